Background: an optimization exercise with open tools, aiming at small area. Do not read the settings as production practice.
Only simulation tests tie the RTL to the original design; equivalence was not proved.
The runs stand in the order in which they began. Some may have run side by side, so a run need not build on the results above it, and the first need not be the original design.
Some runs may be left out. An edit can pass the tests and still lose a function that they never use.

==> flow/design.v <==
module recip_rom (
    input  wire [5:0]  lbm1,
    output reg  [24:0] r
);
    always @(*) begin
        case (lbm1)
            6'd0: r = 25'd16777216;
            6'd1: r = 25'd8388608;
            6'd2: r = 25'd5592405;
            6'd3: r = 25'd4194304;
            6'd4: r = 25'd3355443;
            6'd5: r = 25'd2796203;
            6'd6: r = 25'd2396745;
            6'd7: r = 25'd2097152;
            6'd8: r = 25'd1864135;
            6'd9: r = 25'd1677722;
            6'd10: r = 25'd1525201;
            6'd11: r = 25'd1398101;
            6'd12: r = 25'd1290555;
            6'd13: r = 25'd1198373;
            6'd14: r = 25'd1118481;
            6'd15: r = 25'd1048576;
            6'd16: r = 25'd986895;
            6'd17: r = 25'd932068;
            6'd18: r = 25'd883011;
            6'd19: r = 25'd838861;
            6'd20: r = 25'd798915;
            6'd21: r = 25'd762601;
            6'd22: r = 25'd729444;
            6'd23: r = 25'd699051;
            6'd24: r = 25'd671089;
            6'd25: r = 25'd645278;
            6'd26: r = 25'd621378;
            6'd27: r = 25'd599186;
            6'd28: r = 25'd578525;
            6'd29: r = 25'd559241;
            6'd30: r = 25'd541201;
            6'd31: r = 25'd524288;
            6'd32: r = 25'd508400;
            6'd33: r = 25'd493448;
            6'd34: r = 25'd479349;
            6'd35: r = 25'd466034;
            6'd36: r = 25'd453438;
            6'd37: r = 25'd441506;
            6'd38: r = 25'd430185;
            6'd39: r = 25'd419430;
            6'd40: r = 25'd409200;
            6'd41: r = 25'd399458;
            6'd42: r = 25'd390168;
            6'd43: r = 25'd381300;
            6'd44: r = 25'd372827;
            6'd45: r = 25'd364722;
            6'd46: r = 25'd356962;
            6'd47: r = 25'd349525;
            6'd48: r = 25'd342392;
            6'd49: r = 25'd335544;
            6'd50: r = 25'd328965;
            6'd51: r = 25'd322639;
            6'd52: r = 25'd316551;
            6'd53: r = 25'd310689;
            6'd54: r = 25'd305040;
            6'd55: r = 25'd299593;
            6'd56: r = 25'd294337;
            6'd57: r = 25'd289262;
            6'd58: r = 25'd284360;
            6'd59: r = 25'd279620;
            6'd60: r = 25'd275036;
            6'd61: r = 25'd270600;
            6'd62: r = 25'd266305;
            6'd63: r = 25'd262144;
            default: r = 25'd0;
        endcase
    end
endmodule
module decim_chain (
    input  wire        clk,
    input  wire        rst,
    input  wire        bit_valid,
    input  wire        bit_in,
    input  wire        resync,
    input  wire        cfg_we,
    input  wire [15:0] cfg_data,
    output wire [15:0] cfg_q,
    output reg         out_valid,
    output reg  [24:0] out_data,
    output reg         out_settled
);
    localparam IW = 26;    
    localparam SW = 31;    
    reg  [1:0] preset;
    reg  [2:0] lacode_c;    
    reg  [5:0] lbm1_c;
    reg  [2:0] lacode;      
    reg  [5:0] lbm1;
    always @(*) begin
        case (preset)
            2'b00:   begin lacode = 3'b010; lbm1 = 6'd0; end   
            2'b01:   begin lacode = 3'b010; lbm1 = 6'd3; end   
            2'b10:   begin lacode = 3'b100; lbm1 = 6'd3; end   
            default: begin lacode = lacode_c; lbm1 = lbm1_c; end
        endcase
    end
    assign cfg_q = {preset, 2'b00, lacode, 3'b000, lbm1};
    wire cfg_ok  = cfg_we && !(cfg_data[15:14] == 2'b11 && cfg_data[11:9] > 3'b100);
    wire clr     = resync || cfg_ok;    
    always @(posedge clk) begin
        if (rst) begin
            preset   <= 2'b11;     
            lacode_c <= 3'b100;
            lbm1_c   <= 6'd15;
        end else if (cfg_ok) begin
            preset   <= cfg_data[15:14];
            lacode_c <= cfg_data[11:9];
            lbm1_c   <= cfg_data[5:0];
        end
    end
    reg  [IW-1:0] i1, i2, i3;
    reg  [7:0]    acnt;          
    wire [7:0]    la_m1 = (8'd16 << lacode) - 8'd1;
    wire [IW-1:0] x  = bit_in ? {{(IW-1){1'b0}}, 1'b1} : {IW{1'b1}};
    wire [IW-1:0] n1 = i1 + x;
    wire [IW-1:0] n2 = i2 + n1;
    wire [IW-1:0] n3 = i3 + n2;
    reg           a_go;          
    reg  [2:0]    a_lacode;
    reg  [5:0]    a_lbm1;
    always @(posedge clk) begin
        if (rst) begin
            i1 <= 0; i2 <= 0; i3 <= 0; acnt <= 0;
            a_go <= 1'b0; a_lacode <= 3'b0; a_lbm1 <= 6'd0;
        end else begin
            a_go <= 1'b0;
            if (clr) begin
                i1 <= 0; i2 <= 0; i3 <= 0; acnt <= 0;
            end else if (bit_valid) begin
                i1 <= n1; i2 <= n2; i3 <= n3;
                if (acnt == la_m1) begin
                    acnt     <= 0;
                    a_go     <= 1'b1;
                    a_lacode <= lacode;
                    a_lbm1   <= lbm1;
                end else begin
                    acnt <= acnt + 8'd1;
                end
            end
        end
    end
    reg  [IW-1:0] d1, d2, d3;    
    wire [IW-1:0] c1 = i3 - d1;
    wire [IW-1:0] c2 = c1 - d2;
    wire [IW-1:0] c3 = c2 - d3;
    reg  [IW-1:0] a_scaled;
    always @(*) begin
        case (a_lacode)
            3'd0:    a_scaled = c3 << 11;    
            3'd1:    a_scaled = c3 << 8;     
            3'd2:    a_scaled = c3 << 5;     
            3'd3:    a_scaled = c3 << 2;     
            default: a_scaled = {c3[IW-1], c3[IW-1:1]};   
        endcase
    end
    wire [SW-1:0] a_ext = {{(SW-IW){a_scaled[IW-1]}}, a_scaled};
    reg  [SW-1:0] s_acc;
    reg  [5:0]    bcnt;          
    reg  [1:0]    nout;          
    wire [SW-1:0] s_sum = s_acc + a_ext;
    reg           b_go;
    reg  [SW-1:0] b_sum;
    reg  [5:0]    b_lbm1;
    reg           b_settled;
    always @(posedge clk) begin
        if (rst) begin
            d1 <= 0; d2 <= 0; d3 <= 0;
            s_acc <= 0; bcnt <= 0; nout <= 0;
            b_go <= 1'b0; b_sum <= 0; b_lbm1 <= 0; b_settled <= 1'b0;
        end else begin
            b_go <= 1'b0;
            if (a_go) begin
                if (bcnt == a_lbm1) begin
                    b_go      <= 1'b1;
                    b_sum     <= s_sum;
                    b_lbm1    <= a_lbm1;
                    b_settled <= (a_lbm1 == 6'd0) ? (nout == 2'd2 || nout == 2'd3)
                                                  : (nout != 2'd0);
                end
            end
            if (clr) begin
                d1 <= 0; d2 <= 0; d3 <= 0;
                s_acc <= 0; bcnt <= 0; nout <= 0;
            end else if (a_go) begin
                d1 <= i3; d2 <= c1; d3 <= c2;
                if (bcnt == a_lbm1) begin
                    s_acc <= 0;
                    bcnt  <= 0;
                    if (nout != 2'd3) nout <= nout + 2'd1;
                end else begin
                    s_acc <= s_sum;
                    bcnt  <= bcnt + 6'd1;
                end
            end
        end
    end
    wire [24:0] r;
    recip_rom u_rom (.lbm1(b_lbm1), .r(r));
    wire signed [56:0] prod = $signed(b_sum) * $signed({1'b0, r});
    always @(posedge clk) begin
        if (rst) begin
            out_valid   <= 1'b0;
            out_data    <= 25'd0;
            out_settled <= 1'b0;
        end else begin
            out_valid <= b_go;
            if (b_go) begin
                out_data    <= prod[48:24];
                out_settled <= b_settled;
            end
        end
    end
endmodule
module ci_decim_bank (
    input  wire         clk,
    input  wire         rst,
    input  wire         bit_valid,
    input  wire [3:0]   bits,
    input  wire [3:0]   resync,
    input  wire         cfg_we,
    input  wire [1:0]   cfg_ch,
    input  wire [15:0]  cfg_data,
    input  wire [1:0]   cfg_rd_ch,
    output wire [15:0]  cfg_rd_data,
    output wire [3:0]   out_valid,
    output wire [3:0]   out_settled,
    output wire [99:0]  out_data
);
    wire [15:0] cfg_q [0:3];
    genvar c;
    generate
        for (c = 0; c < 4; c = c + 1) begin : g_ch
            decim_chain u_chain (
                .clk        (clk),
                .rst        (rst),
                .bit_valid  (bit_valid),
                .bit_in     (bits[c]),
                .resync     (resync[c]),
                .cfg_we     (cfg_we && cfg_ch == c),
                .cfg_data   (cfg_data),
                .cfg_q      (cfg_q[c]),
                .out_valid  (out_valid[c]),
                .out_data   (out_data[25*c +: 25]),
                .out_settled(out_settled[c])
            );
        end
    endgenerate
    assign cfg_rd_data = cfg_q[cfg_rd_ch];
endmodule
==> flow/run.sh <==
#!/bin/bash
# synth_recipe.tcl (not shown) runs the flow's synth.tcl, then flattens the netlist and writes it again
# the make line also repeats each setting of config.mk as NAME=value (left out here)
make -C /OpenROAD-flow-scripts/flow DESIGN_CONFIG=/design/flow/config.mk WORK_HOME=/design/flow/orfs CLKGATE_MAP_FILE= SYNTH_SCRIPT=/design/flow/synth_recipe.tcl finish
==> flow/config.mk <==
export PLATFORM = sky130hd
export DESIGN_NAME = ci_decim_bank
export DESIGN_NICKNAME = ci_decim_bank
export VERILOG_FILES = /design/flow/design.v
export SDC_FILE = /design/flow/constraint.sdc
export NUM_CORES = 4
export LEC_CHECK = 0
export CAP_MARGIN = 20
export CORE_MARGIN = 2
export CORE_UTILIZATION = 40
export SLEW_MARGIN = 20
==> flow/constraint.sdc <==
create_clock -name core_clock -period 15.0 [get_ports {clk}]
set_input_delay 3.0000 -clock core_clock [delete_from_list [all_inputs] [get_ports {clk}]]
set_output_delay 3.0000 -clock core_clock [all_outputs]
set_load 0.01 [all_outputs]
==> results of run 1 <==
==> sequential cells by signal, indices dropped and copies added (netlist names), 32 cells and up <==
signal and flops:
g_ch.u_chain.b_sum 124, g_ch.u_chain.out_data 100, g_ch.u_chain.d2 104, g_ch.u_chain.i2 104, g_ch.u_chain.d1 104, g_ch.u_chain.acnt 32, g_ch.u_chain.s_acc 124, g_ch.u_chain.r 100
g_ch.u_chain.d3 104, g_ch.u_chain.i1 104, g_ch.u_chain.i3 104
==> worst max path at each step <==
stage          startpoint                             endpoint  slack [ns]  depth (start not counted)
6_report          bits[0]  g_ch[0].u_chain.i3[25]$_SDFFE_PP0P_        4.66                         31
5_1_grt           bits[0]  g_ch[0].u_chain.i3[25]$_SDFFE_PP0P_        3.82                         31
4_1_cts           bits[0]  g_ch[0].u_chain.i3[25]$_SDFFE_PP0P_        4.71                         31
3_5_place_dp      bits[0]  g_ch[0].u_chain.i3[25]$_SDFFE_PP0P_        3.76                         31
3_3_place_gp      bits[0]  g_ch[0].u_chain.i3[25]$_SDFFE_PP0P_        3.65                         31
2_1_floorplan     bits[0]  g_ch[0].u_chain.i3[25]$_SDFFE_PP0P_        5.63                         30
==> through the flow <==
stage	setup slack, ns	cell area (um2)	hold WS [ns]	utilization (%)	std cells
floorplan	5.63	181000	0.432	-	21000
global placement	3.65	188000	0.440	41.7	26300
detailed placement	3.76	188000	0.445	41.7	26300
CTS	4.71	194000	0.452	43.0	26600
global route	3.82	194000	0.470	43.0	26600
finish	4.66	194000	0.453	43.0	26600
==> worst max-delay path: cells and delay by family <==
kind	cells	cell delay, ns
AO/OA/AOI/OAI	19	4.60
buffers and inverters	2	1.29
adder cells (fa/ha/maj)	3	1.09
XOR/XNOR	4	0.63
AND/OR/NAND/NOR	3	0.50
==> area by class of cell <==
cell class                 count  area (um2)
tap                         5976        7480
fill                       44600      257000
clock buffer                 213        4580
inverter                    3266       12300
clock inverter                79        1150
timing repair buffer         420        3520
multi-input combinational  15400      140000
antenna                        9        22.5
sequential                  1260       25300
==> logic make-up after synthesis <==
| kind of cell | Yosys count |
|---|---|
| flops | 1260 |
| mux | 742 |
| other cells | 1 |
| xor+xnor | 905 |
| compound gates | 2904 |
| simple gates | 6605 |
| fa+ha+maj | 4243 |
| buf+inv | 4298 |
==> metal layers <==
layer | part of all wire, % | GRT usage [%]
met2 | 47 | 34.3
met3 | 4.8 | 2.02
met1 | 45 | 27.4
met5 | 0.0084 | 0
met4 | 3.3 | 6.11
==> cells in the final DEF, fill, tap and decap left out, types with 95 or more instances in the layout <==
| cell | n |
|---|---|
| xnor2_1 | 636 |
| xor2_1 | 263 |
| a211oi_1 | 151 |
| nand2b_1 | 117 |
| a22oi_1 | 97 |
| dfxtp_1 | 1224 |
| and2_1 | 1362 |
| a21o_1 | 274 |
| inv_1 | 3248 |
| nor2b_1 | 118 |
| clkbuf_16 | 165 |
| clkdlybuf4s50_1 | 143 |
| o21ai_0 | 541 |
| mux2i_1 | 698 |
| nor2_1 | 1532 |
| ha_1 | 1355 |
| o21a_1 | 112 |
| nand3_1 | 205 |
| nand2_1 | 2614 |
| fa_1 | 2888 |
| nor3_1 | 233 |
| buf_4 | 274 |
| o21bai_1 | 95 |
| a21oi_1 | 923 |
==> impl_metrics.toml, run 1 <==
[synthesis]
synth_top_area_cell = "fa_1"
synth-xor-area-share_pct = 4.43
synth.area.mux_share_pct = 4.21
netlist_area_mm2 = 0.181
synth_comb_area_leader = "adder cells"
synthDistinctLibCells = 100
synth_flop_cell = "dfxtp_1"
synth-compound-area-share_pct = 10.3
async_flop_share_pct = 0
synth_commonest_cells = "inv_1 (3250), fa_1 (2888), nand2_1 (2614)"
synth_edf_count = 0
syn_inst = 21000
synthAdderAreaFrac_pct = 41.3
ys_seq_area_share_pct = 13.9
yosys-top-cells-area = "fa_1 (32%), dfxtp_1 (14%), ha_1 (9.4%)"
avgSynthCellArea_um2 = 8.64
yosys_warnings = 3
synth_top_area_share_pct = 31.9
synth_most_common_cell = "inv_1"
synthSimpleGateAreaFrac_pct = 16.9
synth_seq_cells = 1260

[sta]
fmax_ghz = 0.0968
maxSlewViolCount = 0
fin_crit_ns = 10.34
setup_viol = 0
relSlewSlack_pct = 25.5
worst_pin_slew_ns = 1.12
clock_skew_ns = 0.0720
rsz0062_at_grt = "no"
period_share_pct = 68.9
finalSetupTns_ns = 0
hold_viol = 0

[routing]
drt-initial-drc-count = 8082
drtPass1Iterations = 6
dr_total_vias = 138000
drt-wirelength-per-cell_um = 17.4
drt_wl_total_um = 462000
vias_per_cell = 5.17
drc_errors = 0
ant_nets = 0

[setup_path]
cp_max_fo = 24
start_kind = "primary input"
worst_path_largest_cell_delay_ns = 0.74
critPathArrivalTime_ns = 11.14
crit_type = "in2reg"
reg2reg_to = "g_ch[1].u_chain.out_data[24]$_SDFFE_PP0P_"
reg2regPathDepth = 27
critPathSlowestCell = "inv_1"
worstPathRequired_ns = 15.80
rr_startpoint = "g_ch[1].u_chain.b_sum[15]$_SDFFE_PP0P_"
endpoint_kind = "flip-flop"
r2r_slack_ns = 5.31

[place]
hpwlAfterDp_um = 350000
portBuffers = 145
place.gp.congestion = 0.886

[floorplan]
core_mm2 = 0.452
start_util_pct = 40.1
dieArea_mm2 = 0.458
ios = 156
row_count = 247
die_x_um = 677
die_h_um = 677

[worst_hold_path]
whs_endpoint = "g_ch[3].u_chain.b_sum[14]$_SDFFE_PP0P_"
worstHoldPathCells = 2
holdCritStartpoint = "g_ch[3].u_chain.b_sum[14]$_SDFFE_PP0P_"
hold_path.class = "reg2reg"

[global_route]
grt_pass1_wl_um = 761000
grt-ovfl-total = 0
antenna_found_initial = 32
grt_pass1_vias = 141000
grt_max_degree = 94
grt.total_usage_pct = 20.3

[cts]
cts_max_path_buffers = 4
cts_resized = 0
htreeDepth = 4
clkSlewWorstSetupHoldPaths_ns = 0.06
cts_setup_buffers = 0
cts.sinks = 1260
numCtsBuffers = 164
insertion_delay_ns = 0.90
root_buffer = "clkbuf_16"
tritoncts = "done"
holdBufCountCts = 0

[layout]
area_growth_pct = 7.19
nets = 24800
drive_gt1_share_pct = 3.70

[run_status]
status = "no timing/DRC/antenna violations"

[flow_run]
cap_violations = 0
Power of run 1 is not shown: the default activity estimate is doubtful for this run.
==> run 2, diff against run 1 <==
==> flow/design.v (replaced) <==
module recip_rom (
    input  wire [5:0]  lbm1,
    output reg  [24:0] r
);
    always @(*) begin
        case (lbm1)
            6'd0: r = 25'd16777216;
            6'd1: r = 25'd8388608;
            6'd2: r = 25'd5592405;
            6'd3: r = 25'd4194304;
            6'd4: r = 25'd3355443;
            6'd5: r = 25'd2796203;
            6'd6: r = 25'd2396745;
            6'd7: r = 25'd2097152;
            6'd8: r = 25'd1864135;
            6'd9: r = 25'd1677722;
            6'd10: r = 25'd1525201;
            6'd11: r = 25'd1398101;
            6'd12: r = 25'd1290555;
            6'd13: r = 25'd1198373;
            6'd14: r = 25'd1118481;
            6'd15: r = 25'd1048576;
            6'd16: r = 25'd986895;
            6'd17: r = 25'd932068;
            6'd18: r = 25'd883011;
            6'd19: r = 25'd838861;
            6'd20: r = 25'd798915;
            6'd21: r = 25'd762601;
            6'd22: r = 25'd729444;
            6'd23: r = 25'd699051;
            6'd24: r = 25'd671089;
            6'd25: r = 25'd645278;
            6'd26: r = 25'd621378;
            6'd27: r = 25'd599186;
            6'd28: r = 25'd578525;
            6'd29: r = 25'd559241;
            6'd30: r = 25'd541201;
            6'd31: r = 25'd524288;
            6'd32: r = 25'd508400;
            6'd33: r = 25'd493448;
            6'd34: r = 25'd479349;
            6'd35: r = 25'd466034;
            6'd36: r = 25'd453438;
            6'd37: r = 25'd441506;
            6'd38: r = 25'd430185;
            6'd39: r = 25'd419430;
            6'd40: r = 25'd409200;
            6'd41: r = 25'd399458;
            6'd42: r = 25'd390168;
            6'd43: r = 25'd381300;
            6'd44: r = 25'd372827;
            6'd45: r = 25'd364722;
            6'd46: r = 25'd356962;
            6'd47: r = 25'd349525;
            6'd48: r = 25'd342392;
            6'd49: r = 25'd335544;
            6'd50: r = 25'd328965;
            6'd51: r = 25'd322639;
            6'd52: r = 25'd316551;
            6'd53: r = 25'd310689;
            6'd54: r = 25'd305040;
            6'd55: r = 25'd299593;
            6'd56: r = 25'd294337;
            6'd57: r = 25'd289262;
            6'd58: r = 25'd284360;
            6'd59: r = 25'd279620;
            6'd60: r = 25'd275036;
            6'd61: r = 25'd270600;
            6'd62: r = 25'd266305;
            6'd63: r = 25'd262144;
            default: r = 25'd0;
        endcase
    end
endmodule
module decim_chain (
    input  wire        clk,
    input  wire        rst,
    input  wire        bit_valid,
    input  wire        bit_in,
    input  wire        resync,
    input  wire        cfg_ok,        
    input  wire [1:0]  cfg_preset,    
    input  wire [2:0]  cfg_lac,
    input  wire [5:0]  cfg_lbm1,
    output wire [15:0] cfg_q,
    input  wire        grant,         
    output reg         req,           
    output reg  [30:0] hold,
    output reg  [2:0]  p_lac,
    output reg  [5:0]  p_lbm1,
    output reg  [1:0]  p_mcls         
);
    reg  [1:0] preset;
    reg  [2:0] lac;
    reg  [5:0] lbm1;
    assign cfg_q = {preset, 2'b00, lac, 3'b000, lbm1};
    wire clr = resync || cfg_ok;    
    always @(posedge clk) begin
        if (rst) begin
            preset <= 2'b11; lac <= 3'b100; lbm1 <= 6'd15;
        end else if (cfg_ok) begin
            preset <= cfg_preset; lac <= cfg_lac; lbm1 <= cfg_lbm1;
        end
    end
    reg  [7:0] acnt;                
    reg  [5:0] bcnt;                
    reg  [1:0] nout;                
    reg  [7:0] lam1;                
    reg  [16:0] la2;                
    reg  [15:0] f0_first;           
    always @(*) begin
        case (lac)
            3'd0:    begin lam1 = 8'd15;  la2 = 17'd256;   f0_first = 16'd136;   end
            3'd1:    begin lam1 = 8'd31;  la2 = 17'd1024;  f0_first = 16'd528;   end
            3'd2:    begin lam1 = 8'd63;  la2 = 17'd4096;  f0_first = 16'd2080;  end
            3'd3:    begin lam1 = 8'd127; la2 = 17'd16384; f0_first = 16'd8256;  end
            default: begin lam1 = 8'd255; la2 = 17'd65536; f0_first = 16'd32896; end
        endcase
    end
    wire take     = bit_valid && !clr;
    wire a0       = (acnt == 8'd0);
    wire wend     = (acnt == lam1);
    wire lb1      = (lbm1 == 6'd0);
    wire lastw    = (bcnt == lbm1);             
    wire penw     = (bcnt + 6'd1 == lbm1);      
    wire bend     = wend && lastw;
    reg  [14:0] g;                  
    reg  [14:0] h;                  
    wire [14:0] f2 = a0 ? 15'd0 : g;
    wire [15:0] f0 = a0 ? f0_first : {1'b0, h};
    wire [14:0] g_nx;
    rca #(15) u_g (.a(f2), .b({7'd0, acnt}), .ci(1'b0), .s(g_nx), .co());
    wire [15:0] h_nx;
    rca #(16) u_h (.a(f0), .b({8'hff, acnt | ~lam1}), .ci(1'b0), .s(h_nx), .co());
    wire        use0 = lb1 || lastw;
    wire        use2 = lb1 || penw;
    wire [15:0] p = use0 ? f0 : 16'd0;
    wire [14:0] q = use2 ? f2 : 15'd0;
    wire [16:0] pq;
    rca #(16) u_pq (.a(p), .b({1'b0, q}), .ci(1'b0), .s(pq[15:0]), .co(pq[16]));
    wire [16:0] z;
    rca #(17) u_z (.a(la2), .b(~pq), .ci(1'b1), .s(z), .co());
    wire        intw = !(lb1 || lastw || penw);
    wire [16:0] wa = use0 ? {1'b0, f0} : z;
    wire [16:0] wb = penw ? {2'b00, f2} : (intw ? 17'd0 : z);
    wire [14:0] wc = lb1 ? f2 : 15'd0;
    reg  [30:0] xa;
    reg  [23:0] xb;
    reg  [21:0] xc;
    wire [30:0] xa_s;
    wire [23:0] xb_s;
    wire [21:0] xc_s;
    wire        ca;
    rca #(17) u_xa0 (.a(xa[16:0]), .b(bit_in ? wa : 17'd0), .ci(1'b0), .s(xa_s[16:0]), .co(ca));
    rca #(14) u_xa1 (.a(xa[30:17]), .b(14'd0), .ci(ca), .s(xa_s[30:17]), .co());
    rca #(24) u_xb  (.a(xb), .b(bit_in ? {7'd0, wb} : 24'd0), .ci(1'b0), .s(xb_s), .co());
    rca #(22) u_xc  (.a(xc), .b(bit_in ? {7'd0, wc} : 22'd0), .ci(1'b0), .s(xc_s), .co());
    always @(posedge clk) begin
        if (take) begin
            g <= g_nx;
            h <= h_nx[14:0];
        end
    end
    always @(posedge clk) begin
        if (rst || clr) begin
            acnt <= 8'd0; bcnt <= 6'd0; nout <= 2'd0;
            xa <= 31'd0; xb <= 24'd0; xc <= 22'd0;
        end else if (take) begin
            if (wend) begin
                acnt <= 8'd0;
                if (lastw) begin
                    bcnt <= 6'd0;
                    if (nout != 2'd3) nout <= nout + 2'd1;
                    xa <= {7'd0, xb_s};
                    xb <= lb1 ? {2'd0, xc_s} : 24'd0;
                    xc <= 22'd0;
                end else begin
                    bcnt <= bcnt + 6'd1;
                    xa <= xa_s; xb <= xb_s; xc <= xc_s;
                end
            end else begin
                acnt <= acnt + 8'd1;
                xa <= xa_s; xb <= xb_s; xc <= xc_s;
            end
        end
    end
    always @(posedge clk) begin
        if (take && bend) begin
            hold   <= xa_s;
            p_lac  <= lac;
            p_lbm1 <= lbm1;
            p_mcls <= (nout == 2'd0) ? 2'd0 : (nout == 2'd1) ? 2'd1 : 2'd2;
        end
    end
    always @(posedge clk) begin
        if (rst)               req <= 1'b0;
        else if (take && bend) req <= 1'b1;
        else if (grant)        req <= 1'b0;
    end
endmodule
module rca #(parameter W = 8) (
    input  wire [W-1:0] a,
    input  wire [W-1:0] b,
    input  wire         ci,
    output wire [W-1:0] s,
    output wire         co
);
    wire [W:0] c;
    assign c[0] = ci;
    genvar i;
    generate
        for (i = 0; i < W; i = i + 1) begin : g_bit
            assign s[i]   = a[i] ^ b[i] ^ c[i];
            assign c[i+1] = (a[i] & b[i]) | (c[i] & (a[i] ^ b[i]));
        end
    endgenerate
    assign co = c[W];
endmodule
module ci_decim_bank (
    input  wire         clk,
    input  wire         rst,
    input  wire         bit_valid,
    input  wire [3:0]   bits,
    input  wire [3:0]   resync,
    input  wire         cfg_we,
    input  wire [1:0]   cfg_ch,
    input  wire [15:0]  cfg_data,
    input  wire [1:0]   cfg_rd_ch,
    output wire [15:0]  cfg_rd_data,
    output reg  [3:0]   out_valid,
    output wire [3:0]   out_settled,
    output wire [99:0]  out_data
);
    wire [1:0] w_preset = cfg_data[15:14];
    wire       w_ok     = cfg_we && !(w_preset == 2'b11 && cfg_data[11:9] > 3'b100);
    wire [2:0] w_lac    = (w_preset == 2'b11) ? cfg_data[11:9] :
                          (w_preset == 2'b10) ? 3'b100 : 3'b010;
    wire [5:0] w_lbm1   = (w_preset == 2'b11) ? cfg_data[5:0] :
                          (w_preset == 2'b00) ? 6'd0 : 6'd3;
    wire [15:0] cfg_q   [0:3];
    wire [30:0] c_hold  [0:3];
    wire [2:0]  c_lac   [0:3];
    wire [5:0]  c_lbm1  [0:3];
    wire [1:0]  c_mcls  [0:3];
    wire [3:0]  req;
    reg  [3:0]  grant;
    genvar c;
    generate
        for (c = 0; c < 4; c = c + 1) begin : g_ch
            decim_chain u_chain (
                .clk        (clk),
                .rst        (rst),
                .bit_valid  (bit_valid),
                .bit_in     (bits[c]),
                .resync     (resync[c]),
                .cfg_ok     (w_ok && cfg_ch == c),
                .cfg_preset (w_preset),
                .cfg_lac    (w_lac),
                .cfg_lbm1   (w_lbm1),
                .cfg_q      (cfg_q[c]),
                .grant      (grant[c]),
                .req        (req[c]),
                .hold       (c_hold[c]),
                .p_lac      (c_lac[c]),
                .p_lbm1     (c_lbm1[c]),
                .p_mcls     (c_mcls[c])
            );
        end
    endgenerate
    assign cfg_rd_data = cfg_q[cfg_rd_ch];
    reg  [1:0] pick;
    always @(*) begin
        casez (req)
            4'b???1: pick = 2'd0;
            4'b??10: pick = 2'd1;
            4'b?100: pick = 2'd2;
            default: pick = 2'd3;
        endcase
    end
    wire [30:0] s_hold = c_hold[pick];
    wire [2:0]  s_lac  = c_lac[pick];
    wire [5:0]  s_lbm1 = c_lbm1[pick];
    wire [1:0]  s_mcls = c_mcls[pick];
    wire        s_lb1  = (s_lbm1 == 6'd0);
    reg  [30:0] s_shl;
    reg  [22:0] d1s, d2s, d12s;
    always @(*) begin
        case (s_lac)
            3'd0:    begin s_shl = {s_hold[18:0], 12'd0}; d1s = 23'd6717440; d2s = 23'd1146880; d12s = 23'd7864320; end
            3'd1:    begin s_shl = {s_hold[21:0], 9'd0};  d1s = 23'd6856704; d2s = 23'd1269760; d12s = 23'd8126464; end
            3'd2:    begin s_shl = {s_hold[24:0], 6'd0};  d1s = 23'd6924288; d2s = 23'd1333248; d12s = 23'd8257536; end
            3'd3:    begin s_shl = {s_hold[27:0], 3'd0};  d1s = 23'd6957568; d2s = 23'd1365504; d12s = 23'd8323072; end
            default: begin s_shl = s_hold;                d1s = 23'd6974080; d2s = 23'd1381760; d12s = 23'd8355840; end
        endcase
    end
    wire [22:0] dsel = (s_mcls == 2'd0) ? (s_lb1 ? d1s : d12s) :
                       (s_mcls == 2'd1 && s_lb1) ? d2s : 23'd0;
    wire [30:0] s_val = s_shl + {2'b11, ~s_lbm1, dsel};
    wire        s_set = s_lb1 ? (s_mcls == 2'd2) : (s_mcls != 2'd0);
    reg  [1:0]  step;           
    reg  [1:0]  m_ch;
    reg  [30:0] m_s;
    reg  [5:0]  m_lbm1;
    reg         m_set;
    reg  signed [32:0] acc;
    wire load = (step == 2'd0 || step == 2'd3) && (req != 4'b0);
    always @(*) begin
        grant = 4'b0;
        if (load) grant[pick] = 1'b1;
    end
    wire [24:0] r;
    recip_rom u_rom (.lbm1(m_lbm1), .r(r));
    reg  [8:0]  d;
    always @(*) begin
        case (step)
            2'd1:    d = {1'b0, r[7:0]};
            2'd2:    d = {1'b0, r[15:8]};
            default: d = r[24:16];
        endcase
    end
    wire signed [32:0] acc_in = (step == 2'd1) ? 33'sd0 : acc;
    wire signed [41:0] mac = acc_in + $signed(m_s) * $signed({1'b0, d});
    reg  [24:0] res;
    reg         res_set;
    always @(posedge clk) begin
        if (rst) begin
            step <= 2'd0;
            out_valid <= 4'b0;
        end else begin
            out_valid <= 4'b0;
            if (step == 2'd3) out_valid[m_ch] <= 1'b1;
            if (load)                step <= 2'd1;
            else if (step == 2'd3)   step <= 2'd0;
            else if (step != 2'd0)   step <= step + 2'd1;
        end
    end
    always @(posedge clk) begin
        if (load) begin
            m_ch   <= pick;
            m_s    <= s_val;
            m_lbm1 <= s_lbm1;
            m_set  <= s_set;
        end
        if (step == 2'd1 || step == 2'd2) acc <= mac[40:8];
        if (step == 2'd3) begin
            res     <= mac[32:8];
            res_set <= m_set;
        end
    end
    assign out_data    = {4{res}};
    assign out_settled = {4{res_set}};
endmodule
--- a/flow/config.mk
+++ b/flow/config.mk
@@ -6,4 +6,5 @@
 export NUM_CORES = 4
 export LEC_CHECK = 0
+export ABC_AREA = 1
 export CAP_MARGIN = 20
 export CORE_MARGIN = 2
==> run 2 against run 1 <==
Effect of this change: still clean on timing, DRC and antenna; setup slack got worse by 2.6 ns; clock skew is 0.013 ns lower; maximum frequency fell by 20%; hold slack gained 0.016 ns; core utilization up 1.3 points; critical path depth grew 14; count of clock-buffer cells in the layout shrank 97; non-clock buffer count down 209; sequential share of layout area grew 17 points; via count decreased by 65%; critical endpoint is now g_ch[3].u_chain.xa[30]$_SDFFE_PP0P_; largest cell class unchanged; highest routed layer is now met4.
==> impl_metrics.toml, run 2 <==
[run_status]
status = "no timing/DRC/antenna violations"

[sta]
clock_skew_ns = 0.0586
hold_viol = 0
finalSetupTns_ns = 0
rsz0062_at_grt = "no"
maxSlewViolCount = 0
setup_viol = 0
fin_crit_ns = 12.96
relSlewSlack_pct = 27.9
fmax_ghz = 0.0771
period_share_pct = 86.4
worst_pin_slew_ns = 1.07

[synthesis]
synth_flop_cell = "dfxtp_1"
synth-compound-area-share_pct = 11.1
yosys-top-cells-area = "edfxtp_1 (19%), fa_1 (19%), dfxtp_1 (15%)"
synth_top_area_share_pct = 18.7
yosys_warnings = 3
netlist_area_mm2 = 0.0621
synth_seq_cells = 838
synth_comb_area_leader = "adder cells"
synth.area.mux_share_pct = 0
synth_most_common_cell = "nand2_1"
synth_top_area_cell = "edfxtp_1"
synth_commonest_cells = "nand2_1 (1385), inv_1 (1053), nor2_1 (648)"
avgSynthCellArea_um2 = 8.50
syn_inst = 7315
ys_seq_area_share_pct = 33.2
synth-xor-area-share_pct = 1.76
async_flop_share_pct = 0
synthAdderAreaFrac_pct = 26.3
synthSimpleGateAreaFrac_pct = 18.0
synthDistinctLibCells = 64
synth_edf_count = 387

[cts]
clkSlewWorstSetupHoldPaths_ns = 0.07
insertion_delay_ns = 0.73
cts_max_path_buffers = 3
cts_resized = 0
numCtsBuffers = 99
cts_setup_buffers = 0
tritoncts = "done"
root_buffer = "clkbuf_16"
holdBufCountCts = 0
htreeDepth = 3
cts.sinks = 838

[layout]
reg_top3 = "g_ch.u_chain.hold (124), g_ch.u_chain.xa (124), g_ch.u_chain.xb (96)"
final_cell_count_no_fill = 9375
regArea_mm2 = 0.0207
nets = 8235
area_growth_pct = 9.93
fin_area_mm2 = 0.0683
insertedDiodeCount = 0
drive_gt1_share_pct = 5.06
layout_common_cells = "nand2_1 (1385), inv_1 (1051), nor2_1 (645)"
finish.utilization_pct = 44.3
final_common_cell = "nand2_1"
multi_input_area_mm2 = 0.0356
nFillCells = 15200

[place]
portBuffers = 145
place.gp.congestion = 0.940
hpwlAfterDp_um = 133000
dp.cells = 9187
dpl_cell_area_mm2 = 0.0648

[setup_path]
endpoint_kind = "flip-flop"
crit_type = "reg2reg"
start_kind = "flip-flop"
worst_path_largest_cell_delay_ns = 0.51
critPathTopFamily = "adder cells"
worstPathRequired_ns = 15.65
cp_max_fo = 15
critPathSlowestCell = "fa_1"
path_buf_inv = 1
critPathArrivalTime_ns = 13.61
crit_top_cell = "fa_1"

[global_route]
antenna_found_initial = 1
grt_pass1_vias = 49000
grt-ovfl-total = 0
grt_max_degree = 82
grt.total_usage_pct = 22.2
grt_pass1_wl_um = 279000

[routing]
drtPass1Iterations = 6
ant_nets = 0
vias_per_cell = 5.21
drt_wl_total_um = 175000
drt-wirelength-per-cell_um = 18.7
drt-initial-drc-count = 3625
drc_errors = 0
dr_total_vias = 48800

[flow_run]
cap_violations = 0

[floorplan]
die_h_um = 398
start_util_pct = 40.3
ios = 156
die_x_um = 398
core_mm2 = 0.154
dieArea_mm2 = 0.159
row_count = 144

[worst_hold_path]
hold_path.class = "reg2reg"
-- run 2: changes by cell type after synthesis, sizes merged, moves of 880 or more --
| cell | change |
|---|---|
| ha | -973 |
| and2 | -1360 |
| nand2 | -1204 |
| fa | -2311 |
| inv | -2181 |
| nor2 | -880 |
-- run 2: metrics by stage --
step                      hold slack, ns  setup WS (ns)
final                              0.469           2.04
after global routing               0.488           1.35
after CTS                          0.471           2.00
after detailed placement           0.455           1.41
after global placement             0.452           1.38
after floorplan                    0.400           2.46
-- run 2: worst paths after layout --
kind,from,to,slack [ns],cells past startpoint
setup reg to reg,g_ch[3].u_chain.bcnt[2]$_SDFFE_PP0P_,g_ch[3].u_chain.xa[30]$_SDFFE_PP0P_,2.04,45
hold / removal,g_ch[3].u_chain.xc[18]$_SDFFE_PP0P_,g_ch[3].u_chain.xc[18]$_SDFFE_PP0P_,0.47,2
setup / recovery,g_ch[3].u_chain.bcnt[2]$_SDFFE_PP0P_,g_ch[3].u_chain.xa[30]$_SDFFE_PP0P_,2.04,45
hold reg to reg,g_ch[3].u_chain.xc[18]$_SDFFE_PP0P_,g_ch[3].u_chain.xc[18]$_SDFFE_PP0P_,0.47,2
-- run 2: logic make-up (layout without fill, tap and decap cells) --
| family | Yosys count | in the layout |
|---|---|---|
| simple gates | 2669 | 2669 |
| fa+ha+maj | 959 | 959 |
| flops | 838 | 838 |
| compound gates | 1249 | 1249 |
| other cells | 1 | 5 |
| buf+inv | 1474 | 1486 |
| xor+xnor | 125 | 125 |
-- run 2: area by class of cell --
class,count,share of cell area (%)
multi-input cells,5007,52.1
inverters,1087,5.97
repair buffers,211,2.86
clock inverters,72,1.35
clock buffers,116,3.78
well taps,2044,3.74
flip-flops and latches,838,30.2
-- run 2: per-layer routing --
layer	track usage [%]	vias up	share of wire, %
li1	-	23400	-
met2	37.0	1556	47
met1	29.9	23600	44
met5	0	-	0
met3	3.74	244	6.7
met4	5.74	0	2.6
-- run 2: tightest hold or removal path, cell delays in order (launching register included) --
cell and delay [ns]:
dfxtp_1 0.31, nand2_1 0.06, a21oi_1 0.05
Power of run 2 is left out: the tool's default activity adds up to more than one toggle a clock period on the data nets, which glitch-free logic cannot reach.
==> run 3, diff against run 2 <==
--- a/flow/design.v
+++ b/flow/design.v
@@ -130,7 +130,7 @@
     wire [15:0] f0 = a0 ? f0_first : {1'b0, h};
     wire [14:0] g_nx;
-    rca #(15) u_g (.a(f2), .b({7'd0, acnt}), .ci(1'b0), .s(g_nx), .co());
+    rca #(15) u_g (.a(f2), .b({7'd0, take ? acnt : 8'd0}), .ci(1'b0), .s(g_nx), .co());
     wire [15:0] h_nx;
-    rca #(16) u_h (.a(f0), .b({8'hff, acnt | ~lam1}), .ci(1'b0), .s(h_nx), .co());
+    rca #(16) u_h (.a(f0), .b(take ? {8'hff, acnt | ~lam1} : 16'd0), .ci(1'b0), .s(h_nx), .co());
     wire        use0 = lb1 || lastw;
     wire        use2 = lb1 || penw;
@@ -148,22 +148,20 @@
     reg  [23:0] xb;
     reg  [21:0] xc;
+    wire        tb  = take && bit_in;
     wire [30:0] xa_s;
     wire [23:0] xb_s;
     wire [21:0] xc_s;
     wire        ca;
-    rca #(17) u_xa0 (.a(xa[16:0]), .b(bit_in ? wa : 17'd0), .ci(1'b0), .s(xa_s[16:0]), .co(ca));
+    rca #(17) u_xa0 (.a(xa[16:0]), .b(tb ? wa : 17'd0), .ci(1'b0), .s(xa_s[16:0]), .co(ca));
     rca #(14) u_xa1 (.a(xa[30:17]), .b(14'd0), .ci(ca), .s(xa_s[30:17]), .co());
-    rca #(24) u_xb  (.a(xb), .b(bit_in ? {7'd0, wb} : 24'd0), .ci(1'b0), .s(xb_s), .co());
-    rca #(22) u_xc  (.a(xc), .b(bit_in ? {7'd0, wc} : 22'd0), .ci(1'b0), .s(xc_s), .co());
+    rca #(24) u_xb  (.a(xb), .b(tb ? {7'd0, wb} : 24'd0), .ci(1'b0), .s(xb_s), .co());
+    rca #(22) u_xc  (.a(xc), .b(tb ? {7'd0, wc} : 22'd0), .ci(1'b0), .s(xc_s), .co());
     always @(posedge clk) begin
-        if (take) begin
-            g <= g_nx;
-            h <= h_nx[14:0];
-        end
+        g <= g_nx;
+        h <= h_nx[14:0];
     end
     always @(posedge clk) begin
         if (rst || clr) begin
             acnt <= 8'd0; bcnt <= 6'd0; nout <= 2'd0;
-            xa <= 31'd0; xb <= 24'd0; xc <= 22'd0;
         end else if (take) begin
             if (wend) begin
@@ -172,18 +170,24 @@
                     bcnt <= 6'd0;
                     if (nout != 2'd3) nout <= nout + 2'd1;
-                    xa <= {7'd0, xb_s};
-                    xb <= lb1 ? {2'd0, xc_s} : 24'd0;
-                    xc <= 22'd0;
                 end else begin
                     bcnt <= bcnt + 6'd1;
-                    xa <= xa_s; xb <= xb_s; xc <= xc_s;
                 end
             end else begin
                 acnt <= acnt + 8'd1;
-                xa <= xa_s; xb <= xb_s; xc <= xc_s;
             end
         end
     end
     always @(posedge clk) begin
+        if (rst || clr) begin
+            xa <= 31'd0; xb <= 24'd0; xc <= 22'd0;
+        end else if (take && bend) begin
+            xa <= {7'd0, xb_s};
+            xb <= lb1 ? {2'd0, xc_s} : 24'd0;
+            xc <= 22'd0;
+        end else begin
+            xa <= xa_s; xb <= xb_s; xc <= xc_s;
+        end
+    end
+    always @(posedge clk) begin
         if (take && bend) begin
             hold   <= xa_s;
@@ -269,4 +273,7 @@
     endgenerate
     assign cfg_rd_data = cfg_q[cfg_rd_ch];
+    reg        busy;
+    reg  [1:0] step;
+    reg  [1:0] m_ch;
     reg  [1:0] pick;
     always @(*) begin
@@ -278,8 +285,10 @@
         endcase
     end
-    wire [30:0] s_hold = c_hold[pick];
-    wire [2:0]  s_lac  = c_lac[pick];
-    wire [5:0]  s_lbm1 = c_lbm1[pick];
-    wire [1:0]  s_mcls = c_mcls[pick];
+    wire [1:0]  cur    = busy ? m_ch : pick;
+    wire        active = busy || (req != 4'b0);
+    wire [30:0] s_hold = c_hold[cur];
+    wire [2:0]  s_lac  = c_lac[cur];
+    wire [5:0]  s_lbm1 = c_lbm1[cur];
+    wire [1:0]  s_mcls = c_mcls[cur];
     wire        s_lb1  = (s_lbm1 == 6'd0);
     reg  [30:0] s_shl;
@@ -297,55 +306,40 @@
                        (s_mcls == 2'd1 && s_lb1) ? d2s : 23'd0;
     wire [30:0] s_val = s_shl + {2'b11, ~s_lbm1, dsel};
-    wire        s_set = s_lb1 ? (s_mcls == 2'd2) : (s_mcls != 2'd0);
-    reg  [1:0]  step;           
-    reg  [1:0]  m_ch;
-    reg  [30:0] m_s;
-    reg  [5:0]  m_lbm1;
-    reg         m_set;
-    reg  signed [32:0] acc;
-    wire load = (step == 2'd0 || step == 2'd3) && (req != 4'b0);
-    always @(*) begin
-        grant = 4'b0;
-        if (load) grant[pick] = 1'b1;
-    end
     wire [24:0] r;
-    recip_rom u_rom (.lbm1(m_lbm1), .r(r));
-    reg  [8:0]  d;
+    recip_rom u_rom (.lbm1(s_lbm1), .r(r));
+    reg  [6:0]  d;
     always @(*) begin
         case (step)
-            2'd1:    d = {1'b0, r[7:0]};
-            2'd2:    d = {1'b0, r[15:8]};
-            default: d = r[24:16];
+            2'd0:    d = {1'b0, r[5:0]};
+            2'd1:    d = {1'b0, r[11:6]};
+            2'd2:    d = {1'b0, r[17:12]};
+            default: d = r[24:18];
         endcase
     end
-    wire signed [32:0] acc_in = (step == 2'd1) ? 33'sd0 : acc;
-    wire signed [41:0] mac = acc_in + $signed(m_s) * $signed({1'b0, d});
-    reg  [24:0] res;
-    reg         res_set;
+    reg  signed [31:0] acc;
+    wire signed [31:0] acc_in = (step == 2'd0) ? 32'sd0 : acc;
+    wire signed [39:0] mac = acc_in + $signed(s_val) * $signed({1'b0, d});
+    always @(*) begin
+        grant = 4'b0;
+        if (active && step == 2'd3) grant[cur] = 1'b1;
+    end
     always @(posedge clk) begin
         if (rst) begin
+            busy <= 1'b0;
             step <= 2'd0;
-            out_valid <= 4'b0;
-        end else begin
-            out_valid <= 4'b0;
-            if (step == 2'd3) out_valid[m_ch] <= 1'b1;
-            if (load)                step <= 2'd1;
-            else if (step == 2'd3)   step <= 2'd0;
-            else if (step != 2'd0)   step <= step + 2'd1;
+        end else if (active) begin
+            busy <= (step != 2'd3);
+            step <= step + 2'd1;
         end
+        m_ch <= cur;
+        acc  <= mac[37:6];
     end
-    always @(posedge clk) begin
-        if (load) begin
-            m_ch   <= pick;
-            m_s    <= s_val;
-            m_lbm1 <= s_lbm1;
-            m_set  <= s_set;
-        end
-        if (step == 2'd1 || step == 2'd2) acc <= mac[40:8];
-        if (step == 2'd3) begin
-            res     <= mac[32:8];
-            res_set <= m_set;
-        end
+    wire last = busy && step == 2'd3;
+    always @(*) begin
+        out_valid = 4'b0;
+        out_valid[m_ch] = last;
     end
+    wire [24:0] res     = mac[30:6];
+    wire        res_set = s_lb1 ? (s_mcls == 2'd2) : (s_mcls != 2'd0);
     assign out_data    = {4{res}};
     assign out_settled = {4{res_set}};
==> run 3 against run 2 <==
Effect of this change: still clean on timing, DRC and antenna; register-to-register slack got worse by 0.82 ns; synthesized area down 16%; core utilization rose by 0.37 points; maximum frequency down 8.3%; count of clock-buffer cells in the layout increased by 2; cell area fell by 15%; via count shrank 18%; largest cell class unchanged; highest routed layer unchanged.
==> impl_metrics.toml, run 3 <==
[cts]
clkSlewWorstSetupHoldPaths_ns = 0.06
numCtsBuffers = 86
holdBufCountCts = 0
root_buffer = "clkbuf_16"
tritoncts = "done"
insertion_delay_ns = 0.72
cts_max_path_buffers = 3
cts.sinks = 745
htreeDepth = 3

[setup_path]
worst_path_largest_cell_delay_ns = 0.62
critPathSlowestCell = "clkdlybuf4s50_1"
critPathTopFamily = "adder cells"
path_buf_inv = 10
reg2regPathDepth = 49
endpoint_kind = "primary output"
crit_top_cell = "nand2_1"
worstPathRequired_ns = 12.00
start_kind = "flip-flop"
crit_type = "reg2out"
r2r_slack_ns = 1.22
rr_startpoint = "g_ch[3].u_chain.bcnt[0]$_SDFFE_PP0P_"
reg2reg_to = "g_ch[3].u_chain.xa[30]$_SDFF_PP0_"
critPathArrivalTime_ns = 11.13
cp_max_fo = 33

[place]
place_ws_ns = 0.409
hpwlAfterDp_um = 110000
place.gp.congestion = 0.918
portBuffers = 145

[floorplan]
core_mm2 = 0.129
ios = 156
die_x_um = 365
die_h_um = 365
start_util_pct = 40.3
dieArea_mm2 = 0.133
row_count = 132

[routing]
drc_errors = 0
drtPass1Iterations = 6
vias_per_cell = 5.03
drt-wirelength-per-cell_um = 17.9
drt-initial-drc-count = 3114
dr_total_vias = 39800
drt_wl_total_um = 142000
ant_nets = 0

[synthesis]
synthDistinctLibCells = 67
synth_most_common_cell = "inv_1"
synth_top_area_share_pct = 22.2
synth_flop_cell = "dfxtp_1"
async_flop_share_pct = 0
ys_seq_area_share_pct = 31.8
yosys-top-cells-area = "dfxtp_1 (22%), fa_1 (20%), edfxtp_1 (9.7%)"
yosys_warnings = 3
netlist_area_mm2 = 0.0521
avgSynthCellArea_um2 = 8.55
synth_top_area_cell = "dfxtp_1"
syn_inst = 6095
synth_commonest_cells = "inv_1 (1185), nand2_1 (875), nor2_1 (669)"
synth_edf_count = 168
synth_seq_cells = 745

[global_route]
antenna_found_initial = 1
grt_pass1_vias = 40300
use_met1_pct = 29.3
grtUsageMet2_pct = 35.7
grt-ovfl-total = 0
grt.total_usage_pct = 21.7
grt_pass1_wl_um = 225000
grt_util_met3_pct = 3.00
busiest_layer = "met2"
grt_max_degree = 85

[sta]
worst_pin_slew_ns = 1.07
fin_crit_ns = 14.13
relSlewSlack_pct = 28.3
period_share_pct = 94.2
maxSlewViolCount = 0
setup_viol = 0
hold_viol = 0
fmax_ghz = 0.0708
fin_ws_ns = 0.866
clock_skew_ns = 0.0379
whs_ns = 0.468

[worst_hold_path]
worstHoldPathCells = 1
whs_endpoint = "g_ch[2].u_chain.acnt[2]$_SDFFE_PP0P_"
holdCritStartpoint = "g_ch[2].u_chain.acnt[2]$_SDFFE_PP0P_"
hold_path.class = "reg2reg"

[run_status]
status = "no timing/DRC/antenna violations"

[layout]
area_growth_pct = 10.8
final_common_cell = "inv_1"
drive_gt1_share_pct = 5.18
insertedDiodeCount = 0
reg_top3 = "g_ch.u_chain.hold (124), g_ch.u_chain.xa (124), g_ch.u_chain.xb (96)"
layout_common_cells = "inv_1 (1184), nand2_1 (872), nor2_1 (663)"
nets = 7013
finish.utilization_pct = 44.7

[flow_run]
cap_violations = 0
## run 3: cell types whose count changed after synthesis, sizes merged, moves of 70 or more
| cell | change |
|---|---|
| o22ai | +72 |
| nand2 | -522 |
| a21oi | -233 |
| nand3 | -250 |
| edfxtp | -219 |
| o21ai | -190 |
| dfxtp | +126 |
| clkbuf | -70 |
| inv | +129 |
## run 3: repair_timing
action | 4_1_cts | 5_1_grt
setup endpoints to repair | 0 | 24
gates resized for setup | 0 | 5
setup buffers | 0 | 3
## run 3: stage by stage
step                      instances  area, um2  setup TNS, ns
final                          7922      57800              0
after global routing           7922      57800        -0.0108
after CTS                      7917      57700              0
after detailed placement       7759      54800              0
after global placement         7759      54700              0
after floorplan                6099      52100              0
## run 3: cell type report
cell class                      count  area [um2]
Clock buffer                      118        2500
Clock inverter                     40         433
Fill cell                       12700       71600
Inverter                         1218        4580
Multi-Input combinational cell   3832       29400
Sequential cell                   745       16600
Tap cell                         1742        2180
Timing Repair Buffer              226        2070
Timing Repair inverter              1        5.00
## run 3: worst max-delay path by stage
stage / startpoint / to / slack [ns] / depth (start not counted)
CTS: busy$_SDFFE_PP0N_ / out_data[70] / 0.39 / 45
floorplan: cfg_data[15] / g_ch[2].u_chain.hold[30]$_DFFE_PP_ / 1.45 / 41
global placement: cfg_data[15] / g_ch[0].u_chain.xa[30]$_SDFF_PP0_ / 0.42 / 44
finish: busy$_SDFFE_PP0N_ / out_data[70] / 0.87 / 46
global route: busy$_SDFFE_PP0N_ / out_data[68] / -0.005 / 47
detailed placement: cfg_data[15] / g_ch[0].u_chain.xa[30]$_SDFF_PP0_ / 0.41 / 44
## run 3: logic make-up (layout without fill, tap and decap cells)
logic type                 count (synthesis)  after routing  share of synthesized area (%)
adders and majority gates                871            871                           28.5
DFF                                      745            745                           31.8
muxes                                      1              1                         0.0192
and+or+nand+nor                         1899           1899                           15.0
AOI/OAI and AO/OA                        947            947                           10.8
buffers and inverters                   1522           1603                           12.0
other                                      1              5                        0.00720
xor gates and xnor gates                 109            109                           1.85
## run 3: routing by layer
metal	vias to the layer above	wire length [um]
met5	-	0
met4	0	4620
met3	216	7960
met2	1113	65300
met1	19200	63800
li1	19300	-
Power of run 3 is not shown: the default activity estimate is doubtful for this run.
==> run 4, diff against run 3 <==
--- a/flow/design.v
+++ b/flow/design.v
@@ -133,28 +133,30 @@
     wire [15:0] h_nx;
     rca #(16) u_h (.a(f0), .b(take ? {8'hff, acnt | ~lam1} : 16'd0), .ci(1'b0), .s(h_nx), .co());
+    wire        tb   = take && bit_in;
     wire        use0 = lb1 || lastw;
     wire        use2 = lb1 || penw;
-    wire [15:0] p = use0 ? f0 : 16'd0;
-    wire [14:0] q = use2 ? f2 : 15'd0;
+    wire        intw = !(lb1 || lastw || penw);
+    wire [15:0] f0t  = tb ? f0 : 16'd0;
+    wire [14:0] f2t  = tb ? f2 : 15'd0;
+    wire [15:0] p = use0 ? f0t : 16'd0;
+    wire [14:0] q = use2 ? f2t : 15'd0;
     wire [16:0] pq;
     rca #(16) u_pq (.a(p), .b({1'b0, q}), .ci(1'b0), .s(pq[15:0]), .co(pq[16]));
     wire [16:0] z;
-    rca #(17) u_z (.a(la2), .b(~pq), .ci(1'b1), .s(z), .co());
-    wire        intw = !(lb1 || lastw || penw);
-    wire [16:0] wa = use0 ? {1'b0, f0} : z;
-    wire [16:0] wb = penw ? {2'b00, f2} : (intw ? 17'd0 : z);
-    wire [14:0] wc = lb1 ? f2 : 15'd0;
+    rca #(17) u_z (.a(tb ? la2 : 17'd0), .b(~pq), .ci(1'b1), .s(z), .co());
+    wire [16:0] wa = use0 ? {1'b0, f0t} : z;
+    wire [16:0] wb = penw ? {2'b00, f2t} : (intw ? 17'd0 : z);
+    wire [14:0] wc = lb1 ? f2t : 15'd0;
     reg  [30:0] xa;
     reg  [23:0] xb;
     reg  [21:0] xc;
-    wire        tb  = take && bit_in;
     wire [30:0] xa_s;
     wire [23:0] xb_s;
     wire [21:0] xc_s;
     wire        ca;
-    rca #(17) u_xa0 (.a(xa[16:0]), .b(tb ? wa : 17'd0), .ci(1'b0), .s(xa_s[16:0]), .co(ca));
+    rca #(17) u_xa0 (.a(xa[16:0]), .b(wa), .ci(1'b0), .s(xa_s[16:0]), .co(ca));
     rca #(14) u_xa1 (.a(xa[30:17]), .b(14'd0), .ci(ca), .s(xa_s[30:17]), .co());
-    rca #(24) u_xb  (.a(xb), .b(tb ? {7'd0, wb} : 24'd0), .ci(1'b0), .s(xb_s), .co());
-    rca #(22) u_xc  (.a(xc), .b(tb ? {7'd0, wc} : 22'd0), .ci(1'b0), .s(xc_s), .co());
+    rca #(24) u_xb  (.a(xb), .b({7'd0, wb}), .ci(1'b0), .s(xb_s), .co());
+    rca #(22) u_xc  (.a(xc), .b({7'd0, wc}), .ci(1'b0), .s(xc_s), .co());
     always @(posedge clk) begin
         g <= g_nx;
@@ -308,16 +310,16 @@
     wire [24:0] r;
     recip_rom u_rom (.lbm1(s_lbm1), .r(r));
-    reg  [6:0]  d;
+    reg  [5:0]  d;
     always @(*) begin
         case (step)
-            2'd0:    d = {1'b0, r[5:0]};
-            2'd1:    d = {1'b0, r[11:6]};
-            2'd2:    d = {1'b0, r[17:12]};
-            default: d = r[24:18];
+            2'd0:    d = r[5:0];
+            2'd1:    d = r[11:6];
+            2'd2:    d = r[17:12];
+            default: d = r[23:18];
         endcase
     end
     reg  signed [31:0] acc;
     wire signed [31:0] acc_in = (step == 2'd0) ? 32'sd0 : acc;
-    wire signed [39:0] mac = acc_in + $signed(s_val) * $signed({1'b0, d});
+    wire signed [37:0] mac = acc_in + $signed(s_val) * $signed({1'b0, d});
     always @(*) begin
         grant = 4'b0;
@@ -340,5 +342,5 @@
         out_valid[m_ch] = last;
     end
-    wire [24:0] res     = mac[30:6];
+    wire [24:0] res     = s_lb1 ? s_val[24:0] : mac[30:6];
     wire        res_set = s_lb1 ? (s_mcls == 2'd2) : (s_mcls != 2'd0);
     assign out_data    = {4{res}};
==> flow/flow/run.sh (new file) <==
#!/bin/bash
# The standard layout (standard.sh, standard synthesis unchanged), with
# two changes: port buffers use the smallest buffer, and the clock tree uses
# small clock buffers without dummy loads.
set -euo pipefail
export BUFFER_PORTS_ARGS="-buffer_cell sky130_fd_sc_hd__buf_1"
export CTS_ARGS="-sink_clustering_enable -repair_clock_nets -dont_use_dummy_load -buf_list sky130_fd_sc_hd__clkbuf_4"
bash standard.sh > standard.log 2>&1
==> flow/standard.sh (new file) <==
#!/bin/bash
# synth_recipe.tcl (not shown) runs the flow's synth.tcl, then flattens the netlist and writes it again
# the make line also repeats each setting of config.mk as NAME=value (left out here)
make -C /OpenROAD-flow-scripts/flow DESIGN_CONFIG=/design/flow/config.mk WORK_HOME=/design/flow/orfs CLKGATE_MAP_FILE= SYNTH_SCRIPT=/design/flow/synth_recipe.tcl "${@:-finish}"
removed: flow/run.sh
==> run 4 against run 3 <==
Effect of this change: global-route usage up 0.50 points; clock skew is 0.074 ns higher; via count grew 2.5%; critical path type unchanged.
==> impl_metrics.toml, run 4 <==
[run_status]
status = "no timing/DRC/antenna violations"

[sta]
worst_pin_slew_ns = 1.14
period_share_pct = 96.0
rsz0062_at_grt = "no"
hold_viol = 0
finalSetupTns_ns = 0
maxSlewViolCount = 0
fmax_ghz = 0.0695
relSlewSlack_pct = 23.9
fin_crit_ns = 14.40
clock_skew_ns = 0.112
setup_viol = 0

[cts]
insertion_delay_ns = 1.08
cts.sinks = 745
cts_max_path_buffers = 3
root_buffer = "clkbuf_4"
holdBufCountCts = 0
tritoncts = "done"
numCtsBuffers = 203
clkSlewWorstSetupHoldPaths_ns = 0.06
htreeDepth = 4

[global_route]
grt-ovfl-total = 0
grt_pass1_vias = 41500
grt_max_degree = 58
grt_pass1_wl_um = 230000
antenna_found_initial = 5
grt.total_usage_pct = 22.2

[setup_path]
worst_path_largest_cell_delay_ns = 0.56
start_kind = "flip-flop"
endpoint_kind = "primary output"
worstPathRequired_ns = 12.00
critPathSlowestCell = "fa_1"
crit_type = "reg2out"
critPathArrivalTime_ns = 11.40
cp_max_fo = 21
crit_top_cell = "inv_1"

[floorplan]
die_h_um = 364
row_count = 131
die_x_um = 364
ios = 156
core_mm2 = 0.128
start_util_pct = 40.4
dieArea_mm2 = 0.132

[routing]
drtPass1Iterations = 5
drc_errors = 0
drt-initial-drc-count = 3241
ant_nets = 0
vias_per_cell = 5.12
drt-wirelength-per-cell_um = 18.1
dr_total_vias = 40800
drt_wl_total_um = 144000

[synthesis]
async_flop_share_pct = 0
synth_commonest_cells = "inv_1 (1156), nand2_1 (837), nor2_1 (723)"
avgSynthCellArea_um2 = 8.47
synth-xor-area-share_pct = 1.97
synth_seq_cells = 745
ys_seq_area_share_pct = 32.1
synth_most_common_cell = "inv_1"
syn_inst = 6103
synthAdderAreaFrac_pct = 27.7
synthDistinctLibCells = 67
synth_edf_count = 168
synth_top_area_share_pct = 22.3
synth_comb_area_leader = "adder cells"
synth_flop_cell = "dfxtp_1"
synth-compound-area-share_pct = 11.1
yosys_warnings = 3
synthSimpleGateAreaFrac_pct = 15.5
synth.area.mux_share_pct = 0
yosys-top-cells-area = "dfxtp_1 (22%), fa_1 (19%), edfxtp_1 (9.8%)"
synth_top_area_cell = "dfxtp_1"
netlist_area_mm2 = 0.0517

[place]
portBuffers = 145
place.gp.congestion = 0.940
hpwlAfterDp_um = 112000

[layout]
nets = 7190
layout_common_cells = "inv_1 (1154), nand2_1 (832), nor2_1 (718)"
regArea_mm2 = 0.0166
multi_input_area_mm2 = 0.0293
nFillCells = 12800
drive_gt1_share_pct = 7.29
reg_top3 = "g_ch.u_chain.hold (124), g_ch.u_chain.xa (124), g_ch.u_chain.xb (96)"
final_common_cell = "inv_1"
area_growth_pct = 7.51

[worst_hold_path]
hold_path.class = "reg2reg"

[flow_run]
cap_violations = 0
## run 4: cell count changes in the layout (fill, tap and decap cells not counted), sizes merged, moves of 12 or more
cell and change:
buf +194, nand2 -34, clkbuf +85, nor3 -19, clkinv -25, inv -29
clkdlybuf4s50 -145, fa -29, a21oi +58, nor2 +59, o211ai -51, a22oi +12
## run 4: final timing paths
| path | start | endpoint | slack (ns) | depth (start not counted) |
|---|---|---|---|---|
| max | m_ch[1]$_DFF_P_ | out_data[96] | 0.60 | 43 |
| min | g_ch[2].u_chain.acnt[2]$_SDFFE_PP0N_ | g_ch[2].u_chain.acnt[2]$_SDFFE_PP0N_ | 0.47 | 1 |
| max reg2reg | g_ch[0].u_chain.bcnt[0]$_SDFFE_PP0P_ | g_ch[0].u_chain.xa[30]$_SDFF_PP0_ | 1.72 | 51 |
| min reg2reg | g_ch[2].u_chain.acnt[2]$_SDFFE_PP0N_ | g_ch[2].u_chain.acnt[2]$_SDFFE_PP0N_ | 0.47 | 1 |
## run 4: final cells by class
type                    instances  area share (%)
diodes                          6          0.0270
clock buffers                 203            2.74
inverters                    1195            8.10
multi-input cells            3888            52.8
flip-flops and latches        745            29.9
well taps                    1662            3.74
repair buffers                275            2.74
repair inverters                2          0.0180
## run 4: what timing repair did
item	4_1_cts	5_1_grt
setup buffers	0	5
endpoints found under the hold margin	0	0
gates resized for setup	0	17
setup endpoints to repair	0	44
## run 4: cell families (layout without fill, tap and decap cells)
kind of cell             count (synthesis)  count (layout)
other                                    1              11
AO/OA/AOI/OAI                          982             982
XOR/XNOR                               116             116
buffers and inverters                 1474            1675
adder cells (fa/ha/maj)                848             848
flip-flops                             745             745
AND/OR/NAND/NOR                       1937            1937
## run 4: per-layer routing
| layer | vias to the layer above | track usage [%] | routed length, um |
|---|---|---|---|
| li1 | 19700 | - | - |
| met2 | 1216 | 36.9 | 68000 |
| met5 | - | 0 | 17 |
| met4 | 2 | 7.26 | 4120 |
| met3 | 257 | 3.32 | 8560 |
| met1 | 19700 | 29.6 | 63700 |
## run 4: stage by stage
| step | util (%) | cells | cell area [um2] | hold slack, ns | worst slack, ns |
|---|---|---|---|---|---|
| 6_report | 43.5 | 7976 | 55600 | 0.470 | 0.605 |
| 5_1_grt | 43.5 | 7973 | 55600 | 0.493 | 0.0218 |
| 4_1_cts | 43.4 | 7963 | 55400 | 0.474 | 0.0889 |
| 3_5_place_dp | 42.2 | 7760 | 53900 | 0.467 | -0.385 |
| 3_3_place_gp | 42.2 | 7760 | 53900 | 0.451 | -0.316 |
| 2_1_floorplan | - | 6107 | 51700 | 0.430 | 0.0490 |
## run 4: critical path: cells and delay by family, from the launching register on
kind / cells / cell delay (ns)
AOI/OAI and AO/OA: 10 / 2.15
xor gates and xnor gates: 2 / 0.48
adders and majority gates: 8 / 3.39
buffers and inverters: 11 / 1.77
DFF: 1 / 0.31
and+or+nand+nor: 12 / 2.20
Power of run 4 is not shown: the default activity estimate is doubtful for this run.
==> run 5, diff against run 4 <==
--- a/flow/flow/run.sh
+++ b/flow/flow/run.sh
@@ -5,4 +5,4 @@
 set -euo pipefail
 export BUFFER_PORTS_ARGS="-buffer_cell sky130_fd_sc_hd__buf_1"
-export CTS_ARGS="-sink_clustering_enable -repair_clock_nets -dont_use_dummy_load -buf_list sky130_fd_sc_hd__clkbuf_4"
+export CTS_ARGS="-sink_clustering_enable -repair_clock_nets -dont_use_dummy_load -buf_list sky130_fd_sc_hd__clkbuf_8 -sink_clustering_size 14 -sink_clustering_max_diameter 100"
 bash standard.sh > standard.log 2>&1
--- a/flow/config.mk
+++ b/flow/config.mk
@@ -7,6 +7,6 @@
 export LEC_CHECK = 0
 export ABC_AREA = 1
-export CAP_MARGIN = 20
+export CAP_MARGIN = 5
 export CORE_MARGIN = 2
 export CORE_UTILIZATION = 40
-export SLEW_MARGIN = 20
+export SLEW_MARGIN = 5
==> run 5 against run 4 <==
Effect of this change: still clean; register-to-register slack about the same; maximum frequency decreased by 0.27%; cell count decreased by 1.9%; synthesized cell count unchanged.
==> impl_metrics.toml, run 5 <==
[synthesis]
ys_seq_area_share_pct = 32.1
synth_most_common_cell = "inv_1"
synth_commonest_cells = "inv_1 (1156), nand2_1 (837), nor2_1 (723)"
avgSynthCellArea_um2 = 8.47
yosys_warnings = 3
synth_top_area_cell = "dfxtp_1"
syn_inst = 6103
synthDistinctLibCells = 67
synth_seq_cells = 745
yosys-top-cells-area = "dfxtp_1 (22%), fa_1 (19%), edfxtp_1 (9.8%)"
synth_edf_count = 168
netlist_area_mm2 = 0.0517
async_flop_share_pct = 0
synth_flop_cell = "dfxtp_1"
synth_top_area_share_pct = 22.3

[flow_run]
cap_violations = 0

[place]
place.gp.congestion = 0.940
dpl_cell_area_mm2 = 0.0539
portBuffers = 145
hpwlAfterDp_um = 112000

[layout]
area_growth_pct = 6.06
final_common_cell = "inv_1"
reg_top3 = "g_ch.u_chain.hold (124), g_ch.u_chain.xa (124), g_ch.u_chain.xb (96)"
nFillCells = 12800
nets = 7043
regArea_mm2 = 0.0166
multi_input_area_mm2 = 0.0293
drive_gt1_share_pct = 5.23
fin_area_mm2 = 0.0548
layout_common_cells = "inv_1 (1154), nand2_1 (829), nor2_1 (718)"

[cts]
insertion_delay_ns = 0.81
cts_max_path_buffers = 3
root_buffer = "clkbuf_8"
holdBufCountCts = 0
cts.sinks = 745
htreeDepth = 2
clkSlewWorstSetupHoldPaths_ns = 0.10
tritoncts = "done"
numCtsBuffers = 60

[setup_path]
critPathSlowestCell = "fa_1"
reg2regPathDepth = 47
crit_type = "in2reg"
path_buf_inv = 10
worstPathRequired_ns = 15.69
start_kind = "primary input"
critPathArrivalTime_ns = 15.13
endpoint_kind = "flip-flop"
reg2reg_to = "g_ch[0].u_chain.xa[30]$_SDFF_PP0_"
rr_startpoint = "g_ch[0].u_chain.lbm1[2]$_SDFFE_PP1P_"
critPathTopFamily = "adder cells"
crit_top_cell = "fa_1"
r2r_slack_ns = 1.71
worst_path_largest_cell_delay_ns = 0.56
cp_max_fo = 3

[routing]
drc_errors = 0
drtPass1Iterations = 5
ant_nets = 0
drt-initial-drc-count = 3360
drt-wirelength-per-cell_um = 18.3
vias_per_cell = 5.11
dr_total_vias = 40000
drt_wl_total_um = 143000

[worst_hold_path]
hold_path.class = "reg2reg"
worstHoldPathCells = 1
holdCritStartpoint = "g_ch[2].u_chain.acnt[2]$_SDFFE_PP0N_"
whs_endpoint = "g_ch[2].u_chain.acnt[2]$_SDFFE_PP0N_"

[sta]
fmax_ghz = 0.0693
hold_viol = 0
finalSetupTns_ns = 0
period_share_pct = 96.2
relSlewSlack_pct = 23.2
maxSlewViolCount = 0
fin_crit_ns = 14.43
rsz0062_at_grt = "no"
clock_skew_ns = 0.114
setup_viol = 0
worst_pin_slew_ns = 1.15

[run_status]
status = "no timing/DRC/antenna violations"

[global_route]
grt_pass1_wl_um = 227000
grt_max_degree = 58
grt-ovfl-total = 0
grt_pass1_vias = 40300
antenna_found_initial = 3
grt.total_usage_pct = 21.9

[floorplan]
ios = 156
dieArea_mm2 = 0.132
core_mm2 = 0.128
row_count = 131
start_util_pct = 40.4
die_h_um = 364
die_x_um = 364
[run 5: cell counts after synthesis]
Identical to the previous run, type by type.
[run 5: timing repair]
item | 4_1_cts | 5_1_grt
setup buffers | 0 | 1
resized for setup | 0 | 22
endpoints found under the setup margin | 0 | 48
[run 5: worst max-delay path by stage]
stage	start	endpoint	slack, ns	depth (start not counted)
final	cfg_data[15]	g_ch[0].u_chain.xa[30]$_SDFF_PP0_	0.57	53
after global routing	busy$_SDFFE_PP0N_	out_data[71]	0.002	42
after CTS	cfg_data[15]	g_ch[0].u_chain.xa[30]$_SDFF_PP0_	0.39	48
after detailed placement	cfg_data[15]	g_ch[0].u_chain.xa[30]$_SDFF_PP0_	-0.39	48
after global placement	cfg_data[15]	g_ch[0].u_chain.xa[30]$_SDFF_PP0_	-0.32	48
after floorplan	cfg_data[15]	g_ch[0].u_chain.hold[30]$_DFFE_PP_	0.05	51
[run 5: through the flow]
stage / util, % / hold slack [ns] / setup WS [ns] / std cells
after floorplan: - / 0.430 / 0.0490 / 6107
after global placement: 42.2 / 0.451 / -0.316 / 7760
after detailed placement: 42.2 / 0.467 / -0.385 / 7760
after CTS: 42.8 / 0.481 / 0.393 / 7820
after global routing: 42.9 / 0.506 / 0.00208 / 7824
final: 42.9 / 0.478 / 0.566 / 7824
[run 5: logic make-up (layout without fill, tap and decap cells)]
family                   after synthesis  after routing  share of synthesized area, %
other                                  1              6                       0.00725
flip-flops                           745            745                          32.1
AND/OR/NAND/NOR                     1937           1937                          15.5
XOR/XNOR                             116            116                          1.97
AO/OA/AOI/OAI                        982            982                          11.1
adder cells (fa/ha/maj)              848            848                          27.7
buffers and inverters               1474           1528                          11.5
[run 5: metal layers]
layer | up-vias | global-route usage (%) | wire length, um
li1 | 19300 | - | -
met3 | 185 | 2.58 | 7570
met4 | 0 | 5.15 | 3240
met5 | - | 0 | 0
met2 | 1030 | 37.0 | 68100
met1 | 19500 | 29.9 | 64100
[run 5: worst register-to-register path, delay by kind of cell (launching register included)]
family,cells,cell delay [ns]
AO/OA/AOI/OAI,3,0.58
AND/OR/NAND/NOR,6,1.34
flip-flops,1,0.44
adder cells (fa/ha/maj),31,9.60
buffers and inverters,7,1.18
[run 5: layout make-up]
type | instances | share of cell area, %
multi-input combinational | 3888 | 53.5
timing repair inverter | 2 | 0.0183
tap | 1662 | 3.79
antenna | 1 | 0.00456
clock buffer | 60 | 1.51
sequential | 745 | 30.3
inverter | 1195 | 8.21
timing repair buffer | 271 | 2.72
Power of run 5 is not shown: the default activity estimate is doubtful for this run.
==> run 6, diff against run 5 <==
==> flow/flow/run.sh (replaced) <==
#!/bin/bash
# The standard layout (standard.sh, standard synthesis unchanged), with
# two changes: port buffers use the smallest buffer, and the clock tree uses
# small clock buffers without dummy loads.
set -euo pipefail
export BUFFER_PORTS_ARGS="-buffer_cell sky130_fd_sc_hd__buf_1"
export CTS_ARGS="-sink_clustering_enable -repair_clock_nets -dont_use_dummy_load -buf_list sky130_fd_sc_hd__clkbuf_4 -sink_clustering_size 8 -sink_clustering_max_diameter 80"
bash standard.sh > standard.log 2>&1
==> run 6 against run 5 <==
Effect of this change: still clean; clock skew rose by 0.039 ns; sequential share of layout area is essentially flat; cell count rose by 0.60%; routed wire length up 0.33%; first-iteration DRC count shrank 3.1%; flip-flop and latch count did not move; count of clock-buffer cells in the layout grew 44; non-clock buffer count stayed put; setup slack better by 0.025 ns; cell area about the same; synthesized cell count unchanged; maximum frequency up 0.17%.
==> impl_metrics.toml, run 6 <==
[routing]
dr_total_vias = 40300
drt-initial-drc-count = 3257
drtPass1Iterations = 6
drt_wl_total_um = 144000
vias_per_cell = 5.13
drc_errors = 0
ant_nets = 0
drt-wirelength-per-cell_um = 18.2

[cts]
holdBufCountCts = 0
numCtsBuffers = 104
cts_max_path_buffers = 3
clkSlewWorstSetupHoldPaths_ns = 0.09
cts.sinks = 745
htreeDepth = 3
tritoncts = "done"
insertion_delay_ns = 1.02
root_buffer = "clkbuf_4"

[synthesis]
synth_seq_cells = 745
synth_top_area_cell = "dfxtp_1"
syn_inst = 6103
synthDistinctLibCells = 67
ys_seq_area_share_pct = 32.1
synth_most_common_cell = "inv_1"
synth_edf_count = 168
synth_commonest_cells = "inv_1 (1156), nand2_1 (837), nor2_1 (723)"
avgSynthCellArea_um2 = 8.47
synth_top_area_share_pct = 22.3
yosys-top-cells-area = "dfxtp_1 (22%), fa_1 (19%), edfxtp_1 (9.8%)"
synth_flop_cell = "dfxtp_1"
yosys_warnings = 3
netlist_area_mm2 = 0.0517
async_flop_share_pct = 0

[floorplan]
ios = 156
die_x_um = 364
start_util_pct = 40.4
core_mm2 = 0.128
die_h_um = 364
row_count = 131
dieArea_mm2 = 0.132

[setup_path]
r2r_slack_ns = 1.58
start_kind = "primary input"
cp_max_fo = 4
critPathTopFamily = "adder cells"
worstPathRequired_ns = 15.85
endpoint_kind = "flip-flop"
crit_top_cell = "fa_1"
rr_startpoint = "g_ch[0].u_chain.lbm1[2]$_SDFFE_PP1P_"
cp.depth = 48
critPathArrivalTime_ns = 15.25
timing.critical_path.from = "cfg_data[15]"
critPathSlowestCell = "nor3_2"
reg2reg_to = "g_ch[0].u_chain.xa[30]$_SDFF_PP0_"
crit_type = "in2reg"
crit_end = "g_ch[0].u_chain.xa[30]$_SDFF_PP0_"
worst_path_largest_cell_delay_ns = 0.55
reg2regPathDepth = 47
path_buf_inv = 6

[sta]
fin_ws_ns = 0.591
clock_skew_ns = 0.153
worst_pin_slew_ns = 1.17
relSlewSlack_pct = 21.9
hold_viol = 0
fin_crit_ns = 14.41
maxSlewViolCount = 0
period_share_pct = 96.1
setup_viol = 0
fmax_ghz = 0.0694

[global_route]
grt_max_degree = 58
grt.total_usage_pct = 22.0
grt_util_met3_pct = 2.78
grt_pass1_wl_um = 228000
grt_pass1_vias = 40700
grtUsageMet2_pct = 37.0
antenna_found_initial = 5
grt-ovfl-total = 0
use_met1_pct = 29.8
busiest_layer = "met2"

[layout]
nets = 7087
drive_gt1_share_pct = 5.75
area_growth_pct = 5.96
reg_top3 = "g_ch.u_chain.hold (124), g_ch.u_chain.xa (124), g_ch.u_chain.xb (96)"
layout_common_cells = "inv_1 (1154), nand2_1 (832), nor2_1 (718)"
final_common_cell = "inv_1"

[worst_hold_path]
worstHoldPathCells = 1
hold_path.class = "reg2reg"

[place]
portBuffers = 145
place_ws_ns = -0.385
hpwlAfterDp_um = 112000
place.gp.congestion = 0.940

[run_status]
status = "no timing/DRC/antenna violations"

[flow_run]
cap_violations = 0
==> run 6: cell types whose count changed in the layout (fill, tap and decap cells not counted), moves of 3 or more <==
cell / previous run / this run
clkbuf_4: 0 / 104
nand2_1: 829 / 832
clkbuf_8: 60 / 0
nand2_2: 23 / 19
fa_2: 6 / 0
diode_2: 1 / 4
fa_1: 491 / 497
==> run 6: cells by family after synthesis <==
| logic type | share of synthesized area (%) |
|---|---|
| AO/OA/AOI/OAI | 11.1 |
| XOR/XNOR | 1.97 |
| adder cells (fa/ha/maj) | 27.7 |
| buffers and inverters | 11.5 |
| flip-flops | 32.1 |
| other | 0.00725 |
| AND/OR/NAND/NOR | 15.5 |
==> run 6: layer usage <==
metal | wire (um) | part of all wire, %
met5 | 0 | 0
met4 | 3840 | 2.7
met3 | 8510 | 5.9
met2 | 67900 | 47
met1 | 63300 | 44
==> run 6: worst reg2reg max path, delay by kind of cell, from the launching register on <==
family	cells	cell delay, ns
AO/OA/AOI/OAI	3	0.58
flip-flops	1	0.43
AND/OR/NAND/NOR	6	1.36
buffers and inverters	7	1.20
adder cells (fa/ha/maj)	31	9.70
==> run 6: worst min-delay path by stage <==
| stage | start | end |
|---|---|---|
| after floorplan | g_ch[3].u_chain.lac[1]$_SDFFE_PP0P_ | g_ch[3].u_chain.p_lac[1]$_DFFE_PP_ |
| after global placement | g_ch[2].u_chain.acnt[2]$_SDFFE_PP0N_ | g_ch[2].u_chain.acnt[2]$_SDFFE_PP0N_ |
| after detailed placement | g_ch[0].u_chain.preset[1]$_SDFFE_PP1P_ | g_ch[0].u_chain.preset[1]$_SDFFE_PP1P_ |
| after CTS | g_ch[2].u_chain.acnt[2]$_SDFFE_PP0N_ | g_ch[2].u_chain.acnt[2]$_SDFFE_PP0N_ |
| after global routing | g_ch[1].u_chain.preset[1]$_SDFFE_PP1P_ | g_ch[1].u_chain.preset[1]$_SDFFE_PP1P_ |
| final | g_ch[2].u_chain.acnt[2]$_SDFFE_PP0N_ | g_ch[2].u_chain.acnt[2]$_SDFFE_PP0N_ |
==> run 6: layout make-up <==
| class | instances | area, um2 |
|---|---|---|
| multi-input cells | 3888 | 29300 |
| flip-flops and latches | 745 | 16600 |
| repair inverters | 2 | 10.0 |
| repair buffers | 271 | 1490 |
| well taps | 1662 | 2080 |
| diodes | 4 | 10.0 |
| inverters | 1195 | 4500 |
| clock buffers | 104 | 781 |
| fillers | 12900 | 73100 |
==> run 6: timing repair <==
| action | 4_1_cts | 5_1_grt |
|---|---|---|
| hold endpoints to repair | 0 | 0 |
| setup buffers | 0 | 1 |
| gates resized for setup | 0 | 15 |
| endpoints found under the setup margin | 0 | 45 |
==> run 6: metrics by stage <==
stage | instance area, um2 | hold WS, ns | setup TNS (ns) | std cells | utilization (%)
floorplan | 51700 | 0.430 | 0 | 6107 | -
global placement | 53900 | 0.451 | -2.37 | 7760 | 42.2
detailed placement | 53900 | 0.467 | -4.22 | 7760 | 42.2
CTS | 54700 | 0.480 | 0 | 7864 | 42.8
global route | 54800 | 0.506 | -0.00524 | 7870 | 42.8
finish | 54800 | 0.476 | 0 | 7871 | 42.8
Power of run 6 is not shown: the default activity estimate is doubtful for this run.
==> run 7, diff against run 6 <==
==> flow/flow/run.sh (replaced) <==
#!/bin/bash
# The standard layout (standard.sh, standard synthesis unchanged), with
# two changes: port buffers use the smallest buffer, and the clock tree uses
# small clock buffers without dummy loads.
set -euo pipefail
export BUFFER_PORTS_ARGS="-buffer_cell sky130_fd_sc_hd__buf_1"
export CTS_ARGS="-sink_clustering_enable -repair_clock_nets -dont_use_dummy_load -buf_list sky130_fd_sc_hd__clkbuf_8 -sink_clustering_size 14 -sink_clustering_max_diameter 100"
bash standard.sh > standard.log 2>&1
--- a/flow/config.mk
+++ b/flow/config.mk
@@ -10,3 +10,4 @@
 export CORE_MARGIN = 2
 export CORE_UTILIZATION = 40
+export GPL_TIMING_DRIVEN = 0
 export SLEW_MARGIN = 5
==> run 7 against run 6 <==
Effect of this change: synthesized cell count did not move; largest cell class unchanged; via count rose by 1.7%; first-iteration DRC count rose by 8.9%; clock skew fell by 0.045 ns; cell count rose by 1.6%.
==> impl_metrics.toml, run 7 <==
[synthesis]
synth_edf_count = 168
synth_most_common_cell = "inv_1"
ys_seq_area_share_pct = 32.1
synth_seq_cells = 745
avgSynthCellArea_um2 = 8.47
synth_commonest_cells = "inv_1 (1156), nand2_1 (837), nor2_1 (723)"
yosys_warnings = 3
yosys-top-cells-area = "dfxtp_1 (22%), fa_1 (19%), edfxtp_1 (9.8%)"
synth_flop_cell = "dfxtp_1"
async_flop_share_pct = 0
synthDistinctLibCells = 67
synth_top_area_share_pct = 22.3
syn_inst = 6103
netlist_area_mm2 = 0.0517
synth_top_area_cell = "dfxtp_1"

[floorplan]
dieArea_mm2 = 0.132
ios = 156
die_h_um = 364
core_mm2 = 0.128
row_count = 131
start_util_pct = 40.4
die_x_um = 364

[worst_hold_path]
whs_endpoint = "g_ch[2].u_chain.acnt[2]$_SDFFE_PP0N_"
hold_path.class = "reg2reg"
holdCritStartpoint = "g_ch[2].u_chain.acnt[2]$_SDFFE_PP0N_"
worstHoldPathCells = 1

[cts]
root_buffer = "clkbuf_8"
htreeDepth = 2
cts.sinks = 745
cts_max_path_buffers = 3
tritoncts = "done"
clkSlewWorstSetupHoldPaths_ns = 0.09
numCtsBuffers = 59
insertion_delay_ns = 0.82

[setup_path]
start_kind = "primary input"
r2r_slack_ns = 1.49
crit_top_cell = "fa_1"
cp_max_fo = 6
worstPathRequired_ns = 15.62
rr_startpoint = "g_ch[2].u_chain.bcnt[0]$_SDFFE_PP0P_"
critPathArrivalTime_ns = 15.04
worst_path_largest_cell_delay_ns = 0.55
path_buf_inv = 10
reg2reg_to = "g_ch[2].u_chain.hold[30]$_DFFE_PP_"
critPathTopFamily = "adder cells"
critPathSlowestCell = "fa_1"
reg2regPathDepth = 48
endpoint_kind = "flip-flop"
crit_type = "in2reg"

[sta]
worst_pin_slew_ns = 1.33
finalSetupTns_ns = 0
fin_crit_ns = 14.42
setup_viol = 0
clock_skew_ns = 0.109
period_share_pct = 96.1
relSlewSlack_pct = 10.8
hold_viol = 0
fmax_ghz = 0.0694
maxSlewViolCount = 0

[layout]
layout_common_cells = "inv_1 (1149), nand2_1 (828), nor2_1 (717)"
final_common_cell = "inv_1"
reg_top3 = "g_ch.u_chain.hold (124), g_ch.u_chain.xa (124), g_ch.u_chain.xb (96)"
drive_gt1_share_pct = 5.83
final_cell_count_no_fill = 7997
regArea_mm2 = 0.0166
finish.utilization_pct = 43.5
nFillCells = 12900
area_growth_pct = 7.65
nets = 7216
multi_input_area_mm2 = 0.0294
fin_area_mm2 = 0.0557

[place]
dpl_cell_area_mm2 = 0.0545
portBuffers = 145
hpwlAfterDp_um = 124000
place.gp.congestion = 0.985
dp.cells = 7919

[global_route]
antenna_found_initial = 1
grt_pass1_vias = 41400
grt-ovfl-total = 0
grt_pass1_wl_um = 238000
grt.total_usage_pct = 23.3
grt_max_degree = 52

[run_status]
status = "no timing/DRC/antenna violations"

[routing]
drt-initial-drc-count = 3547
ant_nets = 0
drc_errors = 0
dr_total_vias = 41000
vias_per_cell = 5.13
drt-wirelength-per-cell_um = 19.0
drtPass1Iterations = 9
drt_wl_total_um = 152000

[flow_run]
cap_violations = 0
run 7: cell counts after synthesis:
No cell type changed its count.
run 7: layout make-up:
type	instances	share of cell area, %
multi-input cells	3888	52.8
flip-flops and latches	745	29.8
inverters	1195	8.12
well taps	1662	3.74
plain buffers	276	2.66
clock buffers	59	1.46
repair buffers	170	1.41
repair inverters	1	0.00899
diodes	1	0.00450
run 7: what timing repair did:
action                     4_1_cts  5_1_grt
cloned                           0        1
setup endpoints to repair       38       70
pin swaps                        4        6
gates resized for setup         23       58
setup buffers                    4       16
hold buffers                     0        0
run 7: logic make-up (layout without fill, tap and decap cells):
kind of cell	after synthesis	after routing	synth area share (%)
AO/OA/AOI/OAI	982	982	11.1
XOR/XNOR	116	116	1.97
adder cells (fa/ha/maj)	848	848	27.7
buffers and inverters	1474	1701	11.5
flip-flops	745	745	32.1
other	1	6	0.00725
AND/OR/NAND/NOR	1937	1937	15.5
run 7: worst max path at each step:
stage	from	endpoint	slack [ns]	cells past startpoint
final	cfg_data[15]	g_ch[3].u_chain.hold[30]$_DFFE_PP_	0.58	53
after floorplan	cfg_data[15]	g_ch[0].u_chain.hold[30]$_DFFE_PP_	0.05	51
after detailed placement	cfg_data[15]	g_ch[2].u_chain.xa[30]$_SDFF_PP0_	-1.67	50
after CTS	cfg_data[15]	g_ch[0].u_chain.xa[30]$_SDFF_PP0_	0.006	53
after global routing	cfg_data[15]	g_ch[3].u_chain.xa[30]$_SDFF_PP0_	-0.001	53
after global placement	cfg_data[15]	g_ch[0].u_chain.hold[30]$_DFFE_PP_	-2.01	50
run 7: metrics by stage:
step / hold slack, ns / setup slack [ns]
after CTS: 0.483 / 0.00648
after global routing: 0.504 / -0.00148
after detailed placement: 0.463 / -1.67
after global placement: 0.459 / -2.01
final: 0.480 / 0.582
after floorplan: 0.430 / 0.0490
run 7: layer usage:
| layer | GRT usage [%] | part of all wire, % | wire length, um |
|---|---|---|---|
| met1 | 31.9 | 45 | 68300 |
| met5 | 0 | 0 | 0 |
| met4 | 7.61 | 3.5 | 5260 |
| met3 | 3.14 | 5.9 | 9030 |
| met2 | 37.9 | 46 | 69700 |
run 7: worst register-to-register path, delay by kind of cell, from the launching register on:
kind,cells,cell delay (ns)
and+or+nand+nor,8,2.27
buffers and inverters,6,0.94
xor gates and xnor gates,1,0.17
AOI/OAI and AO/OA,1,0.12
DFF,1,0.39
adders and majority gates,32,9.40
Power of run 7 is not shown: the default activity estimate is doubtful for this run.
==> run 8, diff against run 7 <==
--- a/flow/config.mk
+++ b/flow/config.mk
@@ -9,5 +9,4 @@
 export CAP_MARGIN = 5
 export CORE_MARGIN = 2
-export CORE_UTILIZATION = 40
-export GPL_TIMING_DRIVEN = 0
+export CORE_UTILIZATION = 65
 export SLEW_MARGIN = 5
==> run 8 against run 7 <==
Effect of this change: still clean; via count shrank 0.55%; core utilization grew 25 points; setup slack gained 0.098 ns; die area shrank 38%; synthesized area is the same; maximum frequency grew 0.69%; clock skew shrank 0.0013 ns; sequential share of layout area grew 0.90 points; global-route usage grew 11 points; critical endpoint is now g_ch[2].u_chain.xa[30]$_SDFF_PP0_; highest routed layer unchanged.
==> impl_metrics.toml, run 8 <==
[cts]
cts.sinks = 745
numCtsBuffers = 60
clkSlewWorstSetupHoldPaths_ns = 0.08
insertion_delay_ns = 0.75
htreeDepth = 2
cts_max_path_buffers = 3
cts_setup_buffers = 0
root_buffer = "clkbuf_8"
tritoncts = "done"

[layout]
nets = 7036
nFillCells = 6642
multi_input_area_mm2 = 0.0293
area_growth_pct = 4.49
final_common_cell = "inv_1"
regArea_mm2 = 0.0166
drive_gt1_share_pct = 5.13
reg_top3 = "g_ch.u_chain.hold (124), g_ch.u_chain.xa (124), g_ch.u_chain.xb (96)"
layout_common_cells = "inv_1 (1154), nand2_1 (831), nor2_1 (718)"

[setup_path]
worst_path_largest_cell_delay_ns = 0.57
endpoint_kind = "flip-flop"
r2r_slack_ns = 1.77
crit_end = "g_ch[2].u_chain.xa[30]$_SDFF_PP0_"
timing.critical_path.from = "cfg_data[15]"
start_kind = "primary input"
critPathArrivalTime_ns = 14.88
crit_top_cell = "fa_1"
reg2reg_to = "g_ch[0].u_chain.hold[30]$_DFFE_PP_"
rr_startpoint = "g_ch[0].u_chain.bcnt[2]$_SDFFE_PP0P_"
cp_max_fo = 3
reg2regPathDepth = 52
crit_type = "in2reg"
worstPathRequired_ns = 15.56
critPathSlowestCell = "fa_1"

[place]
portBuffers = 145
place.gp.congestion = 0.981
place_ws_ns = -0.340
hpwlAfterDp_um = 107000

[synthesis]
ys_seq_area_share_pct = 32.1
synth_top_area_cell = "dfxtp_1"
yosys-top-cells-area = "dfxtp_1 (22%), fa_1 (19%), edfxtp_1 (9.8%)"
async_flop_share_pct = 0
synth_top_area_share_pct = 22.3
synth_flop_cell = "dfxtp_1"
avgSynthCellArea_um2 = 8.47
synth_most_common_cell = "inv_1"
yosys_warnings = 3
netlist_area_mm2 = 0.0517
synthDistinctLibCells = 67
syn_inst = 6103
synth_seq_cells = 745
synth_edf_count = 168
synth_commonest_cells = "inv_1 (1156), nand2_1 (837), nor2_1 (723)"

[worst_hold_path]
worstHoldPathCells = 2
hold_path.class = "reg2reg"

[global_route]
grt.total_usage_pct = 34.2
grtUsageMet2_pct = 55.4
grt_pass1_wl_um = 220000
busiest_layer = "met2"
grt-ovfl-total = 0
grt_util_met3_pct = 5.03
grt_pass1_vias = 40600
grt_max_degree = 58
use_met1_pct = 47.2
antenna_found_initial = 3

[run_status]
status = "no timing/DRC/antenna violations"

[sta]
setup_viol = 0
whs_ns = 0.486
rsz0062_at_grt = "no"
clock_skew_ns = 0.107
maxSlewViolCount = 0
finalSetupTns_ns = 0
period_share_pct = 95.5
worst_pin_slew_ns = 1.19
relSlewSlack_pct = 20.1
hold_viol = 0
fin_crit_ns = 14.32
fin_ws_ns = 0.680
fmax_ghz = 0.0698

[floorplan]
dieArea_mm2 = 0.0818
row_count = 103
die_h_um = 286
core_mm2 = 0.0789
ios = 156
start_util_pct = 65.5
die_x_um = 286

[routing]
drt_wl_total_um = 137000
ant_nets = 0
drtPass1Iterations = 5
drt-wirelength-per-cell_um = 19.1
dr_total_vias = 40800
vias_per_cell = 5.66
drt-initial-drc-count = 3807
drc_errors = 0

[flow_run]
cap_violations = 0
run 8: cell types whose count changed in the layout (fill, tap and decap cells not counted), moves of 4 or more:
cell | previous run | this run
buf_1 | 162 | 145
buf_2 | 38 | 0
buf_4 | 109 | 120
buf_6 | 6 | 0
clkbuf_1 | 122 | 0
fa_1 | 478 | 486
fa_2 | 19 | 11
inv_1 | 1149 | 1154
nand2_4 | 8 | 2
nor3_1 | 64 | 60
nor3_2 | 2 | 9
run 8: critical path, delay by kind of cell:
family / cells / cell delay, ns
buffers and inverters: 9 / 0.73
adder cells (fa/ha/maj): 32 / 9.84
AO/OA/AOI/OAI: 3 / 0.28
AND/OR/NAND/NOR: 8 / 1.03
run 8: final cells by class:
type                    count  area share [%]
multi-input cells        3888            54.3
flip-flops and latches    745            30.7
inverters                1195            8.32
repair buffers            265            2.68
well taps                1050            2.43
clock buffers              60            1.53
repair inverters            1         0.00926
diodes                      1         0.00463
run 8: worst min-delay path by stage:
stage / start / endpoint / slack (ns)
floorplan: g_ch[3].u_chain.lac[1]$_SDFFE_PP0P_ / g_ch[3].u_chain.p_lac[1]$_DFFE_PP_ / 0.43
global placement: g_ch[1].u_chain.preset[1]$_SDFFE_PP1P_ / g_ch[1].u_chain.preset[1]$_SDFFE_PP1P_ / 0.46
detailed placement: g_ch[0].u_chain.preset[0]$_SDFFE_PP1P_ / g_ch[0].u_chain.preset[0]$_SDFFE_PP1P_ / 0.46
CTS: g_ch[3].u_chain.preset[1]$_SDFFE_PP1P_ / g_ch[3].u_chain.preset[1]$_SDFFE_PP1P_ / 0.49
global route: g_ch[0].u_chain.xa[30]$_SDFF_PP0_ / g_ch[0].u_chain.xa[30]$_SDFF_PP0_ / 0.50
finish: g_ch[0].u_chain.xa[30]$_SDFF_PP0_ / g_ch[0].u_chain.xa[30]$_SDFF_PP0_ / 0.49
run 8: cell families after synthesis:
group | share of synthesized area (%)
flops | 32.1
xor+xnor | 1.97
fa+ha+maj | 27.7
simple gates | 15.5
other cells | 0.00725
buf+inv | 11.5
compound gates | 11.1
run 8: timing repair:
action | 4_1_cts | 5_1_grt
gates resized for setup | 0 | 22
endpoints found under the setup margin | 0 | 26
hold buffers | 0 | 0
run 8: routing by layer:
layer | vias to the layer above | wire, um
met4 | 0 | 5040
met2 | 1528 | 63600
met3 | 266 | 10800
met5 | - | 0
met1 | 19700 | 57900
li1 | 19300 | -
run 8: metrics by stage:
step	utilization, %	instances	instance area, um2
after floorplan	-	6107	51700
after global placement	67.3	7143	53100
after detailed placement	67.3	7143	53100
after CTS	68.4	7203	53900
after global routing	68.5	7205	54000
final	68.5	7205	54000
Power of run 8 is not shown: the default activity estimate is doubtful for this run.
==> run 9, diff against run 8 <==
==> flow/flow/run.sh (replaced) <==
#!/bin/bash
# The standard layout (standard.sh: standard synthesis, floorplan, power
# grid, placement, CTS, routing), unchanged except for two arguments passed
# through ORFS's own variables:
#   - the port buffers that placement puts on every input and output use the
#     smallest buffer cell instead of the resizer's pick;
#   - clock tree synthesis builds the tree from clkbuf_8 cells in sink
#     clusters of up to 14 flip-flops, without dummy loads.
# Everything make prints goes to standard.log; ORFS's per-step logs stay under
# orfs/logs/ in this folder.
set -euo pipefail
export BUFFER_PORTS_ARGS="-buffer_cell sky130_fd_sc_hd__buf_1"
export CTS_ARGS="-sink_clustering_enable -repair_clock_nets -dont_use_dummy_load -buf_list sky130_fd_sc_hd__clkbuf_8 -sink_clustering_size 14 -sink_clustering_max_diameter 100"
bash standard.sh > standard.log 2>&1
--- a/flow/config.mk
+++ b/flow/config.mk
@@ -9,4 +9,4 @@
 export CAP_MARGIN = 5
 export CORE_MARGIN = 2
-export CORE_UTILIZATION = 65
+export CORE_UTILIZATION = 40
 export SLEW_MARGIN = 5
==> run 9 against run 8 <==
Effect of this change: core utilization shrank 26 points; synthesized area did not move; cell count up 8.6%; critical path type unchanged; cell area is 1.5% higher; setup slack worse by 0.11 ns; critical path depth rose by 1; register-to-register slack worse by 0.06 ns; count of clock-buffer cells in the layout is the same.
==> impl_metrics.toml, run 9 <==
[cts]
cts_max_path_buffers = 3
root_buffer = "clkbuf_8"
clkSlewWorstSetupHoldPaths_ns = 0.10
numCtsBuffers = 60
htreeDepth = 2
tritoncts = "done"
insertion_delay_ns = 0.81
holdBufCountCts = 0
cts.sinks = 745

[place]
place.gp.congestion = 0.940
hpwlAfterDp_um = 112000
portBuffers = 145
place_ws_ns = -0.385

[routing]
drt-wirelength-per-cell_um = 18.3
dr.max_layer_used = "met4"
met2_length_um = 68100
vias_per_cell = 5.11
drt-initial-drc-count = 3360
drc_errors = 0
drtPass1Iterations = 5
wl_met1_um = 64100
dr_total_vias = 40000
wl_met3_um = 7570
ant_nets = 0
drt_wl_total_um = 143000

[layout]
final_common_cell = "inv_1"
nFillCells = 12800
reg_top3 = "g_ch.u_chain.hold (124), g_ch.u_chain.xa (124), g_ch.u_chain.xb (96)"
multi_input_area_mm2 = 0.0293
drive_gt1_share_pct = 5.23
regArea_mm2 = 0.0166
nets = 7043
layout_common_cells = "inv_1 (1154), nand2_1 (829), nor2_1 (718)"
area_growth_pct = 6.06

[synthesis]
synth_top_area_cell = "dfxtp_1"
synthDistinctLibCells = 67
syn_inst = 6103
yosys_warnings = 3
synth_edf_count = 168
synth_seq_cells = 745
avgSynthCellArea_um2 = 8.47
synth_top_area_share_pct = 22.3
async_flop_share_pct = 0
netlist_area_mm2 = 0.0517
synth_flop_cell = "dfxtp_1"
synth_most_common_cell = "inv_1"
ys_seq_area_share_pct = 32.1
synth_commonest_cells = "inv_1 (1156), nand2_1 (837), nor2_1 (723)"
yosys-top-cells-area = "dfxtp_1 (22%), fa_1 (19%), edfxtp_1 (9.8%)"

[setup_path]
path_buf_inv = 10
critPathTopFamily = "adder cells"
cp.depth = 53
start_kind = "primary input"
worstPathRequired_ns = 15.69
critPathSlowestCell = "fa_1"
worst_path_largest_cell_delay_ns = 0.56
r2r_slack_ns = 1.71
critPathArrivalTime_ns = 15.13
cp_max_fo = 3
crit_type = "in2reg"
endpoint_kind = "flip-flop"
reg2regPathDepth = 47
crit_top_cell = "fa_1"

[floorplan]
core_mm2 = 0.128
dieArea_mm2 = 0.132
ios = 156
row_count = 131
die_x_um = 364
die_h_um = 364
start_util_pct = 40.4

[sta]
period_share_pct = 96.2
worst_pin_slew_ns = 1.15
fmax_ghz = 0.0693
relSlewSlack_pct = 23.2
rsz0062_at_grt = "no"
hold_viol = 0
fin_crit_ns = 14.43
clock_skew_ns = 0.114
setup_viol = 0
maxSlewViolCount = 0
fin_ws_ns = 0.566

[flow_run]
cap_violations = 0

[worst_hold_path]
hold_path.class = "reg2reg"
worstHoldPathCells = 1

[global_route]
grt.total_usage_pct = 21.9
antenna_found_initial = 3
grt_pass1_wl_um = 227000
grt-ovfl-total = 0
grt_pass1_vias = 40300
grt_max_degree = 58

[run_status]
status = "no timing/DRC/antenna violations"
run 9: cell families after synthesis:
| family | synth area share, % |
|---|---|
| buf+inv | 11.5 |
| compound gates | 11.1 |
| other cells | 0.00725 |
| fa+ha+maj | 27.7 |
| xor+xnor | 1.97 |
| simple gates | 15.5 |
| flops | 32.1 |
run 9: final timing paths:
path | end | start
worst min register to register | g_ch[2].u_chain.acnt[2]$_SDFFE_PP0N_ | g_ch[2].u_chain.acnt[2]$_SDFFE_PP0N_
worst max register to register | g_ch[0].u_chain.xa[30]$_SDFF_PP0_ | g_ch[0].u_chain.lbm1[2]$_SDFFE_PP1P_
worst min-delay path | g_ch[2].u_chain.acnt[2]$_SDFFE_PP0N_ | g_ch[2].u_chain.acnt[2]$_SDFFE_PP0N_
worst max-delay path | g_ch[0].u_chain.xa[30]$_SDFF_PP0_ | cfg_data[15]
run 9: per-stage QoR:
step / setup TNS (ns) / cells / utilization, % / cell area, um2 / hold WS (ns)
after floorplan: 0 / 6107 / - / 51700 / 0.430
after global placement: -2.37 / 7760 / 42.2 / 53900 / 0.451
after detailed placement: -4.22 / 7760 / 42.2 / 53900 / 0.467
after CTS: 0 / 7820 / 42.8 / 54700 / 0.481
after global routing: 0 / 7824 / 42.9 / 54800 / 0.506
final: 0 / 7824 / 42.9 / 54800 / 0.478
run 9: what timing repair did:
action,CTS,global route
setup endpoints to repair,0,48
resized for setup,0,22
setup buffers,0,1
run 9: final cells by class:
cell class / count / share of cell area [%]
diodes: 1 / 0.00456
flip-flops and latches: 745 / 30.3
repair buffers: 271 / 2.72
inverters: 1195 / 8.21
well taps: 1662 / 3.79
clock buffers: 60 / 1.51
repair inverters: 2 / 0.0183
multi-input cells: 3888 / 53.5
run 9: routing by layer:
layer,up-vias,track usage [%]
li1,19300,-
met1,19500,29.9
met2,1030,37.0
met3,185,2.58
met4,0,5.15
met5,-,0
Power of run 9 is not shown: the default activity estimate is doubtful for this run.

-- static timing again, ports no longer ideal --
The results above use ideal ports. As a check the final layouts listed here were re-extracted and re-timed, cells and wires unchanged.
Step 1 assumes that a clkbuf_16 drives the clock port and a buf_2 every other input.
Step 2 adds t to the input delays and takes it off the output delays; t is the mean of the earliest and latest rising clock arrival at the registers after step 1. Input paths then give back, and output paths get back, about the clock's delay inside the block.
a / b / c = ideal / step 1 / step 2; a / b = the first two.
run | t, ns | setup slack, ns | worst setup path after step 2 | slew at the worst register clock pin (ns)
run 1 | 0.984 | 4.664 / 4.663 / 3.679 | input to register | 0.07 / 0.07
run 2 | 0.790 | 2.038 / 2.038 / 1.428 | input to register | 0.07 / 0.07
run 3 | 0.773 | 0.866 / 0.792 / 0.424 | input to register | 0.07 / 0.07
run 4 | 1.107 | 0.605 / 0.540 / -0.354 | input to register | 0.07 / 0.07
run 5 | 0.826 | 0.566 / 0.612 / -0.214 | input to register | 0.11 / 0.11
run 6 | 1.010 | 0.591 / 0.633 / -0.377 | input to register | 0.12 / 0.12
run 7 | 0.839 | 0.582 / 0.631 / -0.207 | input to register | 0.11 / 0.11
run 8 | 0.756 | 0.680 / 0.718 / -0.038 | input to register | 0.11 / 0.11
run 9 | 0.826 | 0.566 / 0.612 / -0.214 | input to register | 0.11 / 0.11
With both steps, setup timing fails in 6 of these runs, where it was met with ideal ports. For run 1, which loses most, drivers alone change the setup slack by -0.001 ns; drivers and shift together by -0.985 ns.
